This is an optimization exercise on Yosys and OpenROAD, whose aim is small area, a short achievable clock period and few clock cycles per item, not a production implementation. Function was checked by simulation only, so behaviour that the tests miss may differ from the original. Runs are listed by start time; runs that overlapped did not see each other's results, and the first one shown may already differ from the original design. Some runs may be left out. An edit can pass the tests and still lose a function that they never use. Power is estimated from default activity; no workload was simulated.

File: flow/run.sh
#!/bin/bash
# synth_recipe.tcl (not shown) runs the flow's synth.tcl, then flattens the netlist and writes it again
# the make line also repeats each setting of config.mk as NAME=value (left out here)
make -C /OpenROAD-flow-scripts/flow DESIGN_CONFIG=/design/flow/config.mk WORK_HOME=/design/flow/orfs CLKGATE_MAP_FILE= SYNTH_SCRIPT=/design/flow/synth_recipe.tcl finish
File: flow/config.mk
export PLATFORM = sky130hd
export DESIGN_NAME = hearth_acc
export DESIGN_NICKNAME = hearth_acc
export VERILOG_FILES = /design/flow/design.v
export SDC_FILE = /design/flow/constraint.sdc
export NUM_CORES = 4
export LEC_CHECK = 0
export CAP_MARGIN = 20
export CORE_MARGIN = 2
export CORE_UTILIZATION = 25
export SLEW_MARGIN = 20
File: flow/constraint.sdc
create_clock -name core_clock -period 14.0 [get_ports {clk}]
set_input_delay 2.8000 -clock core_clock [delete_from_list [all_inputs] [get_ports {clk}]]
set_output_delay 2.8000 -clock core_clock [all_outputs]
set_load 0.01 [all_outputs]
File: flow/design.v
module hearth_acc (
    input  wire        clk,
    input  wire        rst,        
    input  wire        start,      
    input  wire        mts,        
    input  wire [3:0]  op,         
    input  wire [7:0]  fn,         
    input  wire [15:0] imm,        
    input  wire [31:0] src,        
    input  wire [31:0] x_in,
    input  wire [31:0] y_in,
    input  wire [15:0] c_in,
    input  wire        ba_in,
    input  wire [31:0] f_in,
    output wire        ready,
    output reg         done,
    output reg  [31:0] a,
    output reg  [31:0] e,
    output reg  [4:0]  flags,      
    output reg         store,      
    output reg         dz_event,   
    output reg         illegal     
);
    localparam F_N = 0, F_Z = 1, F_V = 2, F_CY = 3, F_DZ = 4;
    reg [3:0] eop;
    always @* begin
        if (op == 4'hF) begin
            case (imm[1:0])
                2'd0: eop = 4'h0;    
                2'd1: eop = 4'h1;    
                2'd2: eop = 4'h2;    
                default: eop = 4'h4;  
            endcase
        end else begin
            eop = op;
        end
    end
    wire is_div = !mts && (eop == 4'hC || eop == 4'hD);
    reg grp_legal;
    always @* begin
        grp_legal = 1'b0;
        if (fn <= 8'h06 || (fn >= 8'h18 && fn <= 8'h21) || fn == 8'h30 || fn == 8'h31)
            grp_legal = (imm == 16'h0000);
        else if (fn >= 8'h08 && fn <= 8'h0C)
            grp_legal = (imm[15:8] == 8'h00);
        else if (fn >= 8'h10 && fn <= 8'h14)
            grp_legal = (imm == 16'h0000);
    end
    wire is_illegal = !mts && (op == 4'hE) && !grp_legal;
    wire        cy_in = flags[F_CY];
    wire        add_cin = (eop == 4'h3) ? cy_in : 1'b0;
    wire [32:0] add_full = {1'b0, a} + {1'b0, src} + {32'd0, add_cin};
    wire [31:0] add_r = add_full[31:0];
    wire        add_v = (a[31] == src[31]) && (add_r[31] != a[31]);
    wire        sub_bin = (eop == 4'h5) ? cy_in : 1'b0;
    wire [32:0] sub_full = {1'b0, a} - {1'b0, src} - {32'd0, sub_bin};
    wire [31:0] sub_r = sub_full[31:0];
    wire        sub_cy = sub_full[32];
    wire        sub_v = (a[31] != src[31]) && (sub_r[31] != a[31]);
    wire signed [63:0] mul_s = $signed(a) * $signed(src);
    wire        [63:0] mul_u = a * src;
    wire        [63:0] mul_p = (eop == 4'hA) ? mul_s : mul_u;
    wire        mul_v = (eop == 4'hA) ? (mul_p[63:32] != {32{mul_p[31]}})
                                      : (mul_p[63:32] != 32'd0);
    wire [31:0] neg_r = 32'd0 - a;
    wire [7:0]  sh_n = (fn[4]) ? e[7:0] : imm[7:0];
    wire [2:0]  sh_k = fn[2:0];           
    wire [4:0]  sh_m = sh_n[4:0];
    wire [63:0] rol_w = {a, a} << sh_m;
    wire [63:0] ror_w = {a, a} >> sh_m;
    reg  [31:0] sh_r;
    reg         sh_cy;
    always @* begin
        sh_r = a;
        sh_cy = 1'b0;
        if (sh_n == 8'd0) begin
            sh_r = a;
            sh_cy = 1'b0;
        end else begin
            case (sh_k)
                3'd0: begin
                    if (sh_n < 8'd32) begin
                        sh_r = a << sh_m;
                        sh_cy = a[6'd32 - {1'b0, sh_m}];
                    end else begin
                        sh_r = 32'd0;
                        sh_cy = (sh_n == 8'd32) ? a[0] : 1'b0;
                    end
                end
                3'd1: begin
                    if (sh_n < 8'd32) begin
                        sh_r = a >> sh_m;
                        sh_cy = a[sh_m - 5'd1];
                    end else begin
                        sh_r = 32'd0;
                        sh_cy = (sh_n == 8'd32) ? a[31] : 1'b0;
                    end
                end
                3'd2: begin
                    if (sh_n < 8'd32) begin
                        sh_r = $unsigned($signed(a) >>> sh_m);
                        sh_cy = a[sh_m - 5'd1];
                    end else begin
                        sh_r = {32{a[31]}};
                        sh_cy = (sh_n == 8'd32) ? a[31] : 1'b0;
                    end
                end
                3'd3: begin
                    sh_r = rol_w[63:32];
                    if (sh_n < 8'd32)
                        sh_cy = sh_r[0];
                    else if (sh_n == 8'd32)
                        sh_cy = a[0];
                    else
                        sh_cy = 1'b0;
                end
                default: begin
                    sh_r = ror_w[31:0];
                    if (sh_n < 8'd32)
                        sh_cy = sh_r[31];
                    else if (sh_n == 8'd32)
                        sh_cy = a[31];
                    else
                        sh_cy = 1'b0;
                end
            endcase
        end
    end
    wire        ft_sign = f_in[31];
    wire [7:0]  ft_exp = f_in[30:23];
    wire [22:0] ft_man = f_in[22:0];
    wire        ft_near = fn[0];
    wire [7:0]  ft_e1 = (ft_exp == 8'd0) ? 8'd1 : ft_exp;
    wire [23:0] ft_m = {(ft_exp != 8'd0), ft_man};
    reg  [31:0] ft_r;
    reg         ft_v;
    reg  [63:0] ft_w;
    reg  [8:0]  ft_sh;
    reg  [31:0] ft_mag;
    reg         ft_inc;
    always @* begin
        ft_r = 32'd0;
        ft_v = 1'b0;
        ft_w = 64'd0;
        ft_sh = 9'd0;
        ft_mag = 32'd0;
        ft_inc = 1'b0;
        if (ft_exp == 8'hFF) begin
            ft_v = 1'b1;
            if (ft_man != 23'd0)
                ft_r = 32'd0;
            else
                ft_r = ft_sign ? 32'h8000_0000 : 32'h7FFF_FFFF;
        end else if (ft_exp >= 8'd158) begin
            if (ft_sign && ft_exp == 8'd158 && ft_man == 23'd0) begin
                ft_r = 32'h8000_0000;
                ft_v = 1'b0;
            end else begin
                ft_r = ft_sign ? 32'h8000_0000 : 32'h7FFF_FFFF;
                ft_v = 1'b1;
            end
        end else if (ft_exp >= 8'd150) begin
            ft_mag = {8'd0, ft_m} << (ft_exp - 8'd150);
            ft_r = ft_sign ? (32'd0 - ft_mag) : ft_mag;
        end else begin
            ft_sh = 9'd150 - {1'b0, ft_e1};
            if (ft_sh > 9'd63)
                ft_sh = 9'd63;
            ft_w = {8'd0, ft_m, 32'd0} >> ft_sh[5:0];
            ft_mag = ft_w[63:32];
            ft_inc = ft_near && ft_w[31] && ((ft_w[30:0] != 31'd0) || ft_w[32]);
            ft_mag = ft_mag + {31'd0, ft_inc};
            ft_r = ft_sign ? (32'd0 - ft_mag) : ft_mag;
        end
    end
    reg [5:0] popc;
    reg [5:0] clz;
    reg       clz_found;
    integer   i;
    always @* begin
        popc = 6'd0;
        for (i = 0; i < 32; i = i + 1)
            popc = popc + {5'd0, a[i]};
        clz = 6'd32;
        clz_found = 1'b0;
        for (i = 31; i >= 0; i = i - 1) begin
            if (!clz_found && a[i]) begin
                clz = 6'd31 - i[5:0];
                clz_found = 1'b1;
            end
        end
    end
    reg [31:0] n_a, n_e;
    reg [4:0]  n_fl;
    reg        n_store;
    always @* begin
        n_a = a;
        n_e = e;
        n_fl = flags;
        n_store = 1'b0;
        if (mts) begin
            n_fl = src[4:0];
        end else if (!is_illegal) begin
            case (eop)
                4'h0: begin                             
                    n_a = src;
                    n_fl[F_N] = src[31];
                    n_fl[F_Z] = (src == 32'd0);
                end
                4'h1: n_store = 1'b1;                   
                4'h2, 4'h3: begin                       
                    n_a = add_r;
                    n_fl[F_N] = add_r[31];
                    n_fl[F_Z] = (add_r == 32'd0);
                    n_fl[F_V] = add_v;
                    n_fl[F_CY] = add_full[32];
                end
                4'h4, 4'h5, 4'h9: begin                 
                    if (eop != 4'h9)
                        n_a = sub_r;
                    n_fl[F_N] = sub_r[31];
                    n_fl[F_Z] = (sub_r == 32'd0);
                    n_fl[F_V] = sub_v;
                    n_fl[F_CY] = sub_cy;
                end
                4'h6, 4'h7, 4'h8: begin                 
                    if (eop == 4'h6)
                        n_a = a & src;
                    else if (eop == 4'h7)
                        n_a = a | src;
                    else
                        n_a = a ^ src;
                    n_fl[F_N] = n_a[31];
                    n_fl[F_Z] = (n_a == 32'd0);
                    n_fl[F_V] = 1'b0;
                end
                4'hA, 4'hB: begin                       
                    n_a = mul_p[31:0];
                    n_e = mul_p[63:32];
                    n_fl[F_N] = mul_p[63];
                    n_fl[F_Z] = (mul_p == 64'd0);
                    n_fl[F_V] = mul_v;
                    n_fl[F_CY] = 1'b0;
                end
                4'hE: begin                             
                    case (fn)
                        8'h00: begin                    
                            n_a = neg_r;
                            n_fl[F_N] = neg_r[31];
                            n_fl[F_Z] = (neg_r == 32'd0);
                            n_fl[F_V] = a[31] && neg_r[31];
                            n_fl[F_CY] = (a != 32'd0);
                        end
                        8'h01: begin                    
                            n_a = ~a;
                            n_fl[F_N] = ~a[31];
                            n_fl[F_Z] = (a == 32'hFFFF_FFFF);
                            n_fl[F_V] = 1'b0;
                        end
                        8'h02: begin                    
                            n_a = a[31] ? neg_r : a;
                            n_fl[F_N] = n_a[31];
                            n_fl[F_Z] = (n_a == 32'd0);
                            n_fl[F_V] = (a == 32'h8000_0000);
                        end
                        8'h03, 8'h04, 8'h05, 8'h06: begin
                            if (fn == 8'h03)
                                n_a = {{24{a[7]}}, a[7:0]};
                            else if (fn == 8'h04)
                                n_a = {{16{a[15]}}, a[15:0]};
                            else if (fn == 8'h05)
                                n_a = {24'd0, a[7:0]};
                            else
                                n_a = {16'd0, a[15:0]};
                            n_fl[F_N] = n_a[31];
                            n_fl[F_Z] = (n_a == 32'd0);
                        end
                        8'h08, 8'h09, 8'h0A, 8'h0B, 8'h0C,
                        8'h10, 8'h11, 8'h12, 8'h13, 8'h14: begin
                            n_a = sh_r;
                            n_fl[F_N] = sh_r[31];
                            n_fl[F_Z] = (sh_r == 32'd0);
                            n_fl[F_V] = 1'b0;
                            n_fl[F_CY] = sh_cy;
                        end
                        8'h18: n_a = e;                 
                        8'h19: n_e = a;                 
                        8'h1A: begin                    
                            n_a = e;
                            n_e = a;
                        end
                        8'h1B: n_a = x_in;              
                        8'h1C: n_a = y_in;              
                        8'h1D: n_a = {16'd0, c_in};     
                        8'h1E: n_a = {31'd0, ba_in};    
                        8'h1F: n_a = f_in;              
                        8'h20, 8'h21: begin             
                            n_a = ft_r;
                            n_fl[F_N] = ft_r[31];
                            n_fl[F_Z] = (ft_r == 32'd0);
                            n_fl[F_V] = ft_v;
                        end
                        8'h30, 8'h31: begin             
                            n_a = (fn == 8'h30) ? {26'd0, popc} : {26'd0, clz};
                            n_fl[F_N] = 1'b0;
                            n_fl[F_Z] = (n_a == 32'd0);
                            n_fl[F_V] = 1'b0;
                        end
                        default: ;
                    endcase
                end
                default: ;
            endcase
        end
    end
    reg        busy;
    reg        div_fix;      
    reg [5:0]  div_cnt;
    reg [32:0] div_rem;
    reg [31:0] div_q;
    reg [31:0] div_d;
    reg        div_neg_q;
    reg        div_neg_r;
    wire        a_neg = (eop == 4'hC) && a[31];
    wire        s_neg = (eop == 4'hC) && src[31];
    wire [31:0] a_mag = a_neg ? (32'd0 - a) : a;
    wire [31:0] s_mag = s_neg ? (32'd0 - src) : src;
    wire        div_by_zero = (src == 32'd0);
    wire        div_ovf = (eop == 4'hC) && (a == 32'h8000_0000) && (src == 32'hFFFF_FFFF);
    wire [32:0] div_try = {div_rem[31:0], div_q[31]} - {1'b0, div_d};
    wire [31:0] div_qf = div_neg_q ? (32'd0 - div_q) : div_q;
    wire [31:0] div_rf = div_neg_r ? (32'd0 - div_rem[31:0]) : div_rem[31:0];
    assign ready = !busy;
    always @(posedge clk) begin
        if (rst) begin
            a <= 32'd0;
            e <= 32'd0;
            flags <= 5'd0;
            done <= 1'b0;
            store <= 1'b0;
            dz_event <= 1'b0;
            illegal <= 1'b0;
            busy <= 1'b0;
            div_fix <= 1'b0;
            div_cnt <= 6'd0;
            div_rem <= 33'd0;
            div_q <= 32'd0;
            div_d <= 32'd0;
            div_neg_q <= 1'b0;
            div_neg_r <= 1'b0;
        end else begin
            done <= 1'b0;
            store <= 1'b0;
            dz_event <= 1'b0;
            illegal <= 1'b0;
            if (busy) begin
                if (div_fix) begin
                    a <= div_qf;
                    e <= div_rf;
                    flags[F_N] <= div_qf[31];
                    flags[F_Z] <= (div_qf == 32'd0);
                    flags[F_V] <= 1'b0;
                    flags[F_CY] <= 1'b0;
                    busy <= 1'b0;
                    div_fix <= 1'b0;
                    done <= 1'b1;
                end else begin
                    if (!div_try[32]) begin
                        div_rem <= div_try;
                        div_q <= {div_q[30:0], 1'b1};
                    end else begin
                        div_rem <= {div_rem[31:0], div_q[31]};
                        div_q <= {div_q[30:0], 1'b0};
                    end
                    div_cnt <= div_cnt - 6'd1;
                    if (div_cnt == 6'd1)
                        div_fix <= 1'b1;
                end
            end else if (start) begin
                if (is_div && div_by_zero) begin
                    a <= (eop == 4'hC) ? (a[31] ? 32'h8000_0000 : 32'h7FFF_FFFF)
                                       : 32'hFFFF_FFFF;
                    e <= a;
                    flags[F_N] <= (eop == 4'hC) ? a[31] : 1'b1;
                    flags[F_Z] <= 1'b0;
                    flags[F_V] <= 1'b0;
                    flags[F_CY] <= 1'b0;
                    flags[F_DZ] <= 1'b1;
                    dz_event <= 1'b1;
                    done <= 1'b1;
                end else if (is_div && div_ovf) begin
                    a <= 32'h8000_0000;
                    e <= 32'd0;
                    flags[F_N] <= 1'b1;
                    flags[F_Z] <= 1'b0;
                    flags[F_V] <= 1'b1;
                    flags[F_CY] <= 1'b0;
                    done <= 1'b1;
                end else if (is_div) begin
                    busy <= 1'b1;
                    div_cnt <= 6'd32;
                    div_rem <= 33'd0;
                    div_q <= a_mag;
                    div_d <= s_mag;
                    div_neg_q <= a_neg ^ s_neg;
                    div_neg_r <= a_neg;
                end else begin
                    a <= n_a;
                    e <= n_e;
                    flags <= n_fl;
                    store <= n_store;
                    illegal <= is_illegal;
                    done <= 1'b1;
                end
            end
        end
    end
endmodule
==> impl_metrics.ini, run 1 <==
[outcome]
status = timing/DRC/antenna clean

[sta]
hold_viol_final = 0
slew_viol_final = 0
worst_slew_pin_slew_ps = 1210
finalCritPeriodShare = 0.934
max_slew_margin = 0.187
max_freq_mhz = 76.5
fin_crit_ps = 13070
hold_ws_ps = 467
setup_tns_ps = 0
finalSetupViolations = 0
skew_ps = 15.2
rsz0062_at_grt = false

[clock_tree]
cts_tree = done
cts_made_buffers = 17
root_buffer = clkbuf_16
cts_resized = 0
clk_latency_ps = 480
htree_levels = 4
post_cts_buffers = 0
cts.path.max_buffers = 2
cts.reportedPaths.clkPinSlew_ps = 80
cts_sinks = 179
postCtsHoldBufs = 0

[yosys]
yosysUniqueCellTypes = 109
syn_inst = 11100
synth.area.top_cells = fa_1 34%, inv_1 8.4%, ha_1 8.2%, nand2_1 5.8%, nor2_1 4.2%
async_flop_share = 0
synth_ff_type = dfxtp_1
syn_area_per_cell_sq_um = 7.85
ys_seq_elements = 179
synth_seq_area_share = 0.0411
ys_warn_count = 1
synth_nets = 13400
yosysTopAreaCellShare = 0.345
synth_area_sq_um = 87200
synth-edff-count = 0
yosys.area.top_type = fa_1

[route]
final_antenna_net_count = 0
drt-initial-drc-count = 11500
routedWlPerCell_um = 26.5
vias_per_cell = 5.47
vias = 85400
drt-pass1-iter-count = 14
wirelength_mm = 414
drcViolationCount = 0

[floorplanning]
die_h_um = 595
core_area_sq_um = 347000
dieArea_sq_um = 353000
start_util = 0.251
die_w_um = 595
row_count = 216
num_io_pins = 251

[worst_setup_path]
worst_setup_path_start_kind = primary input
worstSetupEndpointType = register
crit_arrival_ps = 13470
cp_max_fo = 18
cp_slowest_cell = clkinv_1
crit_required_ps = 14390
crit_type = in -> reg
crit_path_frequent_cell = fa_1
critical-path-max-stage-delay_ps = 860

[placement]
io_buffers = 250
gp_congestion = 1.06
dpl.hpwl_mm = 325

[finish]
fill_cells = 37700
drive_above_1_share = 0.0564
synthToLayoutAreaGrowth_pct = 9.95
fin_nets = 13200

[global_routing]
grt_pass1_vias = 84100
grt_usage = 0.228
grt_pass1_wl_mm = 596
antenna_found_initial = 46
grt-ovfl-total = 0
grt_max_degree = 70

[pwr]
pwr_density_cell_nw_per_um2 = 191
p_leak_nw = 42.1
peakVddDrop_mv = 0.268

[flow_run]
drv_cap = 0

[hold_path]
min_path_type = reg -> reg
[report_power, final]
part | internal (mW) | leakage [nW] | switching, mW | total [mW]
sequential | 0.534 | 1.46 | 0.0953 | 0.630
clock | 0.237 | 0.282 | 0.264 | 0.501
combinational | 6.38 | 40.4 | 10.8 | 17.2
total | 7.15 | 42.1 | 11.2 | 18.3
[critical path: cells and delay by family]
| family | cells | cell delay, ps |
|---|---|---|
| AO/OA/AOI/OAI | 10 | 2830 |
| XOR/XNOR | 1 | 190 |
| adder cells (fa/ha/maj) | 9 | 4600 |
| buffers and inverters | 8 | 1720 |
| AND/OR/NAND/NOR | 5 | 1280 |
[flip-flops by register name, indices dropped and copies added, names as in the netlist, 5 cells and up]
name     count
flags        5
div_rem     32
div_q       32
e           32
a           32
div_cnt      6
div_d       32
[worst paths after layout]
check        startpoint        end  slack [ps]  depth (start not counted)
max              src[9]   flags[1]         930                         33
min           div_d[31]  div_d[31]         470                          2
max reg2reg        a[6]      e[29]        2120                         37
min reg2reg   div_d[31]  div_d[31]         470                          2
[cell families (layout without fill, tap and decap cells)]
logic type,Yosys count,count (layout),share of synthesized area
simple gates,3280,3280,0.167
buf+inv,2652,2563,0.115
compound gates,2216,2216,0.167
fa+ha+maj,2070,2070,0.426
xor+xnor,408,408,0.0410
mux,298,298,0.0423
flops,179,179,0.0411
other cells,0,19,0
[metrics by stage]
stage,setup slack [ps],power [mW],area (sq um),instances,utilization
final,925,18.3,95800,15600,0.276
after detailed placement,696,17.2,95200,15600,0.275
after global routing,613,19.7,95800,15600,0.276
after global placement,737,17.2,95200,15600,0.275
after floorplan,2270,11.7,87200,11100,-
after CTS,1150,17.8,95800,15600,0.276
[routing by layer]
| metal | global-route usage | wire [um] |
|---|---|---|
| met1 | 0.277 | 153000 |
| met2 | 0.353 | 178000 |
| met3 | 0.0685 | 50000 |
| met4 | 0.142 | 32200 |
| met5 | 0.00270 | 296 |
[area by class of cell]
cell class	count	area, sq um	share of cell area
diodes	19	47.5	0.000496
clock buffers	17	425	0.00444
clock inverters	14	144	0.00150
inverters	1967	7380	0.0770
multi-input cells	8272	73800	0.769
flip-flops and latches	179	3640	0.0380
well taps	4578	5730	0.0598
repair buffers	565	4730	0.0493
[cell usage after synthesis, types with 36 or more instances]
cell type,count
nand2_1,1358
nor4_1,60
mux4_2,54
nor2b_1,38
xnor2_1,269
or4_1,36
and2_1,47
inv_1,1950
xor2_1,139
dfxtp_1,179
o211ai_1,75
nand4_1,84
a211oi_1,179
buf_1,143
or3_1,78
fa_1,1501
o221ai_1,40
nor3_1,152
nand3_1,209
a21oi_1,613
a221oi_1,88
clkbuf_1,515
mux2i_1,222
a31oi_1,69
o21ai_0,442
o22ai_1,48
ha_1,569
o21a_1,48
o31ai_1,57
and3_1,71
nor2_1,965
nand2b_1,59
a22oi_1,59
a21o_1,95
[placed cells by master, fill, tap and decap left out, drive strengths merged, types with 95 or more instances in the layout]
| master | count |
|---|---|
| a211oi | 182 |
| a21o | 95 |
| a21oi | 615 |
| buf | 345 |
| clkdlybuf4s50 | 219 |
| dfxtp | 179 |
| fa | 1501 |
| ha | 569 |
| inv | 1959 |
| mux2i | 222 |
| nand2 | 1359 |
| nand3 | 211 |
| nor2 | 968 |
| nor3 | 155 |
| o21ai | 448 |
| xnor2 | 269 |
| xor2 | 139 |
Testbench counts, summed over its fixed seeds: cycles 69,859, ops 32,000.
==> inputs of run 2 (changes only) <==
==> flow/design.v (replaced) <==
module hearth_acc (
    input  wire        clk,
    input  wire        rst,        
    input  wire        start,      
    input  wire        mts,        
    input  wire [3:0]  op,         
    input  wire [7:0]  fn,         
    input  wire [15:0] imm,        
    input  wire [31:0] src,        
    input  wire [31:0] x_in,
    input  wire [31:0] y_in,
    input  wire [15:0] c_in,
    input  wire        ba_in,
    input  wire [31:0] f_in,
    output reg         ready,
    output reg         done,
    output reg  [31:0] a,
    output reg  [31:0] e,
    output reg  [4:0]  flags,      
    output reg         store,      
    output reg         dz_event,   
    output reg         illegal     
);
    localparam F_N = 0, F_Z = 1, F_V = 2, F_CY = 3, F_DZ = 4;
    wire accept = start & ready;
    reg i_legal;
    always @* begin
        i_legal = 1'b0;
        if (fn <= 8'h06 || (fn >= 8'h18 && fn <= 8'h21) || fn == 8'h30 || fn == 8'h31 ||
            (fn >= 8'h10 && fn <= 8'h14))
            i_legal = (imm == 16'h0000);
        else if (fn >= 8'h08 && fn <= 8'h0C)
            i_legal = (imm[15:8] == 8'h00);
    end
    wire i_grp = !mts && (op == 4'hE);
    wire i_abs = !mts && (op == 4'hF);
    wire i_ill = i_grp && !i_legal;
    wire i_g = i_grp && fn[7:6] == 2'b00;
    wire [5:0] f6 = fn[5:0];
    wire i_ld   = !mts && (op == 4'h0 || (i_abs && imm[1:0] == 2'd0));
    wire i_st   = !mts && (op == 4'h1 || (i_abs && imm[1:0] == 2'd1));
    wire i_add  = !mts && (op == 4'h2 || op == 4'h3 || (i_abs && imm[1:0] == 2'd2));
    wire i_sub  = !mts && (op == 4'h4 || op == 4'h5 || op == 4'h9 || (i_abs && imm[1:0] == 2'd3));
    wire i_cyu  = !mts && (op == 4'h3 || op == 4'h5);       
    wire i_cmp  = !mts && op == 4'h9;
    wire i_log  = !mts && (op == 4'h6 || op == 4'h7 || op == 4'h8);
    wire i_mul  = !mts && (op == 4'hA || op == 4'hB);
    wire i_div  = !mts && (op == 4'hC || op == 4'hD);
    wire i_sgn  = !op[0];                                    
    wire i_neg  = i_g && f6 == 6'h00;
    wire i_not  = i_g && f6 == 6'h01;
    wire i_abs2 = i_g && f6 == 6'h02;
    wire i_ext  = i_g && f6 >= 6'h03 && f6 <= 6'h06;
    wire i_sh   = i_g && (f6[5:3] == 3'b001 || f6[5:3] == 3'b010);
    wire i_mae  = i_g && f6 == 6'h18;
    wire i_mea  = i_g && f6 == 6'h19;
    wire i_xae  = i_g && f6 == 6'h1A;
    wire i_mov  = i_g && f6 >= 6'h1B && f6 <= 6'h1F;
    wire i_ftoi = i_g && f6[5:1] == 5'b10000;
    wire i_popc = i_g && f6 == 6'h30;
    wire i_clz  = i_g && f6 == 6'h31;
    wire s_f   = fn[5] || fn[2:0] == 3'd7;
    wire s_x   = !fn[5] && fn[4] && fn[3] && fn[2:0] == 3'd3;
    wire s_y   = !fn[5] && fn[4] && fn[3] && fn[2:0] == 3'd4;
    wire s_c   = !fn[5] && fn[4] && fn[3] && fn[2:0] == 3'd5;
    wire s_b   = !fn[5] && fn[4] && fn[3] && fn[2:0] == 3'd6;
    wire s_i   = !fn[5] && !(fn[4] && fn[3]);
    wire [31:0] i_gop = ({32{s_f}} & f_in) |
                        ({32{s_x}} & x_in) | ({32{s_y}} & y_in) |
                        ({32{s_c}} & {16'd0, c_in}) | ({32{s_b}} & {31'd0, ba_in}) |
                        ({32{s_i}} & {24'd0, imm[7:0]});
    wire i_multi = !i_ill && (i_mul || i_div || i_neg || i_abs2 || i_ftoi || i_popc);
    reg        cv;           
    reg        c_mts, c_ill;
    reg        k_ld, k_st, k_add, k_sub, k_cyu, k_cmp, k_log, k_mul, k_div, k_sgn;
    reg        k_neg, k_not, k_abs, k_ext, k_sh, k_mae, k_mea, k_xae, k_mov;
    reg        k_ftoi, k_popc, k_clz;
    reg [1:0]  k_lf;         
    reg [4:0]  k_fn;         
    reg [31:0] opn;          
    reg [31:0] gop;          
    reg        p_inc;        
    reg        p_ft;         
    reg        p_mul;        
    reg        p_mfin;       
    reg        p_dinc;       
    reg        p_dclz;       
    reg        p_drot;       
    reg        p_dit;        
    reg        p_dfix;       
    reg        p_dinc2;      
    reg        p_pc2;        
    reg [5:0]  cnt;          
    reg [1:0]  mx;           
    reg [33:0] mc;           
    reg        mk;           
    reg        dq_neg;       
    reg        dr_neg;       
    reg        d_neg;        
    reg        q_nz;         
    reg        dquick;       
    wire p_any = p_inc | p_ft | p_mul | p_mfin | p_dinc | p_dclz | p_drot | p_dit |
                 p_dfix | p_dinc2 | p_pc2;
    wire p1 = !p_any && !c_ill && !c_mts;    
    wire        cy_in = flags[F_CY];
    wire        ad_ye = p_mfin;                   
    wire        ad_y0 = k_div;                    
    wire        ad_sub = !k_add && !ad_y0 && !ad_ye;
    wire        ad_cin = k_add ? (k_cyu && cy_in)
                       : (k_sub && k_cyu) ? !cy_in
                       : ad_ye ? mk : 1'b1;
    wire [31:0] ad_y = (({32{!ad_y0 && !ad_ye}} & opn) | ({32{ad_ye}} & e)) ^ {32{ad_sub}};
    wire [32:0] ad_s = {1'b0, a} + {1'b0, ad_y} + {32'd0, ad_cin};
    wire [31:0] ad_r = ad_s[31:0];
    wire        ad_cy = ad_s[32] ^ ad_sub;        
    wire        ad_v = (a[31] == ad_y[31]) && (ad_r[31] != a[31]);
    wire [31:0] ad_p = a ^ ad_y;
    wire [31:0] ad_k = {a[30:0] | ad_y[30:0], ad_cin};
    wire        ad_z = (ad_p == ad_k);
    wire [7:0]  sh_n = k_fn[4] ? e[7:0] : gop[7:0];
    wire [2:0]  sh_k = p_ft ? {2'b00, !dr_neg} : k_fn[2:0];
    wire        sh_left = (sh_k == 3'd0 || sh_k == 3'd3);
    wire [4:0]  sh_m = sh_n[4:0];
    wire [4:0]  rt_amt = p_drot ? cnt[4:0] : (sh_m ^ {5{sh_left}});
    wire [31:0] rt_in = (sh_left && !p_drot) ? {a[0], a[31:1]} : a;
    reg  [31:0] rt;                               
    always @* begin
        rt = rt_in;
        if (rt_amt[0]) rt = {rt[0], rt[31:1]};
        if (rt_amt[1]) rt = {rt[1:0], rt[31:2]};
        if (rt_amt[2]) rt = {rt[3:0], rt[31:4]};
        if (rt_amt[3]) rt = {rt[7:0], rt[31:8]};
        if (rt_amt[4]) rt = {rt[15:0], rt[31:16]};
    end
    wire [31:0] lomask = ~(32'hFFFF_FFFF << sh_m);    
    wire [31:0] himask;                               
    genvar g;
    generate for (g = 0; g < 32; g = g + 1) begin : g_rev
        assign himask[g] = lomask[31 - g];
    end endgenerate
    wire        sh_big = (sh_n[7:5] != 3'd0);     
    wire        sh_32 = (sh_n == 8'd32);
    wire        sh_0 = (sh_n == 8'd0);
    wire        sh_rot = (sh_k == 3'd3 || sh_k == 3'd4);
    wire        sh_fv = (sh_k == 3'd2) && a[31];  
    wire [31:0] sh_fm = sh_rot ? 32'd0 : sh_big ? 32'hFFFF_FFFF : sh_left ? lomask : himask;
    wire [31:0] sh_r = (rt & ~sh_fm) | ({32{sh_fv}} & sh_fm);
    wire        sh_cy = (sh_0 || (sh_big && !sh_32)) ? 1'b0 : (sh_left ? rt[0] : rt[31]);
    integer    i;
    reg [1:0] pc1 [0:15];
    reg [2:0] pc2 [0:7];
    reg [3:0] pc3 [0:3];
    reg [5:0] popc;
    always @* begin
        for (i = 0; i < 16; i = i + 1) pc1[i] = {1'b0, a[2*i]} + {1'b0, a[2*i+1]};
        for (i = 0; i < 8; i = i + 1) pc2[i] = {1'b0, pc1[2*i]} + {1'b0, pc1[2*i+1]};
        for (i = 0; i < 4; i = i + 1) pc3[i] = {1'b0, pc2[2*i]} + {1'b0, pc2[2*i+1]};
        popc = {2'd0, a[3:0]} + {2'd0, a[7:4]} + {2'd0, a[11:8]} + {2'd0, a[15:12]};
    end
    function [5:0] f_clz(input [31:0] v);
        integer k;
        reg found;
        begin
            f_clz = 6'd32;
            found = 1'b0;
            for (k = 31; k >= 0; k = k - 1) begin
                if (!found && v[k]) begin
                    f_clz = 6'd31 - k[5:0];
                    found = 1'b1;
                end
            end
        end
    endfunction
    wire [5:0] clz_a = f_clz(a);
    wire        ft_sign = gop[31];
    wire [7:0]  ft_exp = gop[30:23];
    wire [22:0] ft_man = gop[22:0];
    wire        ft_nan = (ft_exp == 8'hFF) && (ft_man != 23'd0);
    wire        ft_sat = (ft_exp == 8'hFF) ||
                         (ft_exp >= 8'd158 && !(ft_sign && ft_exp == 8'd158 && ft_man == 23'd0));
    wire [31:0] ft_satv = ft_nan ? 32'd0 : (ft_sign ? 32'h8000_0000 : 32'h7FFF_FFFF);
    wire        ft_left = (ft_exp >= 8'd150);
    wire [7:0]  ft_lamt = ft_exp - 8'd150;
    wire [7:0]  ft_ramt = 8'd150 - ((ft_exp == 8'd0) ? 8'd1 : ft_exp);
    wire [31:0] ft_m = {8'd0, (ft_exp != 8'd0), ft_man};
    wire        ft_round = !dr_neg && sh_cy;
    wire        ft_stky = |(rt[30:0] & himask[30:0]);
    wire        ft_inc = k_fn[0] && ft_round && (ft_stky || sh_r[0]);
    wire        ft_add1 = ft_inc ^ dq_neg;
    wire        mu_last = (cnt == 6'd3);
    wire        mu_bwl = k_sgn && mu_last;           
    wire [31:0] mu_inv = {k_sgn, {31{1'b0}}};
    wire [31:0] mu_q0 = ({32{opn[0]}} & a) ^ mu_inv;
    wire [31:0] mu_q1 = ({32{opn[1]}} & a) ^ mu_inv;
    wire [31:0] mu_q2 = ({32{opn[2]}} & a) ^ mu_inv;
    wire [31:0] mu_q3 = ({32{opn[3]}} & a) ^ mu_inv;
    wire [31:0] mu_q4 = ({32{opn[4]}} & a) ^ mu_inv;
    wire [31:0] mu_q5 = ({32{opn[5]}} & a) ^ mu_inv;
    wire [31:0] mu_q6 = ({32{opn[6]}} & a) ^ mu_inv;
    wire [31:0] mu_q7 = ({32{opn[7]}} & a) ^ {k_sgn & !mu_bwl, {31{mu_bwl}}};
    wire        mu_k0 = k_sgn && !p_mul;             
    wire        mu_k1 = mu_bwl;                       
    localparam W = 42;
    wire [W-1:0] mu_rs = p_mul ? {8'd0, mx, e} : {W{1'b0}};
    wire [W-1:0] mu_rc = p_mul ? {8'd0, mc} : {W{1'b0}};
    wire [W-1:0] mu_r0 = {W{1'b0}} | {mu_k1, 6'd0, mu_k0, mu_q0};    
    wire [W-1:0] mu_r1 = {W{1'b0}} | {mu_q1, 1'b0};
    wire [W-1:0] mu_r2 = {W{1'b0}} | {mu_q2, 2'd0};
    wire [W-1:0] mu_r3 = {W{1'b0}} | {mu_q3, 3'd0};
    wire [W-1:0] mu_r4 = {W{1'b0}} | {mu_q4, 4'd0};
    wire [W-1:0] mu_r5 = {W{1'b0}} | {mu_q5, 5'd0};
    wire [W-1:0] mu_r6 = {W{1'b0}} | {mu_q6, 6'd0};
    wire [W-1:0] mu_r7 = {W{1'b0}} | {mu_q7, 7'd0};
    function [2*W-1:0] csa(input [W-1:0] x, input [W-1:0] y, input [W-1:0] z, input cin);
        csa = {{(x[W-2:0] & y[W-2:0]) | (x[W-2:0] & z[W-2:0]) | (y[W-2:0] & z[W-2:0]), cin},
               x ^ y ^ z};
    endfunction
    wire [W-1:0] l1s0, l1c0, l1s1, l1c1, l1s2, l1c2;
    assign {l1c0, l1s0} = csa(mu_rs, mu_rc, mu_r0, mk & p_mul);
    assign {l1c1, l1s1} = csa(mu_r1, mu_r2, mu_r3, 1'b0);
    assign {l1c2, l1s2} = csa(mu_r4, mu_r5, mu_r6, 1'b0);
    wire [W-1:0] l2s0, l2c0, l2s1, l2c1;
    assign {l2c0, l2s0} = csa(l1s0, l1c0, l1s1, 1'b0);
    assign {l2c1, l2s1} = csa(l1c1, l1s2, l1c2, 1'b0);
    wire [W-1:0] l3s0, l3c0;
    assign {l3c0, l3s0} = csa(l2s0, l2c0, l2s1, 1'b0);
    wire [W-1:0] l4s0, l4c0;
    assign {l4c0, l4s0} = csa(l3s0, l3c0, l2c1, 1'b0);
    wire [W-1:0] mu_sd, mu_cd;
    assign {mu_cd, mu_sd} = csa(l4s0, l4c0, mu_r7, 1'b0);
    wire [8:0]  mu_l = {1'b0, mu_sd[7:0]} + {1'b0, mu_cd[7:0]};
    wire [31:0] mu_lo = {mu_l[7:0], opn[31:8]};
    wire [31:0] mf_p = a ^ e;
    wire        mf_z = (mf_p == {a[30:0] | e[30:0], mk});
    wire        mf_o = (mf_p == {~(a[30:0] & e[30:0]), !mk});
    wire        dv_aneg = k_sgn && a[31];
    wire        dv_dneg0 = k_sgn && opn[31];
    wire        dv_dz = (opn == 32'd0);
    wire        dv_ovf = k_sgn && (a == 32'h8000_0000) && (opn == 32'hFFFF_FFFF);
    wire [5:0]  dv_clzd = f_clz(opn ^ {32{dv_dneg0}});
    wire [5:0]  dv_nd0 = 6'd32 - dv_clzd;
    wire [5:0]  dv_nd = (dv_nd0 == 6'd0) ? 6'd1 : dv_nd0;
    wire [5:0]  dv_na = 6'd32 - clz_a;
    wire [6:0]  dv_tw = {1'b0, dv_na} - {1'b0, dv_nd} + 7'd1;    
    wire        dv_quick = dv_tw[6] || dv_tw == 7'd0;             
    wire [31:0] dv_rmask = ~(32'hFFFF_FFFF << (6'd32 - cnt));
    wire [32:0] dv_x = {e, a[31]};
    wire [33:0] dv_try = {1'b0, dv_x} + {2'b11, opn ^ {32{!d_neg}}} + {33'd0, !d_neg};
    wire        dv_q = !dv_try[33];
    wire [31:0] dv_rem = dv_q ? dv_try[31:0] : dv_x[31:0];
    wire [31:0] dv_negE = 32'd0 - e;
    reg [31:0] n_a, n_e, n_opn, n_gop;
    reg [4:0]  n_fl;
    reg        fin, last_n;
    reg        n_inc, n_ft, n_mul, n_mfin, n_dinc, n_dclz, n_drot, n_dit, n_dfix, n_dinc2, n_pc2;
    reg [5:0]  n_cnt;
    reg [1:0]  n_mx;
    reg [33:0] n_mc;
    reg        n_mk;
    reg        n_dqn, n_drn, n_dn, n_qnz, n_quick;
    reg        n_store, n_dz;
    reg [31:0] lr;           
    always @* begin
        n_a = a;
        n_e = e;
        n_opn = opn;
        n_gop = gop;
        n_fl = flags;
        fin = 1'b1;
        last_n = 1'b1;
        {n_inc, n_ft, n_mul, n_mfin, n_dinc, n_dclz, n_drot, n_dit, n_dfix, n_dinc2, n_pc2} = 11'd0;
        n_cnt = cnt;
        n_mx = mx;
        n_mc = mc;
        n_mk = mk;
        n_dqn = dq_neg;
        n_drn = dr_neg;
        n_dn = d_neg;
        n_qnz = q_nz;
        n_quick = dquick;
        n_store = 1'b0;
        n_dz = 1'b0;
        lr = ({32{k_ld}} & opn) | ({32{k_mov}} & gop) |
             ({32{k_log && k_lf == 2'd0}} & (a & opn)) |
             ({32{k_log && k_lf == 2'd1}} & (a | opn)) |
             ({32{k_log && k_lf == 2'd2}} & (a ^ opn)) |
             ({32{k_not}} & ~a) |
             ({32{k_ext}} & ((k_fn[2:0] == 3'd3) ? {{24{a[7]}}, a[7:0]} :
                             (k_fn[2:0] == 3'd4) ? {{16{a[15]}}, a[15:0]} :
                             (k_fn[2:0] == 3'd5) ? {24'd0, a[7:0]} : {16'd0, a[15:0]})) |
             ({32{k_sh}} & sh_r) |
             ({32{k_popc}} & {16'd0, pc3[3], pc3[2], pc3[1], pc3[0]}) |
             ({32{k_clz}} & {26'd0, clz_a}) |
             ({32{k_mae | k_xae}} & e);
        if (p_pc2) begin
            n_a = {26'd0, popc};
        end else if (p_inc) begin
            n_a = ad_r;
            n_fl[F_N] = ad_r[31];
            n_fl[F_Z] = ad_z;
            if (!k_ftoi) n_fl[F_V] = ad_v;
            if (k_neg) n_fl[F_CY] = ad_cy;
        end else if (p_ft) begin
            n_a = sh_r ^ {32{dq_neg}};
            n_opn = {32{ft_add1}};
            n_inc = 1'b1;
            fin = 1'b0;
        end else if (p_mfin) begin
            n_a = opn;
            n_e = ad_r;
            n_fl[F_N] = ad_r[31];
            n_fl[F_Z] = q_nz;
            n_fl[F_V] = (k_sgn && opn[31]) ? !mf_o : !mf_z;
            n_fl[F_CY] = 1'b0;
        end else if (p_mul || (p1 && k_mul)) begin
            if (!p_mul)
                n_qnz = (a == 32'd0) || (opn == 32'd0);
            n_e = mu_sd[39:8];
            n_mx = mu_sd[41:40];
            n_mc = mu_cd[41:8];
            n_mk = mu_l[8];
            n_opn = mu_lo;
            n_cnt = cnt + 6'd1;
            fin = 1'b0;
            if (mu_last) begin
                n_a = mu_sd[39:8];
                n_e = mu_cd[39:8];
                n_mfin = 1'b1;
            end else begin
                n_mul = 1'b1;
                last_n = 1'b0;
            end
        end else if (p_dinc) begin
            n_a = ad_r;
            n_dclz = 1'b1;
            fin = 1'b0;
            last_n = 1'b0;
        end else if (p_dclz) begin
            n_cnt = dv_tw[5:0];
            n_quick = dv_quick;
            n_drot = 1'b1;
            fin = 1'b0;
            last_n = 1'b0;
        end else if (p_drot) begin
            if (dquick) begin
                n_a = 32'd0;
                n_fl[F_N] = 1'b0;
                n_fl[F_Z] = 1'b1;
                n_fl[F_V] = 1'b0;
                n_fl[F_CY] = 1'b0;
            end else begin
                n_e = rt & dv_rmask;
                n_a = rt & ~dv_rmask;
                n_dit = 1'b1;
                fin = 1'b0;
                last_n = (cnt == 6'd1) && !dq_neg && !dr_neg;
            end
        end else if (p_dit) begin
            n_e = dv_rem;
            n_a = {a[30:0], dv_q};
            n_qnz = q_nz | dv_q;
            n_cnt = cnt - 6'd1;
            if (cnt == 6'd1) begin
                if (dq_neg || dr_neg) begin
                    n_dfix = 1'b1;
                    fin = 1'b0;
                    last_n = !dq_neg;
                end
            end else begin
                n_dit = 1'b1;
                fin = 1'b0;
                last_n = (cnt == 6'd2) && !dq_neg && !dr_neg;
            end
            if (fin) begin
                n_fl[F_N] = k_sgn ? 1'b0 : a[30];
                n_fl[F_Z] = !(q_nz | dv_q);
                n_fl[F_V] = 1'b0;
                n_fl[F_CY] = 1'b0;
            end
        end else if (p_dfix) begin
            if (dr_neg)
                n_e = dv_negE;
            if (dq_neg) begin
                n_a = ~a;
                n_dinc2 = 1'b1;
                fin = 1'b0;
            end else begin
                n_fl[F_N] = 1'b0;
                n_fl[F_Z] = !q_nz;
                n_fl[F_V] = 1'b0;
                n_fl[F_CY] = 1'b0;
            end
        end else if (p_dinc2) begin
            n_a = ad_r;
            n_fl[F_N] = q_nz;
            n_fl[F_Z] = !q_nz;
            n_fl[F_V] = 1'b0;
            n_fl[F_CY] = 1'b0;
        end else if (c_mts) begin
            n_fl = opn[4:0];
        end else if (c_ill) begin
        end else if (k_add || k_sub) begin
            if (!k_cmp)
                n_a = ad_r;
            n_fl[F_N] = ad_r[31];
            n_fl[F_Z] = ad_z;
            n_fl[F_V] = ad_v;
            n_fl[F_CY] = ad_cy;
        end else if (k_neg || k_abs) begin
            n_a = a ^ {32{k_neg | a[31]}};
            n_opn = {32{k_neg | a[31]}};
            n_inc = 1'b1;
            fin = 1'b0;
        end else if (k_ftoi) begin
            n_fl[F_V] = ft_sat;
            n_dqn = ft_sign;
            n_drn = ft_left;
            fin = 1'b0;
            if (ft_sat) begin
                n_a = ft_satv;
                n_opn = 32'd0;
                n_inc = 1'b1;
            end else begin
                n_a = ft_m;
                n_gop = {24'd0, ft_left ? ft_lamt : ft_ramt};
                n_ft = 1'b1;
                last_n = 1'b0;
            end
        end else if (k_div) begin
            if (dv_dz) begin
                n_a = k_sgn ? (a[31] ? 32'h8000_0000 : 32'h7FFF_FFFF) : 32'hFFFF_FFFF;
                n_e = a;
                n_fl[F_N] = k_sgn ? a[31] : 1'b1;
                n_fl[F_Z] = 1'b0;
                n_fl[F_V] = 1'b0;
                n_fl[F_CY] = 1'b0;
                n_fl[F_DZ] = 1'b1;
                n_dz = 1'b1;
            end else if (dv_ovf) begin
                n_a = 32'h8000_0000;
                n_e = 32'd0;
                n_fl[F_N] = 1'b1;
                n_fl[F_Z] = 1'b0;
                n_fl[F_V] = 1'b1;
                n_fl[F_CY] = 1'b0;
            end else begin
                n_e = a;
                n_a = a ^ {32{dv_aneg}};
                n_dqn = dv_aneg ^ dv_dneg0;
                n_drn = dv_aneg;
                n_dn = dv_dneg0;
                n_qnz = 1'b0;
                n_cnt = dv_tw[5:0];
                n_quick = dv_quick;
                n_dinc = dv_aneg;
                n_drot = !dv_aneg;
                fin = 1'b0;
                last_n = 1'b0;
            end
        end else if (k_st) begin
            n_store = 1'b1;
        end else if (k_popc || k_clz) begin
            n_a = lr;
            n_fl[F_N] = 1'b0;
            n_fl[F_Z] = k_popc ? (a == 32'd0) : a[31];
            n_fl[F_V] = 1'b0;
            if (k_popc) begin
                n_pc2 = 1'b1;
                fin = 1'b0;
            end
        end else if (k_ld || k_log || k_not || k_sh || k_ext) begin
            n_a = lr;
            n_fl[F_N] = lr[31];
            n_fl[F_Z] = (lr == 32'd0);
            if (!k_ext && !k_ld) n_fl[F_V] = 1'b0;
            if (k_sh) n_fl[F_CY] = sh_cy;
        end else if (k_mea) begin
            n_e = a;
        end else if (k_xae) begin
            n_a = e;
            n_e = a;
        end else if (k_mae || k_mov) begin
            n_a = lr;
        end
    end
    always @(posedge clk) begin
        if (rst) begin
            a <= 32'd0;
            e <= 32'd0;
            flags <= 5'd0;
            done <= 1'b0;
            store <= 1'b0;
            dz_event <= 1'b0;
            illegal <= 1'b0;
            ready <= 1'b1;
            cv <= 1'b0;
            {p_inc, p_ft, p_mul, p_mfin, p_dinc, p_dclz, p_drot, p_dit, p_dfix, p_dinc2, p_pc2} <= 11'd0;
        end else begin
            done <= cv && fin;
            store <= n_store;
            dz_event <= n_dz;
            illegal <= c_ill;
            if (cv) begin
                a <= n_a;
                e <= n_e;
                flags <= n_fl;
                opn <= n_opn;
                gop <= n_gop;
                cnt <= n_cnt;
                mx <= n_mx;
                mc <= n_mc;
                mk <= n_mk;
                dq_neg <= n_dqn;
                dr_neg <= n_drn;
                d_neg <= n_dn;
                q_nz <= n_qnz;
                dquick <= n_quick;
                {p_inc, p_ft, p_mul, p_mfin, p_dinc, p_dclz, p_drot, p_dit, p_dfix, p_dinc2, p_pc2} <=
                    {n_inc, n_ft, n_mul, n_mfin, n_dinc, n_dclz, n_drot, n_dit, n_dfix, n_dinc2, n_pc2};
            end
            if (accept) begin
                cv <= 1'b1;
                c_mts <= mts;
                c_ill <= i_ill;
                {k_ld, k_st, k_add, k_sub, k_cyu, k_cmp, k_log, k_mul, k_div, k_sgn} <=
                    {i_ld, i_st, i_add, i_sub, i_cyu, i_cmp, i_log, i_mul, i_div, i_sgn};
                {k_neg, k_not, k_abs, k_ext, k_sh, k_mae, k_mea, k_xae, k_mov} <=
                    {i_neg, i_not, i_abs2, i_ext, i_sh, i_mae, i_mea, i_xae, i_mov};
                {k_ftoi, k_popc, k_clz} <= {i_ftoi, i_popc, i_clz};
                k_lf <= op[1:0] - 2'd2;
                k_fn <= fn[4:0];
                opn <= src;
                gop <= i_gop;
                cnt <= 6'd0;
                ready <= !i_multi;
            end else if (cv && !fin) begin
                ready <= last_n;
            end else begin
                cv <= 1'b0;
                ready <= 1'b1;
            end
        end
    end
endmodule
==> flow/flow/run.sh (new file) <==
#!/bin/bash
# Layout: the standard flow (standard.sh, unchanged synthesis), with the
# timing repair steps aiming for a larger setup slack than the default, so
# that they size and buffer the critical paths below the 14 ns clock.
set -euo pipefail
bash standard.sh SETUP_SLACK_MARGIN=10 > flow_standard.log 2>&1
==> flow/standard.sh (new file) <==
#!/bin/bash
# synth_recipe.tcl (not shown) runs the flow's synth.tcl, then flattens the netlist and writes it again
# the make line also repeats each setting of config.mk as NAME=value (left out here)
make -C /OpenROAD-flow-scripts/flow DESIGN_CONFIG=/design/flow/config.mk WORK_HOME=/design/flow/orfs CLKGATE_MAP_FILE= SYNTH_SCRIPT=/design/flow/synth_recipe.tcl "${@:-finish}"
--- a/flow/config.mk
+++ b/flow/config.mk
@@ -8,4 +8,4 @@
 export CAP_MARGIN = 20
 export CORE_MARGIN = 2
-export CORE_UTILIZATION = 25
+export CORE_UTILIZATION = 40
 export SLEW_MARGIN = 20
removed: flow/run.sh
==> impl_metrics.ini, run 2 <==
[outcome]
status = timing/DRC/antenna clean

[sta]
max_freq_mhz = 186
layout_setup_ws_ps = 8630
skew_ps = 64.8
worst_slew_pin_slew_ps = 1280
slew_viol_final = 0
fin_crit_ps = 5370
rsz0062_at_grt = true
finalCritPeriodShare = 0.384
hold_viol_final = 0
setup_tns_ps = 0
max_slew_margin = 0.147
finalSetupViolations = 0

[yosys]
synth.area.top_cells = fa_1 13%, edfxtp_1 9.8%, ha_1 8.6%, xnor2_1 6.0%, a21oi_1 5.6%
synth_seq_area_share = 0.139
yosys.area_share.xor_xnor = 0.0815
yosysTopAreaCellShare = 0.131
ys_seq_elements = 224
async_flop_share = 0
synthMuxAreaShare = 0.0193
synth_comb_area_leader = compound AO/OA/AOI/OAI gates
synth-edff-count = 138
synthTopCellsByCount = 548 x nor2_1, 486 x nand2_1, 474 x a21oi_1, 378 x o21ai_0, 376 x inv_1
yosys.area.top_type = fa_1
syn_inst = 5565
synth-simple-area-share = 0.186
synth_most_common_cell = nor2_1
ys_warn_count = 4
yosysUniqueCellTypes = 104
synth_area_sq_um = 42200
syn_area_per_cell_sq_um = 7.59
synth-compound-area-share = 0.276
synth_fa_ha_area_frac = 0.217
synth_ff_type = edfxtp_1
synth_nets = 6308

[route]
vias = 55200
wirelength_mm = 324
vias_per_cell = 7.28
drcViolationCount = 0
final_antenna_net_count = 0
drt-pass1-iter-count = 13
routedWlPerCell_um = 42.7
drt-initial-drc-count = 9929

[placement]
dpl_cell_area_sq_um = 47000
gp_congestion = 1.18
dpl.hpwl_mm = 217
dp_slack_ps = 7470
dp_cells = 6939
io_buffers = 250

[pwr]
p_leak_nw = 22.2
peakVddDrop_mv = 0.0900
pwr_density_cell_nw_per_um2 = 65.5
p_total_mw = 3.82

[clock_tree]
cts_tree = done
cts.path.max_buffers = 3
cts.reportedPaths.clkPinSlew_ps = 60
htree_levels = 2
clk_latency_ps = 680
root_buffer = clkbuf_16
postCtsHoldBufs = 0
cts_made_buffers = 35
cts_sinks = 224

[floorplanning]
row_count = 119
start_util = 0.402
num_io_pins = 251
dieArea_sq_um = 108000
die_w_um = 329
die_h_um = 329
core_area_sq_um = 105000

[flow_run]
drv_cap = 0

[global_routing]
grt_pass1_vias = 51600
grt-ovfl-total = 0
grt_pass1_wl_mm = 432
grt_max_degree = 51
antenna_found_initial = 39
grt_usage = 0.580

[hold_path]
min_path_type = reg -> reg

[finish]
fin_nets = 6866
stdcell_area_sq_um = 58400
layout_commonest_cell = buf_4
synthToLayoutAreaGrowth_pct = 38.2
drive_above_1_share = 0.276
fin_cells = 7584
final_cell_mix = 475 x buf_4, 460 x nand2_1, 437 x nor2_1

[worst_setup_path]
crit_arrival_ps = 5740
worstSetupEndpointType = register
crit_required_ps = 14370
cp_max_fo = 12
crit_type = reg -> reg
worst_setup_path_start_kind = register
-- run 2: changes by cell type in the layout (fill, tap and decap cells not counted), moves of 123 or more --
cell	delta
fa_1	-1295
nand2_1	-897
a21oi_1	-192
a211oi_1	-123
nand3_1	-141
nor2_1	-520
edfxtp_1	+138
ha_1	-304
inv_1	-1603
o21ai_0	-135
dfxtp_1	-135
buf_6	+126
buf_4	+163
mux2i_1	-160
-- run 2: metal layers --
layer  up-vias  GRT usage  wire length, um  share of wire
met2      5526      0.782           123000           0.38
li1      21300          -                -              -
met4        31      0.534            39600           0.12
met5         -     0.0261              627         0.0019
met1     26300      0.652           108000           0.33
met3      1968      0.302            52600           0.16
-- run 2: per-stage QoR --
stage	hold WS (ps)	utilization
finish	501	0.556
global route	521	0.555
CTS	501	0.539
detailed placement	488	0.448
global placement	479	0.447
floorplan	498	-
-- run 2: final timing paths --
check | from | to | slack (ps) | cells past startpoint
worst min-delay path | flags[4] | flags[4] | 500 | 2
worst max register to register | a[28] | cnt[5] | 8630 | 19
worst max-delay path | a[28] | cnt[5] | 8630 | 19
worst min register to register | flags[4] | flags[4] | 500 | 2
-- run 2: critical path, cell delays in order, from the launching register on --
cell	delay (ps)
dfxtp_4	350
buf_12	150
buf_4	190
inv_4	290
nand2_1	180
o221ai_2	960
o31ai_1	190
a21oi_1	220
o32ai_2	130
o21a_2	220
buf_4	190
nor3_1	230
xnor2_1	240
ha_1	320
ha_1	360
a21o_1	210
a21oi_2	160
xnor2_2	100
a211oi_2	270
a211oi_2	60
-- run 2: report_power, final --
group	switching, mW	total [mW]	internal, mW
clock network	0.438	1.00	0.563
registers	0.0497	0.775	0.725
logic	1.34	2.05	0.713
-- run 2: final cells by class --
class / count / area [sq um]
sequential: 224 / 6120
clock buffer: 42 / 953
timing repair inverter: 2 / 36.3
inverter: 403 / 1850
timing repair buffer: 972 / 10400
fill: 9720 / 46600
clock inverter: 22 / 240
tap: 1391 / 1740
multi-input combinational: 4485 / 36900
antenna: 43 / 108
-- run 2: cells by family after synthesis --
kind of cell / after synthesis
compound gates: 1779
xor+xnor: 392
fa+ha+maj: 566
buf+inv: 872
flops: 224
mux: 76
simple gates: 1656
-- run 2: timing repair --
| action | CTS | global route |
|---|---|---|
| gates resized for setup | 1265 | 267 |
| setup buffers | 414 | 78 |
| pin swaps | 272 | 208 |
| gates cloned | 46 | 0 |
| endpoints found under the setup margin | 398 | 255 |
Testbench counts for the RTL of run 2, summed over its fixed seeds: cycles 54,543, ops 32,000.
==> inputs of run 3 (changes only) <==
--- a/flow/design.v
+++ b/flow/design.v
@@ -81,4 +81,5 @@
     reg [31:0] gop;          
     reg        p_inc;        
+    reg        pc_in;        
     reg        p_ft;         
     reg        p_mul;        
@@ -104,11 +105,10 @@
     wire p1 = !p_any && !c_ill && !c_mts;    
     wire        cy_in = flags[F_CY];
-    wire        ad_ye = p_mfin;                   
-    wire        ad_y0 = k_div;                    
-    wire        ad_sub = !k_add && !ad_y0 && !ad_ye;
+    wire        ad_y0 = p_dinc | p_dinc2 | p_inc;    
+    wire        ad_sub = !k_add;                  
     wire        ad_cin = k_add ? (k_cyu && cy_in)
                        : (k_sub && k_cyu) ? !cy_in
-                       : ad_ye ? mk : 1'b1;
-    wire [31:0] ad_y = (({32{!ad_y0 && !ad_ye}} & opn) | ({32{ad_ye}} & e)) ^ {32{ad_sub}};
+                       : p_mfin ? mk : p_inc ? pc_in : 1'b1;
+    wire [31:0] ad_y = opn & {32{!ad_y0}};
     wire [32:0] ad_s = {1'b0, a} + {1'b0, ad_y} + {32'd0, ad_cin};
     wire [31:0] ad_r = ad_s[31:0];
@@ -146,4 +146,7 @@
     wire [31:0] sh_fm = sh_rot ? 32'd0 : sh_big ? 32'hFFFF_FFFF : sh_left ? lomask : himask;
     wire [31:0] sh_r = (rt & ~sh_fm) | ({32{sh_fv}} & sh_fm);
+    wire [31:0] sh_zm = (sh_rot || sh_0) ? 32'hFFFF_FFFF : sh_left ? ~himask : ~lomask;
+    wire        sh_z = (sh_big && !sh_rot) ? ((sh_k == 3'd2) ? !a[31] : 1'b1)
+                                           : ((a & sh_zm) == 32'd0);
     wire        sh_cy = (sh_0 || (sh_big && !sh_32)) ? 1'b0 : (sh_left ? rt[0] : rt[31]);
     integer    i;
@@ -231,7 +234,7 @@
     wire [8:0]  mu_l = {1'b0, mu_sd[7:0]} + {1'b0, mu_cd[7:0]};
     wire [31:0] mu_lo = {mu_l[7:0], opn[31:8]};
-    wire [31:0] mf_p = a ^ e;
-    wire        mf_z = (mf_p == {a[30:0] | e[30:0], mk});
-    wire        mf_o = (mf_p == {~(a[30:0] & e[30:0]), !mk});
+    wire [31:0] mf_p = a ^ opn;
+    wire        mf_z = (mf_p == {a[30:0] | opn[30:0], mk});
+    wire        mf_o = (mf_p == {~(a[30:0] & opn[30:0]), !mk});
     wire        dv_aneg = k_sgn && a[31];
     wire        dv_dneg0 = k_sgn && opn[31];
@@ -259,5 +262,5 @@
     reg        n_mk;
     reg        n_dqn, n_drn, n_dn, n_qnz, n_quick;
-    reg        n_store, n_dz;
+    reg        n_store, n_dz, n_pcin;
     reg [31:0] lr;           
     always @* begin
@@ -280,4 +283,5 @@
         n_quick = dquick;
         n_store = 1'b0;
+        n_pcin = pc_in;
         n_dz = 1'b0;
         lr = ({32{k_ld}} & opn) | ({32{k_mov}} & gop) |
@@ -303,13 +307,13 @@
         end else if (p_ft) begin
             n_a = sh_r ^ {32{dq_neg}};
-            n_opn = {32{ft_add1}};
+            n_pcin = ft_add1;
             n_inc = 1'b1;
             fin = 1'b0;
         end else if (p_mfin) begin
-            n_a = opn;
+            n_a = e;
             n_e = ad_r;
             n_fl[F_N] = ad_r[31];
             n_fl[F_Z] = q_nz;
-            n_fl[F_V] = (k_sgn && opn[31]) ? !mf_o : !mf_z;
+            n_fl[F_V] = (k_sgn && e[31]) ? !mf_o : !mf_z;
             n_fl[F_CY] = 1'b0;
         end else if (p_mul || (p1 && k_mul)) begin
@@ -325,5 +329,6 @@
             if (mu_last) begin
                 n_a = mu_sd[39:8];
-                n_e = mu_cd[39:8];
+                n_opn = mu_cd[39:8];
+                n_e = mu_lo;
                 n_mfin = 1'b1;
             end else begin
@@ -409,5 +414,5 @@
         end else if (k_neg || k_abs) begin
             n_a = a ^ {32{k_neg | a[31]}};
-            n_opn = {32{k_neg | a[31]}};
+            n_pcin = k_neg | a[31];
             n_inc = 1'b1;
             fin = 1'b0;
@@ -419,5 +424,5 @@
             if (ft_sat) begin
                 n_a = ft_satv;
-                n_opn = 32'd0;
+                n_pcin = 1'b0;
                 n_inc = 1'b1;
             end else begin
@@ -472,5 +477,5 @@
             n_a = lr;
             n_fl[F_N] = lr[31];
-            n_fl[F_Z] = (lr == 32'd0);
+            n_fl[F_Z] = k_sh ? sh_z : (lr == 32'd0);
             if (!k_ext && !k_ld) n_fl[F_V] = 1'b0;
             if (k_sh) n_fl[F_CY] = sh_cy;
@@ -515,4 +520,5 @@
                 d_neg <= n_dn;
                 q_nz <= n_qnz;
+                pc_in <= n_pcin;
                 dquick <= n_quick;
                 {p_inc, p_ft, p_mul, p_mfin, p_dinc, p_dclz, p_drot, p_dit, p_dfix, p_dinc2, p_pc2} <=
@@ -530,5 +536,5 @@
                 k_lf <= op[1:0] - 2'd2;
                 k_fn <= fn[4:0];
-                opn <= src;
+                opn <= src ^ {32{i_sub}};
                 gop <= i_gop;
                 cnt <= 6'd0;
--- a/flow/flow/run.sh
+++ b/flow/flow/run.sh
@@ -4,3 +4,3 @@
 # that they size and buffer the critical paths below the 14 ns clock.
 set -euo pipefail
-bash standard.sh SETUP_SLACK_MARGIN=10 > flow_standard.log 2>&1
+bash standard.sh SETUP_SLACK_MARGIN=9 > flow_standard.log 2>&1
--- a/flow/config.mk
+++ b/flow/config.mk
@@ -8,4 +8,4 @@
 export CAP_MARGIN = 20
 export CORE_MARGIN = 2
-export CORE_UTILIZATION = 40
+export CORE_UTILIZATION = 55
 export SLEW_MARGIN = 20
==> impl_metrics.ini, run 3 <==
[outcome]
lastStage = 5_1_grt
status = did not finish
tool.error = [ERROR GRT-0232] Routing congestion too high. Check the congestion heatmap in the GUI.

[placement]
dpl.hpwl_mm = 212
gp_congestion = 1.31
dpl_cell_area_sq_um = 46700
dp_cells = 6790
io_buffers = 250

[floorplanning]
die_h_um = 283
die_w_um = 283
num_io_pins = 251
row_count = 102
start_util = 0.555

[yosys]
synthTopCellsByCount = 546 x nand2_1, 513 x a21oi_1, 501 x nor2_1, 374 x clkbuf_1, 361 x inv_1
async_flop_share = 0
syn_inst = 5756
synth_ff_type = edfxtp_1
synth_seq_area_share = 0.137
ys_warn_count = 4
yosys.area.top_type = fa_1
synth_area_sq_um = 43000
synth-edff-count = 139
ys_seq_elements = 225
synth_nets = 6437
synth_most_common_cell = nand2_1
syn_area_per_cell_sq_um = 7.46
synth.area.top_cells = fa_1 13%, edfxtp_1 9.7%, ha_1 6.6%, a21oi_1 6.0%, xnor2_1 5.8%
yosysUniqueCellTypes = 109
yosysTopAreaCellShare = 0.129

[global_routing]
grt_usage = 0.779
grt_max_degree = 84
grt-ovfl-total = 54

[clock_tree]
htree_levels = 1
cts_made_buffers = 31
root_buffer = clkbuf_16
cts_sinks = 225
cts.path.max_buffers = 3
run 3: worst max path at each step:
| stage | endpoint | slack [ps] |
|---|---|---|
| after CTS | a[17] | 8820 |
| after floorplan | e[31] | 9010 |
| after global placement | cnt[5] | 7520 |
| after detailed placement | cnt[5] | 7480 |
run 3: cell families after synthesis:
kind of cell             Yosys count  share of synthesized area
AO/OA/AOI/OAI                   1869                      0.288
AND/OR/NAND/NOR                 1781                      0.194
buffers and inverters            901                     0.0835
adder cells (fa/ha/maj)          504                      0.195
XOR/XNOR                         402                     0.0826
flip-flops                       225                      0.137
multiplexers                      74                     0.0191
run 3: power groups by stage:
stage	clock network (mW)	registers (mW)	logic, mW
global placement	0	0.788	1.34
floorplan	0	0.760	0.785
CTS	0.925	0.770	1.40
detailed placement	0	0.788	1.34
run 3: what timing repair did:
action | in CTS
hold buffers | 0
endpoints found under the setup margin | 95
setup buffers | 38
gates resized for setup | 194
pin swaps | 21
cloned | 5
run 3: metal layers:
| layer | GRT overflow | global-route usage |
|---|---|---|
| met1 | 1 | 0.797 |
| met2 | 30 | 0.913 |
| met3 | 0 | 0.659 |
| met4 | 23 | 0.727 |
| met5 | 0 | 0.395 |
run 3: through the flow:
stage / worst slack (ps) / utilization / total power [mW]
after floorplan: 9010 / - / 1.55
after global placement: 7520 / 0.604 / 2.13
after detailed placement: 7480 / 0.604 / 2.13
after CTS: 8820 / 0.634 / 3.09
Testbench counts for the RTL of run 3, summed over its fixed seeds: cycles 54,543, ops 32,000.
==> inputs of run 4 (changes only) <==
--- a/flow/design.v
+++ b/flow/design.v
@@ -73,11 +73,32 @@
     reg        cv;           
     reg        c_mts, c_ill;
-    reg        k_ld, k_st, k_add, k_sub, k_cyu, k_cmp, k_log, k_mul, k_div, k_sgn;
-    reg        k_neg, k_not, k_abs, k_ext, k_sh, k_mae, k_mea, k_xae, k_mov;
-    reg        k_ftoi, k_popc, k_clz;
-    reg [1:0]  k_lf;         
-    reg [4:0]  k_fn;         
+    reg [3:0]  c_op;         
+    reg [5:0]  c_fn;         
+    wire       c_g = !c_mts && c_op == 4'hE;
+    wire k_ld   = !c_mts && c_op == 4'h0;
+    wire k_st   = !c_mts && c_op == 4'h1;
+    wire k_add  = !c_mts && (c_op == 4'h2 || c_op == 4'h3);
+    wire k_sub  = !c_mts && (c_op == 4'h4 || c_op == 4'h5 || c_op == 4'h9);
+    wire k_cyu  = c_op == 4'h3 || c_op == 4'h5;           
+    wire k_cmp  = c_op == 4'h9;
+    wire k_log  = !c_mts && (c_op == 4'h6 || c_op == 4'h7 || c_op == 4'h8);
+    wire k_mul  = !c_mts && (c_op == 4'hA || c_op == 4'hB);
+    wire k_div  = !c_mts && (c_op == 4'hC || c_op == 4'hD);
+    wire k_sgn  = !c_op[0];                                 
+    wire k_neg  = c_g && c_fn == 6'h00;
+    wire k_not  = c_g && c_fn == 6'h01;
+    wire k_abs  = c_g && c_fn == 6'h02;
+    wire k_ext  = c_g && c_fn >= 6'h03 && c_fn <= 6'h06;
+    wire k_sh   = c_g && (c_fn[5:3] == 3'b001 || c_fn[5:3] == 3'b010);
+    wire k_mae  = c_g && c_fn == 6'h18;
+    wire k_mea  = c_g && c_fn == 6'h19;
+    wire k_xae  = c_g && c_fn == 6'h1A;
+    wire k_mov  = c_g && c_fn >= 6'h1B && c_fn <= 6'h1F;
+    wire k_ftoi = c_g && c_fn[5:1] == 5'b10000;
+    wire k_popc = c_g && c_fn == 6'h30;
+    wire k_clz  = c_g && c_fn == 6'h31;
+    wire [1:0] k_lf = c_op[1:0] - 2'd2;                   
+    wire [4:0] k_fn = c_fn[4:0];                           
     reg [31:0] opn;          
-    reg [31:0] gop;          
     reg        p_inc;        
     reg        pc_in;        
@@ -118,5 +139,5 @@
     wire [31:0] ad_k = {a[30:0] | ad_y[30:0], ad_cin};
     wire        ad_z = (ad_p == ad_k);
-    wire [7:0]  sh_n = k_fn[4] ? e[7:0] : gop[7:0];
+    wire [7:0]  sh_n = k_fn[4] ? e[7:0] : opn[7:0];
     wire [2:0]  sh_k = p_ft ? {2'b00, !dr_neg} : k_fn[2:0];
     wire        sh_left = (sh_k == 3'd0 || sh_k == 3'd3);
@@ -176,7 +197,7 @@
     endfunction
     wire [5:0] clz_a = f_clz(a);
-    wire        ft_sign = gop[31];
-    wire [7:0]  ft_exp = gop[30:23];
-    wire [22:0] ft_man = gop[22:0];
+    wire        ft_sign = opn[31];
+    wire [7:0]  ft_exp = opn[30:23];
+    wire [22:0] ft_man = opn[22:0];
     wire        ft_nan = (ft_exp == 8'hFF) && (ft_man != 23'd0);
     wire        ft_sat = (ft_exp == 8'hFF) ||
@@ -253,5 +274,5 @@
     wire [31:0] dv_rem = dv_q ? dv_try[31:0] : dv_x[31:0];
     wire [31:0] dv_negE = 32'd0 - e;
-    reg [31:0] n_a, n_e, n_opn, n_gop;
+    reg [31:0] n_a, n_e, n_opn;
     reg [4:0]  n_fl;
     reg        fin, last_n;
@@ -268,5 +289,4 @@
         n_e = e;
         n_opn = opn;
-        n_gop = gop;
         n_fl = flags;
         fin = 1'b1;
@@ -285,5 +305,5 @@
         n_pcin = pc_in;
         n_dz = 1'b0;
-        lr = ({32{k_ld}} & opn) | ({32{k_mov}} & gop) |
+        lr = ({32{k_ld}} & opn) | ({32{k_mov}} & opn) |
              ({32{k_log && k_lf == 2'd0}} & (a & opn)) |
              ({32{k_log && k_lf == 2'd1}} & (a | opn)) |
@@ -428,5 +448,5 @@
             end else begin
                 n_a = ft_m;
-                n_gop = {24'd0, ft_left ? ft_lamt : ft_ramt};
+                n_opn = {24'd0, ft_left ? ft_lamt : ft_ramt};
                 n_ft = 1'b1;
                 last_n = 1'b0;
@@ -511,5 +531,4 @@
                 flags <= n_fl;
                 opn <= n_opn;
-                gop <= n_gop;
                 cnt <= n_cnt;
                 mx <= n_mx;
@@ -529,13 +548,7 @@
                 c_mts <= mts;
                 c_ill <= i_ill;
-                {k_ld, k_st, k_add, k_sub, k_cyu, k_cmp, k_log, k_mul, k_div, k_sgn} <=
-                    {i_ld, i_st, i_add, i_sub, i_cyu, i_cmp, i_log, i_mul, i_div, i_sgn};
-                {k_neg, k_not, k_abs, k_ext, k_sh, k_mae, k_mea, k_xae, k_mov} <=
-                    {i_neg, i_not, i_abs2, i_ext, i_sh, i_mae, i_mea, i_xae, i_mov};
-                {k_ftoi, k_popc, k_clz} <= {i_ftoi, i_popc, i_clz};
-                k_lf <= op[1:0] - 2'd2;
-                k_fn <= fn[4:0];
-                opn <= src ^ {32{i_sub}};
-                gop <= i_gop;
+                c_op <= (op == 4'hF) ? {1'b0, imm[1:0] == 2'd3, imm[1:0] == 2'd2, imm[1:0] == 2'd1} : op;
+                c_fn <= fn[5:0];
+                opn <= i_grp ? i_gop : (src ^ {32{i_sub}});
                 cnt <= 6'd0;
                 ready <= !i_multi;
--- a/flow/config.mk
+++ b/flow/config.mk
@@ -8,4 +8,4 @@
 export CAP_MARGIN = 20
 export CORE_MARGIN = 2
-export CORE_UTILIZATION = 55
+export CORE_UTILIZATION = 40
 export SLEW_MARGIN = 20
==> impl_metrics.ini, run 4 <==
[route]
routedWlPerCell_um = 42.5
vias = 51400
drt-initial-drc-count = 9344
final_antenna_net_count = 0
vias_per_cell = 7.32
drcViolationCount = 0
drt-pass1-iter-count = 17
wirelength_mm = 299

[global_routing]
antenna_found_initial = 46
grt_max_degree = 69
grt_pass1_wl_mm = 394
grt-ovfl-total = 0
grt_usage = 0.560
grt_pass1_vias = 46900

[sta]
finalCritPeriodShare = 0.396
setup_tns_ps = 0
fin_crit_ps = 5540
max_slew_margin = 0.0479
hold_ws_ps = 507
max_freq_mhz = 181
hold_viol_final = 0
worst_slew_pin_slew_ps = 1430
finalSetupViolations = 0
skew_ps = 24.7
slew_viol_final = 0
rsz0062_at_grt = true

[placement]
io_buffers = 250
dpl.hpwl_mm = 211
gp_congestion = 1.14

[yosys]
synth_area_sq_um = 39800
syn_area_per_cell_sq_um = 7.31
async_flop_share = 0
synth-edff-count = 89
synth_seq_area_share = 0.111
yosysUniqueCellTypes = 104
ys_seq_elements = 175
yosys.area.top_type = fa_1
yosysTopAreaCellShare = 0.139
synthTopCellsByCount = 593 x nand2_1, 539 x nor2_1, 436 x a21oi_1, 378 x inv_1, 350 x clkbuf_1
synth_most_common_cell = nand2_1
synth_ff_type = edfxtp_1
synth_nets = 6124
syn_inst = 5441
ys_warn_count = 4
synth.area.top_cells = fa_1 14%, ha_1 7.2%, edfxtp_1 6.7%, nand2_1 5.6%, a21oi_1 5.5%

[clock_tree]
clk_latency_ps = 580
cts_made_buffers = 17
postCtsHoldBufs = 0
cts.path.max_buffers = 2
cts.reportedPaths.clkPinSlew_ps = 100
root_buffer = clkbuf_16
htree_levels = 4
cts_tree = done
cts_sinks = 175

[worst_setup_path]
crit_arrival_ps = 6060
worstSetupEndpointType = register
crit_required_ps = 14520
crit_chain = buf_6 -> nor3_2 -> buf_8 -> nand2_1 -> ha_1 -> xor2_1 -> nand4_1 -> nor4_1 -> nand2_2 -> o21ai_0 -> a211oi_1 -> o41ai_2 -> buf_4 -> a31oi_1 -> o21ai_1
crit_type = reg -> reg
cp_max_fo = 43
critical-path-max-stage-delay_ps = 760
worst_setup_path_start_kind = register
cp_slowest_cell = xor2_1
rrSetupSlack_ps = 8460

[floorplanning]
die_w_um = 319
start_util = 0.404
die_h_um = 319
dieArea_sq_um = 102000
row_count = 115
core_area_sq_um = 98400
num_io_pins = 251

[pwr]
p_total_mw = 2.80
p_leak_nw = 19.3
peakVddDrop_mv = 0.125
pwr_density_cell_nw_per_um2 = 56.7

[flow_run]
drv_cap = 0

[finish]
layout_commonest_cell = nand2_1
final_cell_mix = 577 x nand2_1, 511 x nor2_1, 409 x a21oi_1
fin_nets = 6369
synthToLayoutAreaGrowth_pct = 24.0
drive_above_1_share = 0.167
fin_util = 0.501

[hold_path]
min_path_type = reg -> reg

[outcome]
status = timing/DRC/antenna clean
## run 4: cell types whose count changed after synthesis, sizes merged, moves of 31 or more
cell | previous run | this run
nand3 | 193 | 93
xnor2 | 285 | 206
a21oi | 513 | 437
xor2 | 117 | 185
a22oi | 86 | 29
edfxtp | 139 | 89
nand2 | 548 | 594
o211ai | 125 | 87
nor2 | 506 | 540
mux2i | 64 | 95
nor4 | 88 | 57
## run 4: routing by layer
metal,vias up,track usage,routed length (um)
met5,-,0.0203,579
met4,40,0.487,35100
met3,1730,0.310,50500
met2,5191,0.752,112000
met1,24600,0.632,100000
li1,19900,-,-
## run 4: kinds of logic after synthesis
logic type / count (synthesis) / share of synthesized area
AO/OA/AOI/OAI: 1673 / 0.279
multiplexers: 112 / 0.0312
buffers and inverters: 874 / 0.0865
AND/OR/NAND/NOR: 1710 / 0.195
flip-flops: 175 / 0.111
adder cells (fa/ha/maj): 506 / 0.212
XOR/XNOR: 391 / 0.0868
## run 4: timing repair
item,4_1_cts,5_1_grt
cloned,7,15
setup buffers,67,98
pin swaps,41,134
gates resized for setup,299,313
endpoints found under the setup margin,117,110
## run 4: worst paths after layout
| kind | from | cells past startpoint | endpoint |
|---|---|---|---|
| max | p_inc | 15 | flags[1] |
| min | flags[4] | 2 | flags[4] |
| max reg2reg | p_inc | 15 | flags[1] |
| min reg2reg | flags[4] | 2 | flags[4] |
## run 4: where the power goes
group / switching [mW] / internal (mW) / total, mW
combinational: 1.09 / 0.542 / 1.64
sequential: 0.0220 / 0.556 / 0.578
clock: 0.329 / 0.252 / 0.581
total: 1.45 / 1.35 / 2.80
## run 4: worst max-delay path, delay by kind of cell (launching register included)
family / cells / cell delay [ps]
buffers and inverters: 3 / 770
xor gates and xnor gates: 1 / 760
adders and majority gates: 1 / 450
DFF: 1 / 360
AOI/OAI and AO/OA: 5 / 1240
and+or+nand+nor: 5 / 1830
## run 4: final cells by class
cell class                      count  area [sq um]
Timing Repair Buffer              687          6760
Tap cell                         1287          1610
Multi-Input combinational cell   4400         34100
Clock buffer                       18           450
Clock inverter                     14           168
Fill cell                        9806         49100
Antenna cell                       43           108
Sequential cell                   175          4440
Inverter                          405          1630
## run 4: stage by stage
stage	instance area (sq um)	setup WS (ps)	std cells
2_1_floorplan	39800	9020	5441
3_3_place_gp	44100	7630	6764
3_5_place_dp	44100	7550	6765
4_1_cts	46800	8740	6871
5_1_grt	49200	8730	6992
6_report	49300	8460	7029
Testbench counts for the RTL of run 4, summed over its fixed seeds: cycles 54,543, ops 32,000.
==> inputs of run 5 (changes only) <==
--- a/flow/design.v
+++ b/flow/design.v
@@ -75,4 +75,5 @@
     reg [3:0]  c_op;         
     reg [5:0]  c_fn;         
+    reg        c_adc, c_sbc, c_sub1;    
     wire       c_g = !c_mts && c_op == 4'hE;
     wire k_ld   = !c_mts && c_op == 4'h0;
@@ -117,4 +118,5 @@
     reg [33:0] mc;           
     reg        mk;           
+    reg [7:0]  md;           
     reg        dq_neg;       
     reg        dr_neg;       
@@ -126,10 +128,8 @@
     wire p1 = !p_any && !c_ill && !c_mts;    
     wire        cy_in = flags[F_CY];
-    wire        ad_y0 = p_dinc | p_dinc2 | p_inc;    
     wire        ad_sub = !k_add;                  
-    wire        ad_cin = k_add ? (k_cyu && cy_in)
-                       : (k_sub && k_cyu) ? !cy_in
-                       : p_mfin ? mk : p_inc ? pc_in : 1'b1;
-    wire [31:0] ad_y = opn & {32{!ad_y0}};
+    wire        ad_cin = (c_adc & cy_in) | (c_sbc & !cy_in) | c_sub1 |
+                         (p_mfin & mk) | (p_inc & pc_in) | p_dinc2;
+    wire [31:0] ad_y = opn;
     wire [32:0] ad_s = {1'b0, a} + {1'b0, ad_y} + {32'd0, ad_cin};
     wire [31:0] ad_r = ad_s[31:0];
@@ -215,12 +215,12 @@
     wire        mu_bwl = k_sgn && mu_last;           
     wire [31:0] mu_inv = {k_sgn, {31{1'b0}}};
-    wire [31:0] mu_q0 = ({32{opn[0]}} & a) ^ mu_inv;
-    wire [31:0] mu_q1 = ({32{opn[1]}} & a) ^ mu_inv;
-    wire [31:0] mu_q2 = ({32{opn[2]}} & a) ^ mu_inv;
-    wire [31:0] mu_q3 = ({32{opn[3]}} & a) ^ mu_inv;
-    wire [31:0] mu_q4 = ({32{opn[4]}} & a) ^ mu_inv;
-    wire [31:0] mu_q5 = ({32{opn[5]}} & a) ^ mu_inv;
-    wire [31:0] mu_q6 = ({32{opn[6]}} & a) ^ mu_inv;
-    wire [31:0] mu_q7 = ({32{opn[7]}} & a) ^ {k_sgn & !mu_bwl, {31{mu_bwl}}};
+    wire [31:0] mu_q0 = ({{16{md[0]}}, {16{opn[0]}}} & a) ^ mu_inv;
+    wire [31:0] mu_q1 = ({{16{md[1]}}, {16{opn[1]}}} & a) ^ mu_inv;
+    wire [31:0] mu_q2 = ({{16{md[2]}}, {16{opn[2]}}} & a) ^ mu_inv;
+    wire [31:0] mu_q3 = ({{16{md[3]}}, {16{opn[3]}}} & a) ^ mu_inv;
+    wire [31:0] mu_q4 = ({{16{md[4]}}, {16{opn[4]}}} & a) ^ mu_inv;
+    wire [31:0] mu_q5 = ({{16{md[5]}}, {16{opn[5]}}} & a) ^ mu_inv;
+    wire [31:0] mu_q6 = ({{16{md[6]}}, {16{opn[6]}}} & a) ^ mu_inv;
+    wire [31:0] mu_q7 = ({{16{md[7]}}, {16{opn[7]}}} & a) ^ {k_sgn & !mu_bwl, {31{mu_bwl}}};
     wire        mu_k0 = k_sgn && !p_mul;             
     wire        mu_k1 = mu_bwl;                       
@@ -262,9 +262,7 @@
     wire        dv_dz = (opn == 32'd0);
     wire        dv_ovf = k_sgn && (a == 32'h8000_0000) && (opn == 32'hFFFF_FFFF);
-    wire [5:0]  dv_clzd = f_clz(opn ^ {32{dv_dneg0}});
-    wire [5:0]  dv_nd0 = 6'd32 - dv_clzd;
-    wire [5:0]  dv_nd = (dv_nd0 == 6'd0) ? 6'd1 : dv_nd0;
-    wire [5:0]  dv_na = 6'd32 - clz_a;
-    wire [6:0]  dv_tw = {1'b0, dv_na} - {1'b0, dv_nd} + 7'd1;    
+    wire [31:0] dv_dh = opn ^ {32{dv_dneg0}};
+    wire [5:0]  dv_clzd = f_clz({1'b0, dv_dh[31:1]});
+    wire [6:0]  dv_tw = {1'b0, dv_clzd} - {1'b0, clz_a};          
     wire        dv_quick = dv_tw[6] || dv_tw == 7'd0;             
     wire [31:0] dv_rmask = ~(32'hFFFF_FFFF << (6'd32 - cnt));
@@ -328,4 +326,5 @@
             n_a = sh_r ^ {32{dq_neg}};
             n_pcin = ft_add1;
+            n_opn = 32'd0;
             n_inc = 1'b1;
             fin = 1'b0;
@@ -357,5 +356,5 @@
             end
         end else if (p_dinc) begin
-            n_a = ad_r;
+            n_a = dv_negE;
             n_dclz = 1'b1;
             fin = 1'b0;
@@ -408,4 +407,5 @@
             if (dq_neg) begin
                 n_a = ~a;
+                n_opn = 32'd0;
                 n_dinc2 = 1'b1;
                 fin = 1'b0;
@@ -435,4 +435,5 @@
             n_a = a ^ {32{k_neg | a[31]}};
             n_pcin = k_neg | a[31];
+            n_opn = 32'd0;
             n_inc = 1'b1;
             fin = 1'b0;
@@ -445,4 +446,5 @@
                 n_a = ft_satv;
                 n_pcin = 1'b0;
+                n_opn = 32'd0;
                 n_inc = 1'b1;
             end else begin
@@ -471,5 +473,5 @@
             end else begin
                 n_e = a;
-                n_a = a ^ {32{dv_aneg}};
+                n_a = a;
                 n_dqn = dv_aneg ^ dv_dneg0;
                 n_drn = dv_aneg;
@@ -535,4 +537,5 @@
                 mc <= n_mc;
                 mk <= n_mk;
+                if (n_mul) md <= opn[15:8];
                 dq_neg <= n_dqn;
                 dr_neg <= n_drn;
@@ -550,5 +553,9 @@
                 c_op <= (op == 4'hF) ? {1'b0, imm[1:0] == 2'd3, imm[1:0] == 2'd2, imm[1:0] == 2'd1} : op;
                 c_fn <= fn[5:0];
+                c_adc <= !mts && op == 4'h3;
+                c_sbc <= !mts && op == 4'h5;
+                c_sub1 <= i_sub && op != 4'h5;
                 opn <= i_grp ? i_gop : (src ^ {32{i_sub}});
+                md <= src[7:0];
                 cnt <= 6'd0;
                 ready <= !i_multi;
==> impl_metrics.ini, run 5 <==
[outcome]
status = timing/DRC/antenna clean

[sta]
max_slew_margin = 0.114
finalSetupViolations = 0
worst_slew_pin_slew_ps = 1320
slew_viol_final = 0
hold_ws_ps = 485
setup_tns_ps = 0
layout_setup_ws_ps = 8630
max_freq_mhz = 186
rsz0062_at_grt = true
finalCritPeriodShare = 0.383
hold_viol_final = 0
skew_ps = 15.9
fin_crit_ps = 5370

[worst_setup_path]
crit_arrival_ps = 5860
worst_path_dominant_cell_family = compound AO/OA/AOI/OAI gates
crit_type = reg -> reg
critical-path-max-stage-delay_ps = 1000
crit_chain = buf_12 -> buf_4 -> buf_4 -> nand2_1 -> o21ai_0 -> nand2_1 -> a221oi_1 -> nor2_1 -> a221oi_1 -> nand3_1 -> nor3_1 -> o2111ai_1 -> nor4_2 -> o21ai_0 -> nand2_1 -> nor3_1 -> o41ai_2
reg2reg_to = flags[1]
crit_buf_inv = 3
worstSetupEndpointType = register
worst_setup_path_start_kind = register
rrSetupSlack_ps = 8630
crit_required_ps = 14490
crit_path_frequent_cell = nand2_1
cp_max_fo = 7
r2r-start = opn[4]
ff2ff_path_depth = 17
cp_slowest_cell = nor4_2

[yosys]
synth_area_sq_um = 38100
synth_seq_area_share = 0.124
synth.area.top_cells = fa_1 16%, edfxtp_1 7.9%, a21oi_1 5.5%, ha_1 5.2%, nand2_1 4.7%
syn_inst = 5113
synth_nets = 5755
ys_warn_count = 4
synth_most_common_cell = nand2_1
ys_seq_elements = 186
yosys.area.top_type = fa_1
synth_ff_type = edfxtp_1
async_flop_share = 0
yosysUniqueCellTypes = 111
synth-edff-count = 100
syn_area_per_cell_sq_um = 7.44
yosysTopAreaCellShare = 0.161
synthTopCellsByCount = 479 x nand2_1, 464 x nor2_1, 421 x a21oi_1, 362 x clkbuf_1, 341 x inv_1

[route]
drcViolationCount = 0
final_antenna_net_count = 0
wirelength_mm = 307
drt-initial-drc-count = 10200
routedWlPerCell_um = 46.2
vias_per_cell = 7.62
vias = 50600
drt-pass1-iter-count = 10

[global_routing]
grt_pass1_vias = 45800
grt_max_degree = 64
grt-ovfl-total = 0
antenna_found_initial = 46
grt_usage = 0.601
grt_pass1_wl_mm = 400

[clock_tree]
cts_made_buffers = 17
root_buffer = clkbuf_16
htree_levels = 4
cts.path.max_buffers = 2
cts_sinks = 186
postCtsHoldBufs = 0
cts_tree = done
cts.reportedPaths.clkPinSlew_ps = 100
clk_latency_ps = 590

[pwr]
peakVddDrop_mv = 0.117
pwr_density_cell_nw_per_um2 = 53.7
p_leak_nw = 17.4

[placement]
gp_congestion = 1.19
dpl.hpwl_mm = 223
dp_slack_ps = 7080
io_buffers = 250

[finish]
drive_above_1_share = 0.151
layout_commonest_cell = nand2_1
fill_cells = 9273
final_cell_mix = 472 x nand2_1, 435 x nor2_1, 407 x a21oi_1
fin_util = 0.492
fin_nets = 5955
multiInputGateArea_sq_um = 31700
regArea_sq_um = 4790
synthToLayoutAreaGrowth_pct = 22.3

[floorplanning]
row_count = 113
core_area_sq_um = 94600
die_w_um = 312
die_h_um = 312
dieArea_sq_um = 97600
start_util = 0.402
num_io_pins = 251

[hold_path]
worstHoldPathCells = 2
hold_end = flags[0]
hp-start = flags[0]
min_path_type = reg -> reg

[flow_run]
drv_cap = 0
==> run 5: cell count changes after synthesis, moves of 32 or more <==
cell,delta
xor2_1,-68
inv_1,-37
o22ai_1,+45
nor2_1,-75
a22oi_1,+32
nand2_1,-114
and2_1,+47
ha_1,-71
==> run 5: worst max path at each step <==
stage	from	end	slack [ps]	cells after the start
floorplan	opn[3]	e[31]	9030	20
global placement	p_dit	a[9]	7090	13
detailed placement	p_dit	a[9]	7080	13
CTS	fn[2]	opn[1]	8940	7
global route	a[3]	flags[1]	8720	19
finish	opn[4]	flags[1]	8630	17
==> run 5: routing by layer <==
| layer | vias up | wire length [um] | global-route usage |
|---|---|---|---|
| met2 | 5505 | 114000 | 0.790 |
| met1 | 24300 | 102000 | 0.669 |
| met4 | 22 | 39300 | 0.559 |
| met3 | 1979 | 51200 | 0.344 |
| met5 | - | 446 | 0.0455 |
| li1 | 18800 | - | - |
==> run 5: final cells by class <==
cell class                      count  share of cell area
Timing Repair Buffer              638               0.136
Timing Repair inverter              1            0.000188
Clock buffer                       17             0.00914
Sequential cell                   186               0.103
Inverter                          356              0.0305
Antenna cell                       50             0.00269
Clock inverter                     15             0.00363
Tap cell                         1265              0.0340
Multi-Input combinational cell   4113               0.681
==> run 5: worst min-delay path: cells and delay by family, from the launching register on <==
kind	cells	cell delay, ps
AO/OA/AOI/OAI	1	70
flip-flops	1	330
buffers and inverters	1	50
==> run 5: cells by family (layout without fill, tap and decap cells) <==
| group | count (synthesis) | count (layout) | share of synthesized area |
|---|---|---|---|
| simple gates | 1571 | 1573 | 0.194 |
| fa+ha+maj | 465 | 465 | 0.213 |
| compound gates | 1687 | 1688 | 0.292 |
| other cells | 0 | 50 | 0 |
| mux | 72 | 72 | 0.0199 |
| xor+xnor | 315 | 315 | 0.0727 |
| flops | 186 | 186 | 0.124 |
| buf+inv | 817 | 1027 | 0.0838 |
==> run 5: through the flow <==
stage	area (sq um)	std cells	power, mW
2_1_floorplan	38100	5113	1.15
3_3_place_gp	42400	6421	1.69
3_5_place_dp	42500	6422	1.68
4_1_cts	44800	6518	2.30
5_1_grt	46400	6600	2.48
6_report	46500	6641	2.50
==> run 5: where the power goes <==
| part | total (mW) | leakage (nW) | switching [mW] | internal (mW) |
|---|---|---|---|---|
| logic | 1.30 | 15.4 | 0.906 | 0.392 |
| clock network | 0.590 | 0.284 | 0.348 | 0.242 |
| registers | 0.611 | 1.65 | 0.0227 | 0.589 |
==> run 5: repair_timing <==
action                     in CTS  in global routing
pin swaps                      14                 75
setup endpoints to repair     135                 92
cloned                          2                 10
hold endpoints to repair        0                  0
setup buffers                  62                 61
resized for setup             278                183
Testbench counts for the RTL of run 5, summed over its fixed seeds: cycles 54,543, ops 32,000.

[afterwards: timing with drivers on the ports]
The flow's constraints put no driver on any port. The routed layouts listed below were extracted and timed again, unchanged, in two steps.
Step 1: set_driving_cell puts a clkbuf_16 on clk and a buf_2 on each other input, an assumption about the parent block.
Step 2 adds t to the input delays and takes it off the output delays; t is the mean of the earliest and latest rising clock arrival at the registers after step 1. Input paths then give back, and output paths get back, about the clock's delay inside the block.
Three values: no drivers, after step 1, after step 2; two values: the first two.
| run | shift t [ns] | slack for setup (ns) | worst setup path at the end | worst register clock-pin slew, ns | cell pins on the clock port's net |
|---|---|---|---|---|---|
| run 1 | 0.534 | 0.925 / 0.965 / 0.431 | input to register | 0.09 / 0.09 | 1 |
| run 2 | 0.713 | 8.630 / 8.630 / 8.630 | register to register | 0.09 / 0.09 | 1 |
| run 4 | 0.649 | 8.460 / 8.460 / 8.460 | register to register | 0.10 / 0.10 | 1 |
| run 5 | 0.654 | 8.633 / 8.633 / 8.356 | input to register | 0.10 / 0.10 | 1 |
After both steps setup and hold are still met in every run listed. The setup slack of run 1, which loses most, moves by +0.040 ns with the drivers and by -0.494 ns with both steps.
